What follows belongs to an exercise in optimizing a design on an open flow for small area, a short achievable clock period and few clock cycles per item; a production flow would make more cautious choices. RTL that was checked went through simulation tests only; none was proved equivalent to the original. Runs are listed by start time; runs that overlapped did not see each other's results, and the first one shown may already differ from the original design. The series may have gaps, and a smaller design here may also do less where the tests do not look. Only the layout flow was run in run 1; the RTL was not checked for function there. Power is estimated from default activity; no workload was simulated.

$ cat flow/design.v
module conv_arith (
    input  wire        clk,
    input  wire        rst,           
    input  wire        start,         
    output wire        ready,
    input  wire [26:0] tz_v, ti_v, tr_v,    
    input  wire [26:0] tz_i, ti_i, tr_i,    
    input  wire [3:0]  flags_in,      
    input  wire [1:0]  ref_miss,      
    input  wire [19:0] q_len,         
    input  wire [30:0] vref,          
    input  wire [31:0] shunt,         
    output reg         done,          
    output wire [31:0] v_res,
    output wire [31:0] i_res,
    output reg  [2:0]  flags          
);
    localparam [16:0] C78125 = 17'd78125;    
    reg        rdy;
    reg        busy;
    reg  [5:0] cnt;
    reg        ph_mul, ph_aln, ph_vdiv, ph_vfin, ph_xdiv, ph_hor, ph_hlast, ph_idiv, ph_ifin;
    assign ready = rdy;
    wire take = rdy & start;
    wire [5:0] cnt_n = take ? 6'd1 : (busy ? cnt + 6'd1 : 6'd0);
    wire       busy_n = take | (busy & (cnt != 6'd47));
    always @(posedge clk) begin
        if (rst) begin
            rdy <= 1'b1; busy <= 1'b0; cnt <= 6'd0; done <= 1'b0;
            ph_mul <= 1'b0; ph_aln <= 1'b0; ph_vdiv <= 1'b0; ph_vfin <= 1'b0;
            ph_xdiv <= 1'b0; ph_hor <= 1'b0; ph_hlast <= 1'b0; ph_idiv <= 1'b0; ph_ifin <= 1'b0;
        end else begin
            busy     <= busy_n;
            cnt      <= cnt_n;
            rdy      <= ~busy_n;
            done     <= busy & (cnt == 6'd47);
            ph_mul   <= busy_n & (cnt_n >= 6'd1)  & (cnt_n <= 6'd7);
            ph_aln   <= busy_n & (cnt_n == 6'd8);
            ph_vdiv  <= busy_n & (cnt_n >= 6'd9)  & (cnt_n <= 6'd25);
            ph_vfin  <= busy_n & (cnt_n == 6'd26);
            ph_xdiv  <= busy_n & (cnt_n >= 6'd9)  & (cnt_n <= 6'd28);
            ph_hor   <= busy_n & (cnt_n >= 6'd10) & (cnt_n <= 6'd28);
            ph_hlast <= busy_n & (cnt_n == 6'd29);
            ph_idiv  <= busy_n & (cnt_n >= 6'd30) & (cnt_n <= 6'd46);
            ph_ifin  <= busy_n & (cnt_n == 6'd47);
        end
    end
    wire [27:0] s_num_v = {1'b0, ti_v} - {1'b0, tz_v};
    wire [27:0] s_den_v = {1'b0, tr_v} - {1'b0, tz_v};
    wire [27:0] s_num_i = {1'b0, ti_i} - {1'b0, tz_i};
    wire [27:0] s_den_i = {1'b0, tr_i} - {1'b0, tz_i};
    wire [27:0] s_qmin  = {2'b00, q_len, 6'd0};
    wire s_reff = ref_miss[0] | ref_miss[1] |
                  ($signed(s_den_v) < $signed(s_qmin)) | ($signed(s_den_i) < $signed(s_qmin));
    reg [30:0] vref_q;
    reg [31:0] shunt_q;
    reg [26:0] den_v, den_i;
    reg        neg_v, neg_i;      
    reg [3:0]  fin_q;
    reg        reff_q;
    always @(posedge clk) begin
        if (rdy) begin
            vref_q  <= vref;
            shunt_q <= shunt;
            den_v   <= s_den_v[26:0];
            den_i   <= s_den_i[26:0];
            neg_v   <= s_num_v[27];
            neg_i   <= s_num_i[27];
            fin_q   <= flags_in;
            reff_q  <= s_reff;
        end
    end
    function [34:0] booth_pp;    
        input b1, b0, bm, sgn;
        input [30:0] v;
        reg one, two, ng;
        reg [33:0] m;
        begin
            one = b0 ^ bm;
            two = (b1 & ~b0 & ~bm) | (~b1 & b0 & bm);
            ng  = b1 ^ sgn;
            m   = one ? {3'b000, v} : (two ? {2'b00, v, 1'b0} : 34'd0);
            booth_pp = {ng, ng ? ~m : m};
        end
    endfunction
    function [32:0] finish;      
        input [33:0] q;
        input        ng;
        reg   [31:0] h, r;
        reg          ovp, ovn;
        begin
            h   = q[32:1];
            ovp = q[33] | q[32] | (&q[31:0]);
            ovn = q[33] | (q[32] & (|q[31:0]));
            r   = (h + {{31{ng & ~q[0]}}, (ng & ~q[0]) | (~ng & q[0])}) ^ {32{ng}};
            if (ng) finish = ovn ? {1'b1, 32'h8000_0000} : {1'b0, r};
            else    finish = ovp ? {1'b1, 32'h7FFF_FFFF} : {1'b0, r};
        end
    endfunction
    function [32:0] result;      
        input [32:0] f;
        input        f_act, f_miss, reff;
        begin
            result[32] = f_act | f_miss | (~reff & f[32]);
            if (f_act | reff) result[31:0] = 32'h8000_0000;
            else if (f_miss)  result[31:0] = 32'h7FFF_FFFF;
            else              result[31:0] = f[31:0];
        end
    endfunction
    reg [31:0] rv;       
    reg [33:0] sv;       
    reg        bv;       
    wire [34:0] ppv0 = booth_pp(sv[1], sv[0], bv,    neg_v, vref_q);
    wire [34:0] ppv1 = booth_pp(sv[3], sv[2], sv[1], neg_v, vref_q);
    wire [33:0] av0 = ph_mul ? {{2{rv[31]}}, rv} : {5'd0, rv[27:0], sv[33]};
    wire [33:0] bv0 = ph_mul ? ppv0[33:0] : ~{7'd0, den_v};
    wire        cv0 = ph_mul ? ppv0[34] : 1'b1;
    wire [33:0] sv0 = av0 + bv0 + {33'd0, cv0};
    wire        qv0 = ~sv0[33];
    wire [27:0] rv0 = qv0 ? sv0[27:0] : av0[27:0];
    wire [31:0] mv0 = sv0[33:2];                  
    wire [33:0] av1 = ph_mul ? {{2{mv0[31]}}, mv0} : {5'd0, rv0, sv[32]};
    wire [33:0] bv1 = ph_mul ? ppv1[33:0] : ~{7'd0, den_v};
    wire        cv1 = ph_mul ? ppv1[34] : 1'b1;
    wire [33:0] sv1 = av1 + bv1 + {33'd0, cv1};
    wire        qv1 = ~sv1[33];
    wire [27:0] rv1 = qv1 ? sv1[27:0] : av1[27:0];
    wire [31:0] mv1 = sv1[33:2];
    wire [32:0] fin_v = result(finish(sv, neg_v), fin_q[0], fin_q[1], reff_q);
    always @(posedge clk) begin
        if (rdy) begin
            rv <= 32'd0;
            sv <= {6'd0, s_num_v};
            bv <= 1'b0;
        end else if (ph_mul) begin
            rv <= mv1;
            sv <= {6'd0, sv1[1:0], sv0[1:0], sv[27:4]};
            bv <= sv[3];
        end else if (ph_aln) begin
            rv <= {5'd0, rv[31:5]};
            sv <= {rv[4:0], sv[27:0], 1'b0};
        end else if (ph_vdiv) begin
            rv <= {4'd0, rv1};
            sv <= {sv[31:0], qv0, qv1};
        end else if (ph_vfin) begin
            sv <= {2'b00, fin_v[31:0]};
        end
    end
    always @(posedge clk) begin
        if (rst)          flags[0] <= 1'b0;
        else if (ph_vfin) flags[0] <= fin_v[32];
    end
    assign v_res = sv[31:0];
    reg [31:0] ri;       
    reg [39:0] si;       
    reg        bi;
    reg [54:0] y;        
    wire [34:0] ppi0 = booth_pp(si[1], si[0], bi,    neg_i, vref_q);
    wire [34:0] ppi1 = booth_pp(si[3], si[2], si[1], neg_i, vref_q);
    wire [31:0] dvi  = ph_xdiv ? {5'd0, den_i} : shunt_q;
    wire [33:0] ai0 = ph_mul ? {{2{ri[31]}}, ri} : {1'b0, ri, si[39]};
    wire [33:0] bi0 = ph_mul ? ppi0[33:0] : ~{2'd0, dvi};
    wire        ci0 = ph_mul ? ppi0[34] : 1'b1;
    wire [33:0] si0 = ai0 + bi0 + {33'd0, ci0};
    wire        qi0 = ~si0[33];
    wire [31:0] ri0 = qi0 ? si0[31:0] : ai0[31:0];
    wire [31:0] mi0 = si0[33:2];
    wire [33:0] ai1 = ph_mul ? {{2{mi0[31]}}, mi0} : {1'b0, ri0, si[38]};
    wire [33:0] bi1 = ph_mul ? ppi1[33:0] : ~{2'd0, dvi};
    wire        ci1 = ph_mul ? ppi1[34] : 1'b1;
    wire [33:0] si1 = ai1 + bi1 + {33'd0, ci1};
    wire        qi1 = ~si1[33];
    wire [31:0] ri1 = qi1 ? si1[31:0] : ai1[31:0];
    wire [31:0] mi1 = si1[33:2];
    wire [1:0]  hm   = ph_hlast ? ({1'b0, si[1]} + {1'b0, si[0]}) : si[1:0];
    wire [17:0] hmc  = (hm[0] ? {1'b0, C78125} : 18'd0) + (hm[1] ? {C78125, 1'b0} : 18'd0);
    wire [54:0] ysh  = ph_hlast ? {y[53:0], 1'b0} : {y[52:0], 2'b00};
    wire [18:0] ylo  = {1'b0, ysh[17:0]} + {1'b0, hmc};
    wire [54:0] ynx  = {ysh[54:18] + {36'd0, ylo[18]}, ylo[17:0]};
    wire [32:0] fin_i = result(finish(si[33:0], neg_i), fin_q[2], fin_q[3], reff_q);
    always @(posedge clk) begin
        if (rdy) begin
            ri <= 32'd0;
            si <= {12'd0, s_num_i};
            bi <= 1'b0;
        end else if (ph_mul) begin
            ri <= mi1;
            si <= {12'd0, si1[1:0], si0[1:0], si[27:4]};
            bi <= si[3];
        end else if (ph_aln) begin
            ri <= {14'd0, ri[31:14]};
            si <= {ri[13:0], si[27:2]};
        end else if (ph_xdiv | ph_idiv) begin
            ri <= ri1;
            si <= {si[37:0], qi0, qi1};
        end else if (ph_hlast) begin
            ri <= {3'd0, ynx[54:26]};
            si <= {ynx[25:0], 14'd0};
        end else if (ph_ifin) begin
            si <= {8'd0, fin_i[31:0]};
        end
    end
    always @(posedge clk) begin
        if (ph_hor | ph_hlast) y <= ynx;
        else                   y <= 55'd0;
    end
    always @(posedge clk) begin
        if (rst) flags[2:1] <= 2'b00;
        else if (ph_ifin) begin
            flags[1] <= fin_i[32];
            flags[2] <= reff_q;
        end
    end
    assign i_res = si[31:0];
endmodule
$ cat flow/run.sh
#!/bin/bash
# synth_recipe.tcl (not shown) runs the flow's synth.tcl, then flattens the netlist and writes it again
# the make line also repeats each setting of config.mk as NAME=value (left out here)
make -C /OpenROAD-flow-scripts/flow DESIGN_CONFIG=/design/flow/config.mk WORK_HOME=/design/flow/orfs CLKGATE_MAP_FILE= SYNTH_SCRIPT=/design/flow/synth_recipe.tcl finish
$ cat flow/config.mk
export PLATFORM = sky130hd
export DESIGN_NAME = conv_arith
export DESIGN_NICKNAME = conv_arith
export VERILOG_FILES = /design/flow/design.v
export SDC_FILE = /design/flow/constraint.sdc
export NUM_CORES = 4
export LEC_CHECK = 0
export CAP_MARGIN = 20
export CORE_MARGIN = 2
export CORE_UTILIZATION = 40
export SLEW_MARGIN = 20
$ cat flow/constraint.sdc
create_clock -name core_clock -period 17.0 [get_ports {clk}]
set_input_delay 3.4000 -clock core_clock [delete_from_list [all_inputs] [get_ports {clk}]]
set_output_delay 3.4000 -clock core_clock [all_outputs]
set_load 0.01 [all_outputs]
==> results of run 1 <==
power by group through the flow:
stage | sequential, W | combinational, W | clock, W
finish | 0.00112 | 0.00266 | 0.00107
global route | 0.00113 | 0.00289 | 0.00111
CTS | 0.00112 | 0.00261 | 0.00108
detailed placement | 0.00113 | 0.00259 | 0
global placement | 0.00113 | 0.00259 | 0
floorplan | 0.00104 | 0.00192 | 0
per-layer routing:
layer / vias to the layer above / track usage
li1: 19986 / -
met1: 20177 / 0.411
met2: 2044 / 0.454
met3: 322 / 0.0580
met4: 0 / 0.0996
met5: - / 0
sequential cells by signal (all words and copies together), names as in the netlist, 3 cells and up:
name,cells
y,54
shunt_q,32
sv,34
fin_q,4
ri,32
den_v,27
rv,32
vref_q,31
si,40
cnt,6
den_i,27
flags,3
cell usage after synthesis, types with 28 or more instances:
cell type	number	area share
a21o_1	196	0.035
and3_1	59	0.0088
or3_1	32	0.0048
clkbuf_2	28	0.0034
o21ai_0	308	0.037
a31oi_1	53	0.0079
ha_1	365	0.11
clkbuf_1	224	0.020
buf_4	64	0.012
buf_1	42	0.0038
nand3_1	124	0.015
o21bai_1	38	0.0068
inv_1	227	0.020
mux2i_1	88	0.021
a21oi_1	463	0.056
nor2b_1	122	0.018
nand2_1	417	0.038
edfxtp_1	180	0.13
dfxtp_1	159	0.076
a221oi_1	52	0.011
a211oi_1	112	0.020
nor2_1	365	0.033
o211ai_1	86	0.015
mux2_2	78	0.021
nor4_1	38	0.0057
xor2_1	212	0.044
nand2b_1	63	0.0094
nor3_1	118	0.014
a22oi_1	161	0.029
and2_1	31	0.0046
o21a_1	71	0.013
xnor2_1	239	0.050
nand4_1	50	0.0075
cell families after synthesis:
family | share of synthesized area
AO/OA/AOI/OAI | 0.301
AND/OR/NAND/NOR | 0.176
buffers and inverters | 0.0608
XOR/XNOR | 0.0964
adder cells (fa/ha/maj) | 0.117
flip-flops | 0.206
multiplexers | 0.0435
final cells by class:
type                            instances  share of cell area
Timing Repair Buffer                  405              0.0811
Multi-Input combinational cell       4388               0.649
Tap cell                             1380              0.0364
Inverter                              228              0.0181
Clock inverter                         30             0.00747
Sequential cell                       339               0.181
Clock buffer                           56              0.0266
per-stage QoR:
stage	total power, W	worst slack, ps	cell area [um2]
final	0.00486	6950	47400
after global routing	0.00513	6270	47400
after CTS	0.00481	7230	47400
after detailed placement	0.00372	7240	45800
after global placement	0.00372	7470	45800
after floorplan	0.00296	9410	41700
worst min-delay path: stages (launching register included):
cell	delay [ps]
dfxtp_1	330
a21oi_1	60
nor2_1	70
path summary, 6_finish.rpt:
kind,to,startpoint,depth (start not counted)
setup / recovery,rv[0],ph_mul,29
hold / removal,si[34],si[34],2
setup reg to reg,rv[0],ph_mul,29
hold reg to reg,si[34],si[34],2
==> flow_summary.ini, run 1 <==
[final_layout]
multi_input_area_um2 = 30800
mostFrequentLayoutCell = a21oi_1
drive_above_1_share = 0.0602
syn2layout_area_growth_pct = 13.6
final_cell_mix = a21oi_1, nand2_1, ha_1, nor2_1, clkdlybuf4s50_1
n_fill_cell = 10326
num-nets-final = 6043
antenna_cells = 0
finalNonFillerCells = 6826
register_area_um2 = 8610
fin_util = 0.458

[floorplanning]
fp-row-count = 118
die_area_um2 = 107000
die_y_um = 327
start_util = 0.403
core_area_um2 = 103000
num_io_pins = 323
die_x_um = 327

[sta]
rsz0062_at_grt = no
max-slew-margin-rel = 0.134
min_period_over_period = 0.591
max_slew.worst_pin.slew_ps = 1290
final_max_slew_viol_count = 0
fin_hold_ws_ps = 498
setup_viol = 0
min_period_ps = 10050
finalHoldViolations = 0
skew_ps = 29.9
fmax_ghz = 0.0995
tns_ps = 0

[setup_path]
cp_slowest_cell = buf_4
crit_family = compound AO/OA/AOI/OAI gates
worstPathArrival_ps = 10610
setup.worst_path.class = reg -> reg
r2r_slack_ps = 6950
cp_num_buf_inv = 4
cpMostUsedCell = buf_4
endpoint_kind = flip-flop
required_ps = 17560
cp_slowest_stage_delay_ps = 810
start_kind = flip-flop
crit_fanout = 92

[drt]
vias = 42529
drtIter0Drc = 5209
wl_met3_mm = 15.0
detail_route.wl_per_cell_um = 24.1
drtPass1Iterations = 6
viasPerCell = 6.23
top_layer = met4
drc = 0
met1_length_mm = 72.4
ant_nets = 0
drt_wl_total_mm = 164
wl_met2_mm = 71.1

[cts]
clockBufferDepth = 3
cts-root-buf = clkbuf_16
numCtsBuffers = 47
cts-resized-gates = 0
post-cts-setup-buffers = 0
tritoncts = done
clkLatencyLatePin_ps = 630
ctsHoldBuffers = 0
h-tree-depth = 2
clock_sinks = 339
path_clk_slew_ps = 60

[grt]
antenna_found_initial = 7
grt_max_degree = 93
grt_pass1_vias = 39598
grt_pass1_wl_mm = 247
grt.total_usage = 0.295
gr-total-overflow = 0

[synthesis]
ys_types = 101
synth_edf_count = 180
syn-instance-count = 5324
syn_area_per_cell_um2 = 7.84
syn_nets = 5958
ys_seq_area_frac = 0.206
ys_seq_elements = 339
syn_area_um2 = 41700
yosysWarnings = 1
synthArstFlopShare = 0
synth_ff_type = edfxtp_1

[power]
combPwrFrac = 0.549
seqPwrFrac = 0.231
internal-power_w = 0.00265
power_switching_w = 0.00220
clockPowerShare = 0.220
ir_drop_v = 0.0000883
sw_frac_of_total = 0.453
p_per_area_nw_per_um2 = 102
p_leak_nw = 19.3

[place]
port_buffers = 322
placed_cells = 6740
gp_congestion = 0.981
dp_hpwl_mm = 127

[run]
max_cap_violations = 0

[worst_hold_path]
hp-class = reg -> reg

[status]
status = complete, no violations
==> run 2: changes to the inputs <==
==> flow/design.v (replaced) <==
module conv_arith (
    input  wire        clk,
    input  wire        rst,           
    input  wire        start,         
    output wire        ready,
    input  wire [26:0] tz_v, ti_v, tr_v,    
    input  wire [26:0] tz_i, ti_i, tr_i,    
    input  wire [3:0]  flags_in,      
    input  wire [1:0]  ref_miss,      
    input  wire [19:0] q_len,         
    input  wire [30:0] vref,          
    input  wire [31:0] shunt,         
    output reg         done,          
    output wire [31:0] v_res,
    output wire [31:0] i_res,
    output reg  [2:0]  flags          
);
    localparam [16:0] C78125 = 17'd78125;    
    localparam [5:0]  LAST   = 6'd46;
    reg        rdy;
    reg        busy;
    reg  [5:0] cnt;
    reg        ph_mul, ph_m1, ph_mlast, ph_vdiv, ph_vfin, ph_xdiv, ph_hor, ph_hlast, ph_idiv, ph_ifin;
    assign ready = rdy;
    wire take = rdy & start;
    wire [5:0] cnt_n  = take ? 6'd1 : (busy ? cnt + 6'd1 : 6'd0);
    wire       busy_n = take | (busy & (cnt != LAST));
    always @(posedge clk) begin
        if (rst) begin
            rdy <= 1'b1; busy <= 1'b0; cnt <= 6'd0; done <= 1'b0;
            ph_mul <= 1'b0; ph_m1 <= 1'b0; ph_mlast <= 1'b0; ph_vdiv <= 1'b0; ph_vfin <= 1'b0;
            ph_xdiv <= 1'b0; ph_hor <= 1'b0; ph_hlast <= 1'b0; ph_idiv <= 1'b0; ph_ifin <= 1'b0;
        end else begin
            busy     <= busy_n;
            cnt      <= cnt_n;
            rdy      <= ~busy_n;
            done     <= busy & (cnt == LAST);
            ph_mul   <= busy_n & (cnt_n >= 6'd1)  & (cnt_n <= 6'd7);
            ph_m1    <= busy_n & (cnt_n == 6'd1);
            ph_mlast <= busy_n & (cnt_n == 6'd7);
            ph_vdiv  <= busy_n & (cnt_n >= 6'd8)  & (cnt_n <= 6'd24);
            ph_vfin  <= busy_n & (cnt_n == 6'd25);
            ph_xdiv  <= busy_n & (cnt_n >= 6'd8)  & (cnt_n <= 6'd27);
            ph_hor   <= busy_n & (cnt_n >= 6'd9)  & (cnt_n <= 6'd27);
            ph_hlast <= busy_n & (cnt_n == 6'd28);
            ph_idiv  <= busy_n & (cnt_n >= 6'd29) & (cnt_n <= 6'd45);
            ph_ifin  <= busy_n & (cnt_n == LAST);
        end
    end
    reg [30:0] vref_q;
    reg [31:0] shunt_q;
    reg        neg_v, neg_i;      
    reg [3:0]  fin_q;
    reg [1:0]  rmiss_q;
    reg [23:0] qs;                
    always @(posedge clk) begin
        if (rdy) begin
            vref_q  <= vref;
            shunt_q <= shunt;
            neg_v   <= ti_v < tz_v;
            neg_i   <= ti_i < tz_i;
            fin_q   <= flags_in;
            rmiss_q <= ref_miss;
        end
    end
    always @(posedge clk) begin
        if (rdy)                     qs <= {2'b00, q_len, 2'b00};
        else if (ph_mul & ~ph_m1)    qs <= {4'd0, qs[23:4]};
    end
    wire [3:0] q64c = ph_m1 ? 4'd0 : qs[3:0];    
    function [34:0] opnd;
        input mul, b1, b0, bm, sgn;
        input [30:0] v;
        input [33:0] d;
        input sub;
        reg one, two;
        begin
            one = b0 ^ bm;
            two = (b1 & ~b0 & ~bm) | (~b1 & b0 & bm);
            if (mul) opnd = {b1 ^ sgn, one ? {3'b000, v} : (two ? {2'b00, v, 1'b0} : 34'd0)};
            else     opnd = {sub, d};
        end
    endfunction
    function [4:0] sub4;
        input [3:0] a, b;
        input       bin;
        sub4 = {1'b0, a} - {1'b0, b} - {4'd0, bin};
    endfunction
    reg [31:0] rv;       
    reg [33:0] sv;       
    reg [26:0] zv;       
    reg [27:0] dv;       
    reg        bv;       
    reg        nbv, dbv, rbv;    
    wire [4:0] nvc = sub4(sv[3:0], zv[3:0], nbv);
    wire [4:0] dvc = sub4(dv[3:0], zv[3:0], dbv);
    wire [4:0] rvc = sub4(dvc[3:0], q64c, rbv);
    wire [33:0] dvx  = {7'd0, dv[26:0]};
    wire [33:0] av0 = ph_mul ? {{2{rv[31]}}, rv} : {{5{rv[27]}}, rv[27:0], sv[33]};
    wire [34:0] ov0 = opnd(ph_mul, nvc[1], nvc[0], bv, neg_v, vref_q, dvx, ~rv[27]);
    wire [33:0] bv0 = ov0[34] ? ~ov0[33:0] : ov0[33:0];
    wire        cv0 = ov0[34];
    wire [33:0] sv0 = av0 + bv0 + {33'd0, cv0};
    wire        qv0 = ~sv0[33];
    wire [31:0] mv0 = sv0[33:2];                  
    wire [33:0] av1 = ph_mul ? {{2{mv0[31]}}, mv0} : {{5{sv0[27]}}, sv0[27:0], sv[32]};
    wire [34:0] ov1 = opnd(ph_mul, nvc[3], nvc[2], nvc[1], neg_v, vref_q, dvx, qv0);
    wire [33:0] bv1 = ov1[34] ? ~ov1[33:0] : ov1[33:0];
    wire        cv1 = ov1[34];
    wire [33:0] sv1 = av1 + bv1 + {33'd0, cv1};
    wire        qv1 = ~sv1[33];
    wire [31:0] mv1 = sv1[33:2];
    wire [27:0] pv  = {sv1[1:0], sv0[1:0], sv[27:4]};    
    reg [32:0] ri;       
    reg [39:0] si;       
    reg [26:0] zi;
    reg [27:0] di;
    reg        bi;
    reg        nbi, dbi, rbi;
    reg [54:0] y;        
    wire [4:0] nic = sub4(si[3:0], zi[3:0], nbi);
    wire [4:0] dic = sub4(di[3:0], zi[3:0], dbi);
    wire [4:0] ric = sub4(dic[3:0], q64c, rbi);
    wire [33:0] dvi  = ph_xdiv ? {7'd0, di[26:0]} : {2'd0, shunt_q};
    wire [33:0] ai0 = ph_mul ? {{2{ri[31]}}, ri[31:0]} : {ri, si[39]};
    wire [34:0] oi0 = opnd(ph_mul, nic[1], nic[0], bi, neg_i, vref_q, dvi, ~ri[32]);
    wire [33:0] bi0 = oi0[34] ? ~oi0[33:0] : oi0[33:0];
    wire        ci0 = oi0[34];
    wire [33:0] si0 = ai0 + bi0 + {33'd0, ci0};
    wire        qi0 = ~si0[33];
    wire [31:0] mi0 = si0[33:2];
    wire [33:0] ai1 = ph_mul ? {{2{mi0[31]}}, mi0} : {si0[32:0], si[38]};
    wire [34:0] oi1 = opnd(ph_mul, nic[3], nic[2], nic[1], neg_i, vref_q, dvi, qi0);
    wire [33:0] bi1 = oi1[34] ? ~oi1[33:0] : oi1[33:0];
    wire        ci1 = oi1[34];
    wire [33:0] si1 = ai1 + bi1 + {33'd0, ci1};
    wire        qi1 = ~si1[33];
    wire [31:0] mi1 = si1[33:2];
    wire [27:0] pi  = {si1[1:0], si0[1:0], si[27:4]};
    wire [1:0]  hm   = ph_hlast ? ({1'b0, si[1]} + {1'b0, si[0]}) : si[1:0];
    wire [17:0] hmc  = (hm == 2'd0) ? 18'd0 : (hm == 2'd1) ? {1'b0, C78125} :
                       (hm == 2'd2) ? {C78125, 1'b0} : 18'd234375;
    wire [54:0] ysh  = ph_hlast ? {y[53:0], 1'b0} : {y[52:0], 2'b00};
    wire [18:0] ylo  = {1'b0, ysh[17:0]} + {1'b0, hmc};
    wire [36:0] yhi1 = ysh[54:18] + 37'd1;      
    wire [54:0] ynx  = {ylo[18] ? yhi1 : ysh[54:18], ylo[17:0]};
    wire        reff = rmiss_q[0] | rmiss_q[1] | rbv | dbv | rbi | dbi;
    wire [33:0] fq   = ph_vfin ? sv : si[33:0];
    wire        fng  = ph_vfin ? neg_v : neg_i;
    wire        fact = ph_vfin ? fin_q[0] : fin_q[2];
    wire        fmis = ph_vfin ? fin_q[1] : fin_q[3];
    wire [31:0] fh   = fq[32:1];
    wire        fovp = fq[33] | fq[32] | (&fq[31:0]);
    wire        fovn = fq[33] | (fq[32] & (|fq[31:0]));
    wire        fovf = fng ? fovn : fovp;
    wire [31:0] frnd = (fh + {{31{fng & ~fq[0]}}, (fng & ~fq[0]) | (~fng & fq[0])}) ^ {32{fng}};
    wire        fflg = fact | fmis | (~reff & fovf);
    wire [31:0] fres = (fact | reff)         ? 32'h8000_0000 :
                       fmis                  ? 32'h7FFF_FFFF :
                       (fovf & fng)          ? 32'h8000_0000 :
                       fovf                  ? 32'h7FFF_FFFF : frnd;
    always @(posedge clk) begin
        if (rdy) begin
            rv  <= 32'd0;
            sv  <= {7'd0, ti_v};
            zv  <= tz_v;
            dv  <= {1'b0, tr_v};
            bv  <= 1'b0;
            nbv <= 1'b0; dbv <= 1'b0; rbv <= 1'b0;
        end else if (ph_mul) begin
            rv  <= ph_mlast ? {5'd0, mv1[31:5]} : mv1;
            sv  <= ph_mlast ? {mv1[4:0], pv, 1'b0} : {6'd0, pv};
            zv  <= {4'd0, zv[26:4]};
            dv  <= {dvc[3:0], dv[27:4]};
            bv  <= nvc[3];
            nbv <= nvc[4]; dbv <= dvc[4]; rbv <= rvc[4];
        end else if (ph_vdiv) begin
            rv  <= sv1[31:0];
            sv  <= {sv[31:0], qv0, qv1};
        end else if (ph_vfin) begin
            sv  <= {2'b00, fres};
        end
    end
    always @(posedge clk) begin
        if (rdy) begin
            ri  <= 33'd0;
            si  <= {13'd0, ti_i};
            zi  <= tz_i;
            di  <= {1'b0, tr_i};
            bi  <= 1'b0;
            nbi <= 1'b0; dbi <= 1'b0; rbi <= 1'b0;
        end else if (ph_mul) begin
            ri  <= ph_mlast ? {15'd0, mi1[31:14]} : {mi1[31], mi1};
            si  <= ph_mlast ? {mi1[13:0], pi[27:2]} : {12'd0, pi};
            zi  <= {4'd0, zi[26:4]};
            di  <= {dic[3:0], di[27:4]};
            bi  <= nic[3];
            nbi <= nic[4]; dbi <= dic[4]; rbi <= ric[4];
        end else if (ph_xdiv | ph_idiv) begin
            ri  <= si1[32:0];
            si  <= {si[37:0], qi0, qi1};
        end else if (ph_hlast) begin
            ri  <= {4'd0, ynx[54:26]};
            si  <= {ynx[25:0], 14'd0};
        end else if (ph_ifin) begin
            si  <= {8'd0, fres};
        end
    end
    always @(posedge clk) begin
        if (ph_hor | ph_hlast) y <= ynx;
        else                   y <= 55'd0;
    end
    always @(posedge clk) begin
        if (rst) flags <= 3'b000;
        else if (ph_vfin) flags[0] <= fflg;
        else if (ph_ifin) begin
            flags[1] <= fflg;
            flags[2] <= reff;
        end
    end
    assign v_res = sv[31:0];
    assign i_res = si[31:0];
endmodule
==> run 2 against run 1 <==
Effect of this change: area after synthesis fell by 7.1%; critical endpoint is now ri[16]; clock skew is 12 ps higher; first-iteration DRC count fell by 31%; still clean on timing, DRC and antenna; critical path type unchanged; critical path depth grew 1.
==> flow_summary.ini, run 2 <==
[status]
status = complete, no violations

[synthesis]
synth_top_area_share = 0.196
yosys-top-cells-count = a21oi_1, nand2_1, nor2_1
syn_nets = 5087
yosysWarnings = 1
ys_top_cells_by_area = edfxtp_1, dfxtp_1, ha_1, mux2_2, xnor2_1
ys_seq_elements = 426
synthArstFlopShare = 0
synth_most_common_cell = a21oi_1
syn_area_um2 = 38800
ys_seq_area_frac = 0.285
syn_area_per_cell_um2 = 8.52
ys_types = 106
synth_edf_count = 253
synth_ff_type = edfxtp_1
netlist.top_cell.by_area = edfxtp_1
syn-instance-count = 4553

[setup_path]
cp.depth = 30
required_ps = 17550
rr_worst_depth = 30
cp_num_buf_inv = 3
setup.worst_path.class = reg -> reg
cp_slowest_stage_delay_ps = 720
worstPathArrival_ps = 10250
endpoint_kind = flip-flop
cp_slowest_cell = fa_1
cpMostUsedCell = a21oi_1
start_kind = flip-flop
crit_family = compound AO/OA/AOI/OAI gates
crit_fanout = 30

[place]
gp_congestion = 0.973
placed_cells = 5864
port_buffers = 322
dp_hpwl_mm = 116

[floorplanning]
die_x_um = 315
core_area_um2 = 96400
start_util = 0.402
die_area_um2 = 99500
num_io_pins = 323
die_y_um = 315
fp-row-count = 114

[grt]
grt_pass1_wl_mm = 220
grt_max_degree = 103
gr-total-overflow = 0
grt.total_usage = 0.293
antenna_found_initial = 9
grt_pass1_vias = 33733

[cts]
clkLatencyLatePin_ps = 670
ctsHoldBuffers = 0
clock_sinks = 426
h-tree-depth = 2
cts-root-buf = clkbuf_16
clockBufferDepth = 3
tritoncts = done
cts-resized-gates = 0
post-cts-setup-buffers = 0
numCtsBuffers = 51
path_clk_slew_ps = 60

[sta]
min_period_ps = 9700
finalHoldViolations = 0
setup_viol = 0
skew_ps = 41.9
fmax_ghz = 0.103
tns_ps = 0
min_period_over_period = 0.570
rsz0062_at_grt = no
max-slew-margin-rel = 0.244
final_max_slew_viol_count = 0
max_slew.worst_pin.slew_ps = 1130

[final_layout]
top_register = y
syn2layout_area_growth_pct = 14.2
largest_reg_flops = 54
reg.largest.list = y (54), si (40), sv (34)
drive_above_1_share = 0.0950
final_cell_mix = a21oi_1, nand2_1, nor2_1, clkdlybuf4s50_1, xnor2_1
mostFrequentLayoutCell = a21oi_1
finalNonFillerCells = 5962
num-nets-final = 5175

[run]
max_cap_violations = 0

[power]
ir_drop_v = 0.000141
finalPower_w = 0.00743
p_leak_nw = 17.3
p_per_area_nw_per_um2 = 168

[drt]
viasPerCell = 6.02
drtPass1Iterations = 7
ant_nets = 0
detail_route.wl_per_cell_um = 25.3
vias = 35906
drc = 0
drtIter0Drc = 3582
drt_wl_total_mm = 151

[worst_hold_path]
hp-class = reg -> reg
hold-path-cell-count = 2
## run 2: cell count changes in the layout (fill, tap and decap cells not counted), sizes merged, moves of 74 or more
| cell | previous run | this run |
|---|---|---|
| a22oi | 161 | 35 |
| ha | 365 | 265 |
| mux2 | 83 | 226 |
| o211ai | 86 | 11 |
| o21ai | 319 | 245 |
| xor2 | 212 | 125 |
## run 2: path summary, 6_finish.rpt
kind / start / endpoint / slack, ps
setup reg to reg: si[0] / ri[16] / 7300
hold reg to reg: qs[5] / qs[1] / 480
hold / removal: qs[5] / qs[1] / 480
setup / recovery: si[0] / ri[16] / 7300
## run 2: metrics by stage
stage	hold slack (ps)	util	instance area (um2)	worst slack (ps)
3_3_place_gp	471	0.441	42500	7650
6_report	481	0.460	44300	7300
3_5_place_dp	481	0.441	42500	7410
4_1_cts	490	0.459	44300	7370
2_1_floorplan	456	-	38800	9420
5_1_grt	512	0.460	44300	6700
## run 2: cell type report
| type | instances | area [um2] |
|---|---|---|
| clock buffer | 60 | 1370 |
| antenna | 3 | 7.51 |
| fill | 9479 | 52100 |
| multi-input combinational | 3608 | 25500 |
| sequential | 426 | 11100 |
| clock inverter | 35 | 439 |
| timing repair buffer | 379 | 3660 |
| inverter | 175 | 669 |
| tap | 1276 | 1600 |
## run 2: cell families (layout without fill, tap and decap cells)
family | Yosys count | after routing | synth area share
AOI/OAI and AO/OA | 1335 | 1335 | 0.222
xor gates and xnor gates | 400 | 400 | 0.0915
adders and majority gates | 282 | 282 | 0.0937
buffers and inverters | 519 | 649 | 0.0603
DFF | 426 | 426 | 0.285
muxes | 352 | 352 | 0.0984
other | 0 | 3 | 0
and+or+nand+nor | 1239 | 1239 | 0.149
## run 2: power breakdown
group / total, W / switching [W] / internal, W / leakage [nW]
clock: 0.00121 / 0.000502 / 0.000704 / 0.878
combinational: 0.00487 / 0.00306 / 0.00181 / 12.4
sequential: 0.00135 / 0.000141 / 0.00121 / 4.01
## run 2: per-layer routing
metal / vias to the layer above / part of all wire / track usage
met4: 12 / 0.048 / 0.127
li1: 16716 / - / -
met2: 1606 / 0.45 / 0.462
met3: 326 / 0.090 / 0.0648
met1: 17246 / 0.41 / 0.386
met5: - / 0.00055 / 0
## run 2: tightest hold or removal path: stages (launching register included)
cell and delay [ps]:
edfxtp_1 320, mux2i_1 60, nor2_1 70
Testbench counts for the RTL of run 2, summed over its fixed seeds: cycles 75,200, items 1,600.
==> run 3: changes to the inputs <==
==> flow/design.v (replaced) <==
module conv_arith (
    input  wire        clk,
    input  wire        rst,           
    input  wire        start,         
    output wire        ready,
    input  wire [26:0] tz_v, ti_v, tr_v,    
    input  wire [26:0] tz_i, ti_i, tr_i,    
    input  wire [3:0]  flags_in,      
    input  wire [1:0]  ref_miss,      
    input  wire [19:0] q_len,         
    input  wire [30:0] vref,          
    input  wire [31:0] shunt,         
    output reg         done,          
    output wire [31:0] v_res,
    output wire [31:0] i_res,
    output reg  [2:0]  flags          
);
    localparam [16:0] C78125 = 17'd78125;    
    localparam [5:0]  LAST   = 6'd46;
    reg        rdy;
    reg        rdy_o;             
    reg        busy;
    reg  [5:0] cnt;
    reg        ph_mul, ph_mlast, ph_x1, ph_vdiv, ph_vfin, ph_xdiv, ph_hor, ph_hlast, ph_idiv, ph_ifin;
    reg        mvb, mib;
    assign ready = rdy_o;
    wire take = rdy & start;
    wire [5:0] cnt_n  = take ? 6'd1 : (busy ? cnt + 6'd1 : 6'd0);
    wire       busy_n = take | (busy & (cnt != LAST));
    wire       mul_end = busy & (cnt == 6'd7);
    always @(posedge clk) begin
        if (rst) begin
            mvb <= 1'b0; mib <= 1'b0; rdy_o <= 1'b1;
        end else begin
            rdy_o <= (rdy_o & ~take) | (busy & (cnt == LAST));
            mvb <= take | (mvb & ~mul_end);
            mib <= take | (mib & ~mul_end);
        end
    end
    always @(posedge clk) begin
        if (rst) begin
            rdy <= 1'b1; busy <= 1'b0; cnt <= 6'd0; done <= 1'b0;
            ph_mul <= 1'b0; ph_mlast <= 1'b0; ph_x1 <= 1'b0;
            ph_vdiv <= 1'b0; ph_vfin <= 1'b0; ph_xdiv <= 1'b0; ph_hor <= 1'b0;
            ph_hlast <= 1'b0; ph_idiv <= 1'b0; ph_ifin <= 1'b0;
        end else begin
            busy     <= busy_n;
            cnt      <= cnt_n;
            rdy      <= ~busy_n;
            done     <= busy & (cnt == LAST);
            ph_mul   <= busy_n & (cnt_n >= 6'd1)  & (cnt_n <= 6'd7);
            ph_mlast <= busy_n & (cnt_n == 6'd7);
            ph_x1    <= busy_n & (cnt_n == 6'd8);
            ph_vdiv  <= busy_n & (cnt_n >= 6'd8)  & (cnt_n <= 6'd24);
            ph_vfin  <= busy_n & (cnt_n == 6'd25);
            ph_xdiv  <= busy_n & (cnt_n >= 6'd8)  & (cnt_n <= 6'd27);
            ph_hor   <= busy_n & (cnt_n >= 6'd9)  & (cnt_n <= 6'd27);
            ph_hlast <= busy_n & (cnt_n == 6'd28);
            ph_idiv  <= busy_n & (cnt_n >= 6'd29) & (cnt_n <= 6'd45);
            ph_ifin  <= busy_n & (cnt_n == LAST);
        end
    end
    reg [30:0] vref_q;            
    reg [31:0] shunt_q;
    reg        neg_v, neg_i;      
    reg [3:0]  fin_q;
    reg [1:0]  rmiss_q;
    reg [23:0] qs;                
    always @(posedge clk) begin
        if (rdy) begin
            shunt_q <= shunt;
            fin_q   <= flags_in;
            rmiss_q <= ref_miss;
        end
    end
    always @(posedge clk) begin
        if (rdy)                     qs <= {2'b00, q_len, 2'b00};
        else if (ph_mul & ~ph_mlast) qs <= {4'd0, qs[23:4]};
    end
    wire [3:0] q64c = qs[3:0];    
    function [2:0] benc;
        input b1, b0, bm, sgn;
        benc = {b1 ^ sgn, b0 ^ bm, (b1 & ~b0 & ~bm) | (~b1 & b0 & bm)};
    endfunction
    function [34:0] bpp;
        input [2:0]  bd;
        input [30:0] v;
        reg   [33:0] m;
        begin
            m   = bd[1] ? {3'b000, v} : (bd[0] ? {2'b00, v, 1'b0} : 34'd0);
            bpp = {bd[2], bd[2] ? ~m : m};
        end
    endfunction
    function [34:0] sdv;
        input [33:0] d;
        input        sub;
        sdv = {sub, sub ? ~d : d};
    endfunction
    function [4:0] sub4;
        input [3:0] a, b;
        input       bin;
        sub4 = {1'b0, a} - {1'b0, b} - {4'd0, bin};
    endfunction
    reg [31:0] rv;       
    reg [34:0] bv;       
    reg [33:0] sv;       
    reg [26:0] zv;       
    reg [27:0] dv;       
    reg [2:0]  bdv;      
    reg        ntv;      
    reg        nbv, dbv, rbv;    
    wire [4:0]  nvc = sub4(sv[7:4], zv[7:4], nbv);      
    wire [4:0]  nv1 = sub4(ti_v[3:0], tz_v[3:0], 1'b0);
    wire        ltv = ti_v < tz_v;
    wire [4:0]  dvc = sub4(dv[3:0], zv[7:4], dbv);      
    wire [4:0]  dv1 = sub4(tr_v[3:0], tz_v[3:0], 1'b0);
    wire [4:0]  rvc = sub4(dvc[3:0], q64c, rbv);
    wire [33:0] dvx = {7'd0, dv[26:0]};
    wire [30:0] vsrc = rdy ? vref : vref_q;
    wire [2:0]  bdv0 = rdy ? benc(nv1[1], nv1[0], 1'b0, ltv) : benc(nvc[1], nvc[0], ntv, neg_v);
    wire [2:0]  bdi0 = rdy ? benc(ni1[1], ni1[0], 1'b0, lti) : benc(nic[1], nic[0], nti, neg_i);
    wire [33:0] sv0 = {{2{rv[31]}}, rv} + bv[33:0] + {33'd0, bv[34]};
    wire        qv0 = ~sv0[33];
    wire [31:0] mv0 = sv0[33:2];                        
    wire [33:0] av1 = mvb ? {{2{mv0[31]}}, mv0} : {{5{sv0[28]}}, sv0[27:0], sv[33]};
    wire [34:0] ov1 = mvb ? bpp(bdv, vref_q) : sdv(dvx, qv0);
    wire [33:0] sv1 = av1 + ov1[33:0] + {33'd0, ov1[34]};
    wire        qv1 = ~sv1[33];
    wire [31:0] mv1 = sv1[33:2];
    wire [27:0] pv  = {sv1[1:0], sv0[1:0], sv[27:4]};    
    reg [33:0] ri;       
    reg [34:0] bi;
    reg [39:0] si;       
    reg [26:0] zi;       
    reg [27:0] di;
    reg [2:0]  bdi;
    reg        nti;
    reg        nbi, dbi, rbi;
    wire [54:0] y = {vref_q, zi[23:0]};    
    wire [4:0]  nic = sub4(si[7:4], zi[7:4], nbi);
    wire [4:0]  ni1 = sub4(ti_i[3:0], tz_i[3:0], 1'b0);
    wire        lti = ti_i < tz_i;
    wire [4:0]  dic = sub4(di[3:0], zi[7:4], dbi);
    wire [4:0]  di1 = sub4(tr_i[3:0], tz_i[3:0], 1'b0);
    wire [4:0]  ric = sub4(dic[3:0], q64c, rbi);
    wire [33:0] dvi = ph_xdiv ? {7'd0, di[26:0]} : {2'd0, shunt_q};
    wire [33:0] dvn = (ph_xdiv | ph_mlast) ? {7'd0, di[26:0]} : {2'd0, shunt_q};    
    wire [33:0] si0 = ri + bi[33:0] + {33'd0, bi[34]};
    wire        qi0 = ~si0[33];
    wire [31:0] mi0 = si0[33:2];
    wire [33:0] ai1 = mib ? {{2{mi0[31]}}, mi0} : {si0[32:0], si[39]};
    wire [34:0] oi1 = mib ? bpp(bdi, vref_q) : sdv(dvi, qi0);
    wire [33:0] si1 = ai1 + oi1[33:0] + {33'd0, oi1[34]};
    wire        qi1 = ~si1[33];
    wire [31:0] mi1 = si1[33:2];
    wire [27:0] pi  = {si1[1:0], si0[1:0], si[27:4]};
    wire [1:0]  hm   = ph_hlast ? ({1'b0, si[1]} + {1'b0, si[0]}) : si[1:0];
    wire [17:0] hmc  = (hm == 2'd0) ? 18'd0 : (hm == 2'd1) ? {1'b0, C78125} :
                       (hm == 2'd2) ? {C78125, 1'b0} : 18'd234375;
    wire [54:0] ysh  = ph_hlast ? {y[53:0], 1'b0} : {y[52:0], 2'b00};
    wire [18:0] ylo  = {1'b0, ysh[17:0]} + {1'b0, hmc};
    wire [36:0] yhi1 = ysh[54:18] + 37'd1;      
    wire [54:0] ynx  = {ylo[18] ? yhi1 : ysh[54:18], ylo[17:0]};
    wire        reff = rmiss_q[0] | rmiss_q[1] | rbv | dbv | rbi | dbi;
    wire [33:0] fq   = ph_vfin ? sv : si[33:0];
    wire        fng  = ph_vfin ? neg_v : neg_i;
    wire        fact = ph_vfin ? fin_q[0] : fin_q[2];
    wire        fmis = ph_vfin ? fin_q[1] : fin_q[3];
    wire [31:0] fh   = fq[32:1];
    wire        fovp = fq[33] | fq[32] | (&fq[31:0]);
    wire        fovn = fq[33] | (fq[32] & (|fq[31:0]));
    wire        fovf = fng ? fovn : fovp;
    wire [31:0] frnd = (fh + {{31{fng & ~fq[0]}}, (fng & ~fq[0]) | (~fng & fq[0])}) ^ {32{fng}};
    wire        fflg = fact | fmis | (~reff & fovf);
    wire [31:0] fres = (fact | reff)         ? 32'h8000_0000 :
                       fmis                  ? 32'h7FFF_FFFF :
                       (fovf & fng)          ? 32'h8000_0000 :
                       fovf                  ? 32'h7FFF_FFFF : frnd;
    always @(posedge clk) begin
        if (rdy | (ph_mul & ~ph_mlast)) bv <= bpp(bdv0, vsrc);
        else                              bv <= sdv(dvx, ph_mlast | qv1);
    end
    always @(posedge clk) begin
        if (rdy) begin
            rv  <= 32'd0;
            bdv <= benc(nv1[3], nv1[2], nv1[1], ltv);
            sv  <= {7'd0, ti_v};
            zv  <= tz_v;
            dv  <= {dv1[3:0], 1'b0, tr_v[26:4]};
            neg_v <= ltv;
            ntv <= nv1[3];
            nbv <= nv1[4]; dbv <= dv1[4]; rbv <= 1'b0;
        end else if (ph_mul) begin
            rv  <= ph_mlast ? {4'd0, mv1[31:4]} : mv1;
            bdv <= benc(nvc[3], nvc[2], nvc[1], neg_v);
            sv  <= ph_mlast ? {mv1[3:0], pv, 2'b00} : {6'd0, pv};
            zv  <= {4'd0, zv[26:4]};
            ntv <= nvc[3];
            nbv <= nvc[4];
            if (~ph_mlast) begin
                dv  <= {dvc[3:0], dv[27:4]};
                dbv <= dvc[4]; rbv <= rvc[4];
            end
        end else if (ph_vdiv) begin
            rv  <= {{3{sv1[28]}}, sv1[27:0], sv[32]};
            sv  <= {sv[31:0], qv0, qv1};
        end else if (ph_vfin) begin
            sv  <= {2'b00, fres};
        end
    end
    always @(posedge clk) begin
        if (rdy | (ph_mul & ~ph_mlast)) bi <= bpp(bdi0, vsrc);
        else                              bi <= sdv(dvn, ph_mlast | ph_hlast | qi1);
    end
    always @(posedge clk) begin
        if (rdy) begin
            ri  <= 34'd0;
            bdi <= benc(ni1[3], ni1[2], ni1[1], lti);
            si  <= {13'd0, ti_i};
            zi  <= tz_i;
            di  <= {di1[3:0], 1'b0, tr_i[26:4]};
            neg_i <= lti;
            nti <= ni1[3];
            nbi <= ni1[4]; dbi <= di1[4]; rbi <= 1'b0;
        end else if (ph_mul) begin
            ri  <= ph_mlast ? {21'd0, mi1[31:13]} : {{2{mi1[31]}}, mi1};
            bdi <= benc(nic[3], nic[2], nic[1], neg_i);
            si  <= ph_mlast ? {mi1[12:0], pi[27:2], 1'b0} : {12'd0, pi};
            zi  <= {4'd0, zi[26:4]};    
            nti <= nic[3];
            nbi <= nic[4];
            if (~ph_mlast) begin
                di  <= {dic[3:0], di[27:4]};
                dbi <= dic[4]; rbi <= ric[4];
            end
        end else if (ph_xdiv | ph_idiv) begin
            ri  <= {si1[32:0], si[38]};
            si  <= {si[37:0], qi0, qi1};
        end else if (ph_hlast) begin
            ri  <= {4'd0, ynx[54:25]};
            si  <= {ynx[24:0], 15'd0};
        end else if (ph_ifin) begin
            si  <= {8'd0, fres};
        end
        if (~rdy & ~ph_mul & (ph_hor | ph_hlast))
            zi  <= {3'd0, ynx[23:0]};
    end
    always @(posedge clk) begin
        if (rdy)                    vref_q <= vref;
        else if (ph_x1)             vref_q <= 31'd0;
        else if (ph_hor | ph_hlast) vref_q <= ynx[54:24];
    end
    always @(posedge clk) begin
        if (rst) flags <= 3'b000;
        else if (ph_vfin) flags[0] <= fflg;
        else if (ph_ifin) begin
            flags[1] <= fflg;
            flags[2] <= reff;
        end
    end
    assign v_res = sv[31:0];
    assign i_res = si[31:0];
endmodule
--- a/flow/config.mk
+++ b/flow/config.mk
@@ -5,6 +5,7 @@
 export SDC_FILE = /design/flow/constraint.sdc
 export NUM_CORES = 4
 export LEC_CHECK = 0
+export ABC_AREA = 1
 export CAP_MARGIN = 20
 export CORE_MARGIN = 2
 export CORE_UTILIZATION = 40
==> run 3 against run 2 <==
Effect of this change: sequential power is 16% higher; largest power group unchanged; clock power grew 7%; worst hold slack got worse by 42 ps; final area is 10% higher; largest cell class unchanged; still clean; combinational power grew 29%; sequential share of layout area fell by 1.5 points; setup slack better by 3000 ps; highest routed layer unchanged; fmax grew 45%; critical path depth down 1.
==> flow_summary.ini, run 3 <==
[grt]
grt_pass1_wl_mm = 287
grt_max_degree = 87
busiest_layer = met2
gr-total-overflow = 0
antenna_found_initial = 4
grt_pass1_vias = 42794
use_met2 = 0.530
grtUsageMet1 = 0.477
grt.total_usage = 0.346
use_met3 = 0.0618

[floorplanning]
die_area_um2 = 110000
num_io_pins = 323
die_x_um = 332
die_y_um = 332
start_util = 0.403
fp-row-count = 120
core_area_um2 = 107000

[setup_path]
setup.worst_path.class = reg -> reg
start_kind = flip-flop
r2r_start = bi[8]
crit_fanout = 40
cpMostUsedCell = nand2_1
required_ps = 17570
endpoint_kind = flip-flop
worstPathArrival_ps = 7250
r2r-end = bi[5]
r2r_slack_ps = 10310
rr_worst_depth = 29
cp_slowest_stage_delay_ps = 580
cp_slowest_cell = nand3_2

[synthesis]
syn_nets = 7177
syn_area_um2 = 43100
netlist.top_cell.by_area = edfxtp_1
ys_top_cells_by_area = edfxtp_1, nand2_1, dfxtp_1, o21ai_0, ha_1
yosys.area_share.simple = 0.283
synth_xor_xnor_area_share = 0.0500
yosysWarnings = 1
synth_compound_area_frac = 0.199
synthArstFlopShare = 0
synth_ff_type = edfxtp_1
synth_most_common_cell = nand2_1
yosys-mux-area-fraction = 0.00139
syn_area_per_cell_um2 = 6.51
yosys-top-cells-count = nand2_1, inv_1, o21ai_0
ys_types = 61
syn-instance-count = 6624
ys_seq_elements = 444
ys_seq_area_frac = 0.266
synth_adder_area_share = 0.0906
synth_top_area_share = 0.180
synth_comb_area_leader = simple AND/OR/NAND/NOR gates
synth_edf_count = 258

[sta]
min_period_over_period = 0.393
max_slew.worst_pin.slew_ps = 1080
fmax_ghz = 0.150
skew_ps = 30.4
setup_viol = 0
final_max_slew_viol_count = 0
finalWorstSetupSlack_ps = 10310
max-slew-margin-rel = 0.273
finalHoldViolations = 0
min_period_ps = 6690
rsz0062_at_grt = no
tns_ps = 0

[drt]
drtIter0Drc = 5961
ant_nets = 0
viasPerCell = 5.74
drt_wl_total_mm = 199
drtPass1Iterations = 7
vias = 46862
drc = 0
detail_route.wl_per_cell_um = 24.4

[final_layout]
reg.largest.list = si (40), ri (34), sv (34)
syn2layout_area_growth_pct = 13.4
finalNonFillerCells = 8166
final_cell_mix = nand2_1, inv_1, o21ai_0, nor2_1, nand3_1
drive_above_1_share = 0.0423
mostFrequentLayoutCell = nand2_1
largest_reg_flops = 40
top_register = si
num-nets-final = 7265

[power]
p_leak_nw = 22.4
p_per_area_nw_per_um2 = 187
ir_drop_v = 0.000147

[cts]
ctsHoldBuffers = 0
h-tree-depth = 2
tritoncts = done
path_clk_slew_ps = 60
post-cts-setup-buffers = 0
cts-resized-gates = 0
clock_sinks = 444
clkLatencyLatePin_ps = 690
numCtsBuffers = 57
clockBufferDepth = 3
cts-root-buf = clkbuf_16

[place]
placed_cells = 8054
dp_slack_ps = 9770
gp_congestion = 0.977
port_buffers = 322
dp_hpwl_mm = 158

[worst_hold_path]
min-delay-start = qs[4]
hold-path-cell-count = 2
hp-class = reg -> reg
hold_end = q64c[0]

[status]
status = complete, no violations

[run]
max_cap_violations = 0
run 3: changes by cell type after synthesis, moves of 48 or more:
cell	before	now
nand2_1	383	1804
xor2_1	125	176
mux2i_1	123	6
a21o_1	124	20
o21ai_0	231	708
nor2b_1	59	1
mux2_2	225	0
nand3_1	78	420
a211oi_1	98	16
inv_1	170	769
nand2b_1	53	0
nor2_1	369	495
xnor2_1	272	70
a21oi_1	442	394
run 3: how the worst max path moves through the flow:
stage,from,to,slack [ps]
2_1_floorplan,tz_v[1],bv[31],11610
3_3_place_gp,tz_v[1],bv[11],9420
3_5_place_dp,tz_v[1],bv[0],9770
4_1_cts,tz_v[1],bv[0],10470
5_1_grt,bi[33],bi[4],9740
6_report,bi[8],bi[5],10310
run 3: cell families (layout without fill, tap and decap cells):
group           Yosys count  after routing
simple gates           2955           2955
compound gates         1529           1529
buf+inv                1145           1282
flops                   444            444
fa+ha+maj               299            299
xor+xnor                246            246
mux                       6              6
other cells               0              2
run 3: area by class of cell:
class	count	area, um2
Fill cell	11342	58200
Multi-Input combinational cell	5035	27000
Sequential cell	444	11500
Timing Repair Buffer	386	3740
Inverter	788	2970
Tap cell	1403	1760
Clock buffer	79	1640
Clock inverter	29	279
Antenna cell	2	5.00
run 3: critical path, delay by kind of cell, from the launching register on:
family | cells | cell delay [ps]
and+or+nand+nor | 22 | 4120
AOI/OAI and AO/OA | 1 | 300
buffers and inverters | 4 | 900
adders and majority gates | 2 | 830
DFF | 1 | 360
run 3: through the flow:
stage | cell area (um2) | total power (W) | util | hold slack, ps
6_report | 48900 | 0.00914 | 0.457 | 439
5_1_grt | 48900 | 0.00969 | 0.457 | 471
4_1_cts | 48800 | 0.00896 | 0.456 | 445
3_5_place_dp | 46900 | 0.00765 | 0.438 | 434
3_3_place_gp | 46900 | 0.00768 | 0.438 | 432
2_1_floorplan | 43100 | 0.00558 | - | 422
run 3: per-layer routing:
layer	wire (um)	vias to the layer above
met1	84900	21809
met5	10	-
met4	9980	2
li1	-	22184
met2	85900	2469
met3	18700	398
run 3: power breakdown:
part / internal, W / total [W] / switching, W
Sequential: 0.00136 / 0.00157 / 0.000207
Clock: 0.000739 / 0.00129 / 0.000551
Combinational: 0.00187 / 0.00628 / 0.00442
Testbench counts for the RTL of run 3, summed over its fixed seeds: cycles 75,200, items 1,600.
==> run 4: changes to the inputs <==
--- a/flow/design.v
+++ b/flow/design.v
@@ -16,7 +16,7 @@
     output reg  [2:0]  flags          
 );
     localparam [16:0] C78125 = 17'd78125;    
-    localparam [5:0]  LAST   = 6'd46;
+    localparam [5:0]  LAST   = 6'd28;
     reg        rdy;
     reg        rdy_o;             
     reg        busy;
@@ -53,10 +53,10 @@
             ph_x1    <= busy_n & (cnt_n == 6'd8);
             ph_vdiv  <= busy_n & (cnt_n >= 6'd8)  & (cnt_n <= 6'd24);
             ph_vfin  <= busy_n & (cnt_n == 6'd25);
-            ph_xdiv  <= busy_n & (cnt_n >= 6'd8)  & (cnt_n <= 6'd27);
-            ph_hor   <= busy_n & (cnt_n >= 6'd9)  & (cnt_n <= 6'd27);
-            ph_hlast <= busy_n & (cnt_n == 6'd28);
-            ph_idiv  <= busy_n & (cnt_n >= 6'd29) & (cnt_n <= 6'd45);
+            ph_xdiv  <= busy_n & (cnt_n >= 6'd8)  & (cnt_n <= 6'd17);
+            ph_hor   <= busy_n & (cnt_n >= 6'd9)  & (cnt_n <= 6'd17);
+            ph_hlast <= busy_n & (cnt_n == 6'd18);
+            ph_idiv  <= busy_n & (cnt_n >= 6'd19) & (cnt_n <= 6'd27);
             ph_ifin  <= busy_n & (cnt_n == LAST);
         end
     end
@@ -95,6 +95,27 @@
         input [33:0] d;
         input        sub;
         sdv = {sub, sub ? ~d : d};
+    endfunction
+    function [20:0] hmc_f;
+        input [3:0] m;
+        case (m)
+            4'd0 : hmc_f = 21'd0;
+            4'd1 : hmc_f = 21'd78125;
+            4'd2 : hmc_f = 21'd156250;
+            4'd3 : hmc_f = 21'd234375;
+            4'd4 : hmc_f = 21'd312500;
+            4'd5 : hmc_f = 21'd390625;
+            4'd6 : hmc_f = 21'd468750;
+            4'd7 : hmc_f = 21'd546875;
+            4'd8 : hmc_f = 21'd625000;
+            4'd9 : hmc_f = 21'd703125;
+            4'd10: hmc_f = 21'd781250;
+            4'd11: hmc_f = 21'd859375;
+            4'd12: hmc_f = 21'd937500;
+            4'd13: hmc_f = 21'd1015625;
+            4'd14: hmc_f = 21'd1093750;
+            4'd15: hmc_f = 21'd1171875;
+        endcase
     endfunction
     function [4:0] sub4;
         input [3:0] a, b;
@@ -116,9 +137,6 @@
     wire [4:0]  dv1 = sub4(tr_v[3:0], tz_v[3:0], 1'b0);
     wire [4:0]  rvc = sub4(dvc[3:0], q64c, rbv);
     wire [33:0] dvx = {7'd0, dv[26:0]};
-    wire [30:0] vsrc = rdy ? vref : vref_q;
-    wire [2:0]  bdv0 = rdy ? benc(nv1[1], nv1[0], 1'b0, ltv) : benc(nvc[1], nvc[0], ntv, neg_v);
-    wire [2:0]  bdi0 = rdy ? benc(ni1[1], ni1[0], 1'b0, lti) : benc(nic[1], nic[0], nti, neg_i);
     wire [33:0] sv0 = {{2{rv[31]}}, rv} + bv[33:0] + {33'd0, bv[34]};
     wire        qv0 = ~sv0[33];
     wire [31:0] mv0 = sv0[33:2];                        
@@ -129,10 +147,10 @@
     wire [31:0] mv1 = sv1[33:2];
     wire [27:0] pv  = {sv1[1:0], sv0[1:0], sv[27:4]};    
     reg [33:0] ri;       
-    reg [34:0] bi;
+    reg [35:0] bi;       
     reg [39:0] si;       
     reg [26:0] zi;       
-    reg [27:0] di;
+    reg [31:0] di;       
     reg [2:0]  bdi;
     reg        nti;
     reg        nbi, dbi, rbi;
@@ -143,26 +161,47 @@
     wire [4:0]  dic = sub4(di[3:0], zi[7:4], dbi);
     wire [4:0]  di1 = sub4(tr_i[3:0], tz_i[3:0], 1'b0);
     wire [4:0]  ric = sub4(dic[3:0], q64c, rbi);
-    wire [33:0] dvi = ph_xdiv ? {7'd0, di[26:0]} : {2'd0, shunt_q};
-    wire [33:0] dvn = (ph_xdiv | ph_mlast) ? {7'd0, di[26:0]} : {2'd0, shunt_q};    
-    wire [33:0] si0 = ri + bi[33:0] + {33'd0, bi[34]};
-    wire        qi0 = ~si0[33];
+    wire [33:0] dvn = ph_mlast ? {7'd0, di[26:0]} : {2'd0, shunt_q};
+    reg  [33:0] d3i;     
+    wire [34:0] nd1 = ~{3'b0, di};
+    wire [34:0] nd2 = ~{2'b0, di, 1'b0};
+    wire [34:0] nd3 = ~{1'b0, d3i};
+    wire [30:0] vsrc = rdy ? vref : vref_q;
+    wire [2:0]  bdv0 = rdy ? benc(nv1[1], nv1[0], 1'b0, ltv) : benc(nvc[1], nvc[0], ntv, neg_v);
+    wire [2:0]  bdi0 = rdy ? benc(ni1[1], ni1[0], 1'b0, lti) : benc(nic[1], nic[0], nti, neg_i);
+    function [33:0] rsel;
+        input [33:0] w;
+        input [34:0] t1, t2, t3;
+        begin
+            if (~t3[34])      rsel = {2'd3, t3[31:0]};
+            else if (~t2[34]) rsel = {2'd2, t2[31:0]};
+            else if (~t1[34]) rsel = {2'd1, t1[31:0]};
+            else              rsel = {2'd0, w[31:0]};
+        end
+    endfunction
+    wire [34:0] si0 = {1'b0, ri} + bi[34:0] + {34'd0, bi[35]};
+    wire [34:0] t12 = {1'b0, ri} + nd2 + 35'd1;
+    wire [34:0] t13 = {1'b0, ri} + nd3 + 35'd1;
+    wire [33:0] k1  = rsel(ri, si0, t12, t13);
     wire [31:0] mi0 = si0[33:2];
-    wire [33:0] ai1 = mib ? {{2{mi0[31]}}, mi0} : {si0[32:0], si[39]};
-    wire [34:0] oi1 = mib ? bpp(bdi, vref_q) : sdv(dvi, qi0);
-    wire [33:0] si1 = ai1 + oi1[33:0] + {33'd0, oi1[34]};
-    wire        qi1 = ~si1[33];
+    wire [33:0] w2  = {k1[31:0], si[39:38]};
+    wire [34:0] bpi = bpp(bdi, vref_q);
+    wire [34:0] ai1 = mib ? {1'b0, {2{mi0[31]}}, mi0} : {1'b0, w2};
+    wire [35:0] oi1 = mib ? {bpi[34], 1'b0, bpi[33:0]} : {1'b1, nd1};
+    wire [34:0] si1 = ai1 + oi1[34:0] + {34'd0, oi1[35]};
+    wire [34:0] t22 = {1'b0, w2} + nd2 + 35'd1;
+    wire [34:0] t23 = {1'b0, w2} + nd3 + 35'd1;
+    wire [33:0] k2  = rsel(w2, si1, t22, t23);
     wire [31:0] mi1 = si1[33:2];
     wire [27:0] pi  = {si1[1:0], si0[1:0], si[27:4]};
-    wire [1:0]  hm   = ph_hlast ? ({1'b0, si[1]} + {1'b0, si[0]}) : si[1:0];
-    wire [17:0] hmc  = (hm == 2'd0) ? 18'd0 : (hm == 2'd1) ? {1'b0, C78125} :
-                       (hm == 2'd2) ? {C78125, 1'b0} : 18'd234375;
-    wire [54:0] ysh  = ph_hlast ? {y[53:0], 1'b0} : {y[52:0], 2'b00};
-    wire [18:0] ylo  = {1'b0, ysh[17:0]} + {1'b0, hmc};
-    wire [36:0] yhi1 = ysh[54:18] + 37'd1;      
-    wire [54:0] ynx  = {ylo[18] ? yhi1 : ysh[54:18], ylo[17:0]};
+    wire [3:0]  hm   = ph_hlast ? ({1'b0, si[3:1]} + {3'd0, si[0]}) : si[3:0];
+    wire [20:0] hmc  = hmc_f(hm);
+    wire [54:0] ysh  = ph_hlast ? {y[51:0], 3'b000} : {y[50:0], 4'b0000};
+    wire [21:0] ylo  = {1'b0, ysh[20:0]} + {1'b0, hmc};
+    wire [33:0] yhi1 = ysh[54:21] + 34'd1;      
+    wire [54:0] ynx  = {ylo[21] ? yhi1 : ysh[54:21], ylo[20:0]};
     wire        reff = rmiss_q[0] | rmiss_q[1] | rbv | dbv | rbi | dbi;
-    wire [33:0] fq   = ph_vfin ? sv : si[33:0];
+    wire [33:0] fq   = ph_vfin ? sv : {si[35] | si[34] | si[33], si[32:0]};
     wire        fng  = ph_vfin ? neg_v : neg_i;
     wire        fact = ph_vfin ? fin_q[0] : fin_q[2];
     wire        fmis = ph_vfin ? fin_q[1] : fin_q[3];
@@ -208,9 +247,13 @@
             sv  <= {2'b00, fres};
         end
     end
-    always @(posedge clk) begin
-        if (rdy | (ph_mul & ~ph_mlast)) bi <= bpp(bdi0, vsrc);
-        else                              bi <= sdv(dvn, ph_mlast | ph_hlast | qi1);
+    wire [34:0] bpi0 = bpp(bdi0, vsrc);
+    always @(posedge clk) begin
+        if (rdy | (ph_mul & ~ph_mlast)) bi <= {bpi0[34], 1'b0, bpi0[33:0]};
+        else if (ph_mlast | ph_hlast)    bi <= {1'b1, ~{1'b0, dvn}};
+    end
+    always @(posedge clk) begin
+        if (ph_mlast | ph_hlast) d3i <= dvn + {dvn[32:0], 1'b0};
     end
     always @(posedge clk) begin
         if (rdy) begin
@@ -218,27 +261,28 @@
             bdi <= benc(ni1[3], ni1[2], ni1[1], lti);
             si  <= {13'd0, ti_i};
             zi  <= tz_i;
-            di  <= {di1[3:0], 1'b0, tr_i[26:4]};
+            di  <= {4'd0, di1[3:0], 1'b0, tr_i[26:4]};
             neg_i <= lti;
             nti <= ni1[3];
             nbi <= ni1[4]; dbi <= di1[4]; rbi <= 1'b0;
         end else if (ph_mul) begin
-            ri  <= ph_mlast ? {21'd0, mi1[31:13]} : {{2{mi1[31]}}, mi1};
+            ri  <= ph_mlast ? {14'd0, mi1[31:12]} : {{2{mi1[31]}}, mi1};
             bdi <= benc(nic[3], nic[2], nic[1], neg_i);
-            si  <= ph_mlast ? {mi1[12:0], pi[27:2], 1'b0} : {12'd0, pi};
+            si  <= ph_mlast ? {mi1[11:0], pi[27:2], 2'b00} : {12'd0, pi};
             zi  <= {4'd0, zi[26:4]};    
             nti <= nic[3];
             nbi <= nic[4];
             if (~ph_mlast) begin
-                di  <= {dic[3:0], di[27:4]};
+                di  <= {4'd0, dic[3:0], di[27:4]};
                 dbi <= dic[4]; rbi <= ric[4];
             end
         end else if (ph_xdiv | ph_idiv) begin
-            ri  <= {si1[32:0], si[38]};
-            si  <= {si[37:0], qi0, qi1};
+            ri  <= {k2[31:0], si[37:36]};
+            si  <= {si[35:0], k1[33:32], k2[33:32]};
         end else if (ph_hlast) begin
-            ri  <= {4'd0, ynx[54:25]};
-            si  <= {ynx[24:0], 15'd0};
+            ri  <= {5'd0, ynx[54:26]};
+            si  <= {ynx[25:0], 14'd0};
+            di  <= shunt_q;
         end else if (ph_ifin) begin
             si  <= {8'd0, fres};
         end
--- a/flow/config.mk
+++ b/flow/config.mk
@@ -6,7 +6,7 @@
 export NUM_CORES = 4
 export LEC_CHECK = 0
 export ABC_AREA = 1
-export CAP_MARGIN = 20
+export CAP_MARGIN = 50
 export CORE_MARGIN = 2
 export CORE_UTILIZATION = 40
-export SLEW_MARGIN = 20
+export SLEW_MARGIN = 75
==> run 4 against run 3 <==
Effect of this change: still clean; total power grew 14%; global-route usage grew 4.6 points; sequential power grew 5%; setup slack lost 560 ps; first-iteration DRC count grew 25%; critical path depth grew 5; final cell count grew 22%; routed wire length grew 38%; synthesized cell count grew 20%; highest routed layer unchanged.
==> flow_summary.ini, run 4 <==
[status]
status = complete, no violations

[setup_path]
setup.worst_path.class = reg -> reg
cpMostUsedCell = nand2_1
cp.depth = 34
worstPathArrival_ps = 7850
endpoint_kind = flip-flop
rr_worst_depth = 34
start_kind = flip-flop
crit_family = simple AND/OR/NAND/NOR gates
cp_num_buf_inv = 8
cp_slowest_stage_delay_ps = 520
required_ps = 17600
crit_fanout = 35
cp_slowest_cell = ha_1
r2r_slack_ps = 9750

[floorplanning]
core_area_um2 = 131000
fp-row-count = 133
die_y_um = 368
die_x_um = 368
die_area_um2 = 135000
start_util = 0.403
num_io_pins = 323

[cts]
clockBufferDepth = 3
cts-root-buf = clkbuf_16
path_clk_slew_ps = 60
h-tree-depth = 2
clock_sinks = 483
post-cts-setup-buffers = 0
clkLatencyLatePin_ps = 720
numCtsBuffers = 61
tritoncts = done
ctsHoldBuffers = 0
cts-resized-gates = 0

[sta]
tns_ps = 0
fin_hold_ws_ps = 450
fmax_ghz = 0.138
rsz0062_at_grt = no
max_slew.worst_pin.slew_ps = 422
skew_ps = 31.4
max-slew-margin-rel = 0.715
finalHoldViolations = 0
min_period_over_period = 0.426
min_period_ps = 7250
final_max_slew_viol_count = 0
setup_viol = 0

[place]
dp_hpwl_mm = 229
port_buffers = 322
gp_congestion = 1.02

[final_layout]
num-nets-final = 8898
syn2layout_area_growth_pct = 20.4
largest_reg_flops = 40
top_register = si
mostFrequentLayoutCell = nand2_1
final_cell_mix = nand2_1, inv_1, o21ai_0, a21oi_1, nor2_1
drive_above_1_share = 0.0991

[worst_hold_path]
hold-path-cell-count = 2
hp-class = reg -> reg

[drt]
drtIter0Drc = 7468
ant_nets = 0
viasPerCell = 5.92
detail_route.wl_per_cell_um = 27.5
drc = 0
drtPass1Iterations = 6
vias = 59090
drt_wl_total_mm = 275

[grt]
grt.total_usage = 0.392
grt_pass1_vias = 56745
grt_pass1_wl_mm = 391
antenna_found_initial = 16
gr-total-overflow = 0
grt_max_degree = 62

[synthesis]
ys_types = 68
netlist.top_cell.by_area = edfxtp_1
syn_area_per_cell_um2 = 6.67
yosysWarnings = 1
yosys-mux-area-fraction = 0.000378
yosys-top-cells-count = nand2_1, inv_1, o21ai_0
syn_nets = 8669
synth_top_area_share = 0.184
yosys.area_share.simple = 0.256
synthArstFlopShare = 0
synth_adder_area_share = 0.116
ys_seq_elements = 483
synth_ff_type = edfxtp_1
synth_edf_count = 325
syn_area_um2 = 53000
syn-instance-count = 7942
ys_seq_area_frac = 0.244
synth_compound_area_frac = 0.210
synth_xor_xnor_area_share = 0.0722
synth_most_common_cell = nand2_1
synth_comb_area_leader = simple AND/OR/NAND/NOR gates
ys_top_cells_by_area = edfxtp_1, nand2_1, ha_1, o21ai_0, inv_1

[power]
ir_drop_v = 0.0000989
p_per_area_nw_per_um2 = 164
p_leak_nw = 29.0

[run]
max_cap_violations = 0
## run 4: report_power, final
group | switching [W] | internal, W | leakage (nW)
Clock | 0.000611 | 0.000812 | 1.02
Combinational | 0.00508 | 0.00229 | 23.3
Sequential | 0.000172 | 0.00147 | 4.64
## run 4: final timing paths
path         startpoint       to
max              di[28]   ri[25]
min               qs[5]  q64c[1]
max reg2reg      di[28]   ri[25]
min reg2reg       qs[5]  q64c[1]
## run 4: layout make-up
class / instances / area, um2
Timing Repair Buffer: 527 / 5580
Fill cell: 13508 / 67700
Sequential cell: 483 / 12900
Multi-Input combinational cell: 6127 / 37300
Antenna cell: 6 / 15.0
Clock buffer: 87 / 1730
Clock inverter: 29 / 353
Tap cell: 1755 / 2200
Inverter: 971 / 3690
## run 4: worst reg2reg max path, delay by kind of cell, from the launching register on
family | cells | cell delay, ps
compound gates | 4 | 930
fa+ha+maj | 2 | 870
buf+inv | 8 | 1390
flops | 1 | 300
simple gates | 20 | 3630
## run 4: per-layer routing
| layer | vias up | GRT usage | routed length [um] |
|---|---|---|---|
| li1 | 27101 | - | - |
| met1 | 28237 | 0.532 | 114000 |
| met2 | 3181 | 0.610 | 119000 |
| met3 | 567 | 0.0581 | 25700 |
| met4 | 4 | 0.188 | 15600 |
| met5 | - | 0 | 28 |
## run 4: per-stage QoR
stage	cell area, um2	total power, W	std cells	setup WS [ps]	utilization
floorplan	53000	0.00560	7942	11400	-
global placement	57300	0.00814	9732	8630	0.436
detailed placement	61200	0.00869	9852	9970	0.466
CTS	63300	0.0101	9968	9930	0.481
global route	63800	0.0109	9979	9640	0.485
finish	63800	0.0104	9985	9750	0.485
## run 4: cells by family after synthesis
group | Yosys count
muxes | 2
DFF | 483
adders and majority gates | 473
AOI/OAI and AO/OA | 1946
buffers and inverters | 1332
xor gates and xnor gates | 437
and+or+nand+nor | 3269
Testbench counts for the RTL of run 4, summed over its fixed seeds: cycles 46,400, items 1,600.
==> run 5: changes to the inputs <==
--- a/flow/config.mk
+++ b/flow/config.mk
@@ -7,6 +7,9 @@
 export LEC_CHECK = 0
 export ABC_AREA = 1
 export CAP_MARGIN = 50
+export CELL_PAD_IN_SITES_DETAIL_PLACEMENT = 0
+export CELL_PAD_IN_SITES_GLOBAL_PLACEMENT = 0
 export CORE_MARGIN = 2
 export CORE_UTILIZATION = 40
+export PLACE_DENSITY = 0.8
 export SLEW_MARGIN = 75
==> run 5 against run 4 <==
Effect of this change: still clean on timing, DRC and antenna; clock power about the same; area after synthesis unchanged; utilization down 0.58 points; sequential power about the same; clock-buffer cell count up 3; critical path depth up 1; setup slack better by 390 ps; non-clock buffer count down 1; largest cell class unchanged; largest power group unchanged.
==> flow_summary.ini, run 5 <==
[synthesis]
syn-instance-count = 7942
syn_nets = 8669
ys_seq_elements = 483
synth_top_area_share = 0.184
netlist.top_cell.by_area = edfxtp_1
yosysWarnings = 1
synthArstFlopShare = 0
ys_types = 68
syn_area_per_cell_um2 = 6.67
yosys-top-cells-count = nand2_1, inv_1, o21ai_0
ys_top_cells_by_area = edfxtp_1, nand2_1, ha_1, o21ai_0, inv_1
synth_ff_type = edfxtp_1
synth_edf_count = 325
synth_most_common_cell = nand2_1
ys_seq_area_frac = 0.244
syn_area_um2 = 53000

[cts]
post-cts-setup-buffers = 0
cts-resized-gates = 0
clock_sinks = 483
ctsHoldBuffers = 0
h-tree-depth = 3
clockBufferDepth = 3
tritoncts = done
path_clk_slew_ps = 60
numCtsBuffers = 68
clkLatencyLatePin_ps = 680
cts-root-buf = clkbuf_16

[place]
gp_congestion = 1.05
dp_hpwl_mm = 209
port_buffers = 322

[floorplanning]
fp-row-count = 133
die_area_um2 = 135000
die_y_um = 368
start_util = 0.403
die_x_um = 368
num_io_pins = 323
core_area_um2 = 131000

[sta]
finalHoldViolations = 0
fmax_ghz = 0.146
tns_ps = 0
max-slew-margin-rel = 0.701
skew_ps = 42.9
final_max_slew_viol_count = 0
min_period_over_period = 0.404
setup_viol = 0
min_period_ps = 6860
rsz0062_at_grt = no
max_slew.worst_pin.slew_ps = 447

[setup_path]
cp_slowest_stage_delay_ps = 430
setup.worst_path.class = reg -> reg
worstPathArrival_ps = 7410
r2r_slack_ps = 10140
endpoint_kind = flip-flop
r2r_start = ri[1]
cpMostUsedCell = nand2_1
crit_fanout = 24
start_kind = flip-flop
required_ps = 17550
cp_slowest_cell = fa_1
cp-startpoint = ri[1]

[grt]
gr-total-overflow = 0
grt.total_usage = 0.362
grt_pass1_vias = 56423
antenna_found_initial = 7
grt_pass1_wl_mm = 367
grt_max_degree = 62

[power]
p_leak_nw = 28.8
p_per_area_nw_per_um2 = 157
finalPower_w = 0.00987
ir_drop_v = 0.000121

[final_layout]
mostFrequentLayoutCell = nand2_1
syn2layout_area_growth_pct = 18.9
final_cell_mix = nand2_1, inv_1, o21ai_0, a21oi_1, nor2_1
drive_above_1_share = 0.0887
largest_reg_flops = 40
num-nets-final = 8904
top_register = si

[status]
status = complete, no violations

[drt]
met1_length_mm = 102
top_layer = met5
detail_route.wl_per_cell_um = 25.5
drtIter0Drc = 7976
drtPass1Iterations = 7
wl_met3_mm = 28.7
drc = 0
ant_nets = 0
wl_met2_mm = 110
viasPerCell = 5.97
drt_wl_total_mm = 255
vias = 59615

[worst_hold_path]
min-delay-start = qs[4]
hp-class = reg -> reg

[run]
max_cap_violations = 0
[run 5: kinds of logic (layout without fill, tap and decap cells)]
group	after synthesis	in the layout	share of synthesized area
other	0	2	0
and+or+nand+nor	3269	3269	0.256
adders and majority gates	473	473	0.116
DFF	483	483	0.244
xor gates and xnor gates	437	437	0.0722
AOI/OAI and AO/OA	1946	1946	0.210
buffers and inverters	1332	1620	0.103
muxes	2	2	0.000378
[run 5: layer usage]
| layer | GRT usage | vias up |
|---|---|---|
| li1 | - | 27132 |
| met1 | 0.479 | 28051 |
| met2 | 0.558 | 3745 |
| met3 | 0.0739 | 679 |
| met4 | 0.180 | 8 |
| met5 | 0 | - |
[run 5: metrics by stage]
stage / cells / hold WS [ps] / cell area [um2] / util / setup slack, ps
3_3_place_gp: 9743 / 443 / 57300 / 0.436 / 9480
3_5_place_dp: 9844 / 443 / 60300 / 0.459 / 10340
2_1_floorplan: 7942 / 422 / 53000 / - / 11400
5_1_grt: 9987 / 473 / 63000 / 0.479 / 9840
6_report: 9987 / 458 / 63000 / 0.479 / 10140
4_1_cts: 9967 / 460 / 62400 / 0.475 / 10460
[run 5: worst paths after layout]
kind                            cells past startpoint  endpoint
worst min register to register                      2   q64c[0]
worst min-delay path                                2   q64c[0]
worst max-delay path                               35    ri[31]
worst max register to register                     35    ri[31]
[run 5: cell type report]
type	count	area, um2
diodes	2	5.00
clock buffers	90	1860
clock inverters	33	287
fillers	13314	68500
inverters	971	3700
multi-input cells	6127	36500
flip-flops and latches	483	13000
well taps	1755	2200
repair buffers	526	5470
[run 5: report_power, final]
group          switching (W)  total [W]  leakage [nW]  internal (W)
Sequential          0.000180    0.00166          4.64       0.00148
Combinational        0.00457    0.00677          23.1       0.00220
Clock               0.000623    0.00144          1.04      0.000818
[run 5: worst max-delay path, delay by kind of cell, from the launching register on]
kind                     cells  cell delay (ps)
AND/OR/NAND/NOR             17             1890
AO/OA/AOI/OAI                8             1650
buffers and inverters        7             1560
adder cells (fa/ha/maj)      3             1190
flip-flops                   1              420
==> run 6: changes to the inputs <==
--- a/flow/config.mk
+++ b/flow/config.mk
@@ -11,5 +11,5 @@
 export CELL_PAD_IN_SITES_GLOBAL_PLACEMENT = 0
 export CORE_MARGIN = 2
 export CORE_UTILIZATION = 40
-export PLACE_DENSITY = 0.8
+export PLACE_DENSITY = 0.7
 export SLEW_MARGIN = 75
==> run 6 against run 5 <==
Effect of this change: critical path depth increased by 8; still clean on timing, DRC and antenna; sequential cell count unchanged; highest routed layer unchanged; largest cell class unchanged; fmax decreased by 2.5%.
==> flow_summary.ini, run 6 <==
[setup_path]
cp_slowest_cell = fa_1
worstPathArrival_ps = 7580
rr_worst_depth = 43
r2r_start = bv[33]
cp_slowest_stage_delay_ps = 380
cp_num_buf_inv = 11
crit_fanout = 52
setup.worst_path.class = reg -> reg
start_kind = flip-flop
r2r-end = bv[12]
required_ps = 17540
crit_family = simple AND/OR/NAND/NOR gates
r2r_slack_ps = 9960
endpoint_kind = flip-flop
cpMostUsedCell = nand2_1

[place]
dp_hpwl_mm = 210
port_buffers = 322
dp_slack_ps = 10210
gp_congestion = 1.05

[synthesis]
ys_top_cells_by_area = edfxtp_1, nand2_1, ha_1, o21ai_0, inv_1
syn_area_um2 = 53000
synth_ff_type = edfxtp_1
netlist.top_cell.by_area = edfxtp_1
ys_types = 68
ys_seq_area_frac = 0.244
syn_area_per_cell_um2 = 6.67
ys_seq_elements = 483
synth_most_common_cell = nand2_1
synthArstFlopShare = 0
synth_top_area_share = 0.184
syn-instance-count = 7942
yosys-top-cells-count = nand2_1, inv_1, o21ai_0
yosysWarnings = 1
syn_nets = 8669
synth_edf_count = 325

[power]
p_leak_nw = 28.9
finalPower_w = 0.00998
p_per_area_nw_per_um2 = 157
ir_drop_v = 0.000105

[worst_hold_path]
hold_end = q64c[1]
hold-path-cell-count = 2
hp-class = reg -> reg
min-delay-start = qs[5]

[final_layout]
mostFrequentLayoutCell = nand2_1
top_register = si
syn2layout_area_growth_pct = 19.9
final_cell_mix = nand2_1, inv_1, o21ai_0, a21oi_1, nor2_1
largest_reg_flops = 40
drive_above_1_share = 0.0958
num-nets-final = 8892
fin_util = 0.483

[sta]
max_slew.worst_pin.slew_ps = 437
fmax_ghz = 0.142
finalHoldViolations = 0
setup_viol = 0
min_period_ps = 7040
final_max_slew_viol_count = 0
max-slew-margin-rel = 0.707
min_period_over_period = 0.414
fin_hold_ws_ps = 448
finalWorstSetupSlack_ps = 9960
tns_ps = 0
rsz0062_at_grt = no
skew_ps = 25.8

[drt]
ant_nets = 0
vias = 58932
drt_wl_total_mm = 256
drc = 0
viasPerCell = 5.90
detail_route.wl_per_cell_um = 25.6
drtPass1Iterations = 6
drtIter0Drc = 7469

[grt]
grt.total_usage = 0.363
grt_pass1_vias = 55229
grt_max_degree = 62
antenna_found_initial = 18
grt_pass1_wl_mm = 366
gr-total-overflow = 0

[cts]
cts-root-buf = clkbuf_16
post-cts-setup-buffers = 0
path_clk_slew_ps = 60
clock_sinks = 483
ctsHoldBuffers = 0
clockBufferDepth = 3
numCtsBuffers = 67
h-tree-depth = 3
cts-resized-gates = 0
clkLatencyLatePin_ps = 690
tritoncts = done

[floorplanning]
fp-row-count = 133
die_area_um2 = 135000
core_area_um2 = 131000
die_x_um = 368
num_io_pins = 323
start_util = 0.403
die_y_um = 368

[run]
max_cap_violations = 0

[status]
status = complete, no violations
==> run 6: cell types whose count changed in the layout (fill, tap and decap cells not counted), moves of 13 or more <==
| cell | before | now |
|---|---|---|
| a21oi_1 | 518 | 505 |
| dfxtp_2 | 20 | 7 |
| inv_1 | 920 | 906 |
| inv_2 | 29 | 46 |
| o21ai_0 | 671 | 635 |
| o21ai_1 | 136 | 164 |
| o22ai_1 | 106 | 87 |
| xor2_1 | 239 | 221 |
==> run 6: tightest hold or removal path: cells and delay by family (launching register included) <==
family	cells	cell delay, ps
flops	1	320
simple gates	1	50
compound gates	1	50
==> run 6: worst max-delay path by stage <==
stage,start,endpoint,cells after the start
after CTS,bv[33],bv[12],42
after floorplan,tz_i[2],bi[10],14
after global routing,bv[33],rv[24],45
after detailed placement,bv[33],bv[12],42
after global placement,ri[7],ri[31],30
final,bv[33],bv[12],43
==> run 6: through the flow <==
stage	cells	instance area, um2
3_3_place_gp	9750	57400
2_1_floorplan	7942	53000
5_1_grt	9975	63500
3_5_place_dp	9838	60700
6_report	9984	63500
4_1_cts	9960	62900
==> run 6: metal layers <==
layer | up-vias | wire length [um] | GRT usage
li1 | 27127 | - | -
met1 | 27949 | 104000 | 0.486
met2 | 3326 | 111000 | 0.561
met3 | 520 | 27000 | 0.0702
met4 | 10 | 13500 | 0.172
met5 | - | 72 | 0
==> run 6: area by class of cell <==
class / count / area [um2]
clock buffer: 92 / 1890
timing repair buffer: 515 / 5390
fill: 13369 / 67900
inverter: 971 / 3690
clock inverter: 30 / 319
tap: 1755 / 2200
multi-input combinational: 6127 / 37100
antenna: 11 / 27.5
sequential: 483 / 12900
==> run 6: report_power, final <==
part           internal, W  total, W  switching (W)
logic              0.00223   0.00686        0.00463
clock network     0.000861   0.00148       0.000620
registers          0.00148   0.00164       0.000162
==> run 6: logic make-up after synthesis <==
| group | Yosys count | synth area share |
|---|---|---|
| xor+xnor | 437 | 0.0722 |
| mux | 2 | 0.000378 |
| fa+ha+maj | 473 | 0.116 |
| flops | 483 | 0.244 |
| compound gates | 1946 | 0.210 |
| simple gates | 3269 | 0.256 |
| buf+inv | 1332 | 0.103 |
==> run 7: changes to the inputs <==
--- a/flow/config.mk
+++ b/flow/config.mk
@@ -10,6 +10,6 @@
 export CELL_PAD_IN_SITES_DETAIL_PLACEMENT = 0
 export CELL_PAD_IN_SITES_GLOBAL_PLACEMENT = 0
 export CORE_MARGIN = 2
-export CORE_UTILIZATION = 40
-export PLACE_DENSITY = 0.7
+export CORE_UTILIZATION = 45
+export PLACE_DENSITY = 0.92
 export SLEW_MARGIN = 75
==> run 7 against run 6 <==
Effect of this change: still clean on timing, DRC and antenna; critical path depth increased by 1; sequential cell count unchanged; worst hold slack improved by 14 ps; non-clock buffer count up 1; sequential power is essentially flat; clock skew grew 13 ps; combinational power grew 4.2%; critical endpoint is now rv[24]; highest routed layer unchanged.
==> flow_summary.ini, run 7 <==
[synthesis]
yosys-mux-area-fraction = 0.000378
synth_adder_area_share = 0.116
ys_top_cells_by_area = edfxtp_1, nand2_1, ha_1, o21ai_0, inv_1
yosysWarnings = 1
synth_edf_count = 325
synth_compound_area_frac = 0.210
syn_area_per_cell_um2 = 6.67
ys_types = 68
syn_nets = 8669
syn_area_um2 = 53000
ys_seq_area_frac = 0.244
ys_seq_elements = 483
synth_top_area_share = 0.184
netlist.top_cell.by_area = edfxtp_1
yosys-top-cells-count = nand2_1, inv_1, o21ai_0
synth_comb_area_leader = simple AND/OR/NAND/NOR gates
yosys.area_share.simple = 0.256
synth_ff_type = edfxtp_1
synthArstFlopShare = 0
synth_xor_xnor_area_share = 0.0722
synth_most_common_cell = nand2_1
syn-instance-count = 7942

[drt]
detail_route.wl_per_cell_um = 26.8
drtIter0Drc = 9315
drc = 0
drt_wl_total_mm = 261
drtPass1Iterations = 8
ant_nets = 0
vias = 60300
viasPerCell = 6.19

[place]
gp_congestion = 1.09
port_buffers = 322
placed_cells = 9610
dp_hpwl_mm = 213

[cts]
clkLatencyLatePin_ps = 680
clockBufferDepth = 3
numCtsBuffers = 66
ctsHoldBuffers = 0
tritoncts = done
h-tree-depth = 3
cts-resized-gates = 0
path_clk_slew_ps = 60
post-cts-setup-buffers = 0
clock_sinks = 483
cts-root-buf = clkbuf_16

[setup_path]
cp-startpoint = bv[33]
cp.depth = 44
r2r-end = rv[24]
worstPathArrival_ps = 7420
r2r_slack_ps = 10160
endpoint_kind = flip-flop
crit_end = rv[24]
cp_slowest_cell = fa_1
crit_fanout = 33
start_kind = flip-flop
crit_family = simple AND/OR/NAND/NOR gates
rr_worst_depth = 44
required_ps = 17580
cp_slowest_stage_delay_ps = 440
cp_num_buf_inv = 8
setup.worst_path.class = reg -> reg
r2r_start = bv[33]
cpMostUsedCell = nand2_1

[final_layout]
top_register = si
finalNonFillerCells = 9747
num-nets-final = 8892
register_area_um2 = 13000
multi_input_area_um2 = 37000
largest_reg_flops = 40
drive_above_1_share = 0.0964
syn2layout_area_growth_pct = 19.3
mostFrequentLayoutCell = nand2_1
n_fill_cell = 11229
final_cell_mix = nand2_1, inv_1, o21ai_0, a21oi_1, nor2_1

[sta]
tns_ps = 0
skew_ps = 38.7
max-slew-margin-rel = 0.703
min_period_over_period = 0.403
setup_viol = 0
rsz0062_at_grt = no
min_period_ps = 6850
final_max_slew_viol_count = 0
fmax_ghz = 0.146
max_slew.worst_pin.slew_ps = 444
finalHoldViolations = 0

[grt]
grt.total_usage = 0.418
antenna_found_initial = 14
grt_max_degree = 62
grt_pass1_wl_mm = 376
gr-total-overflow = 0
grt_pass1_vias = 56751

[worst_hold_path]
hp-class = reg -> reg

[status]
status = complete, no violations

[power]
p_leak_nw = 28.9
ir_drop_v = 0.000119
p_per_area_nw_per_um2 = 163

[floorplanning]
fp-row-count = 125
die_x_um = 347
die_area_um2 = 120000
num_io_pins = 323
start_util = 0.455
core_area_um2 = 117000
die_y_um = 347

[run]
max_cap_violations = 0
run 7: worst min-delay path by stage:
stage | endpoint | slack (ps) | cells past startpoint | from
4_1_cts | q64c[1] | 460 | 2 | qs[5]
3_5_place_dp | q64c[1] | 450 | 2 | qs[5]
3_3_place_gp | q64c[1] | 430 | 2 | qs[5]
6_report | q64c[1] | 460 | 2 | qs[5]
2_1_floorplan | dv[23] | 420 | 2 | dv[27]
5_1_grt | zi[24] | 470 | 2 | zi[24]
run 7: worst min-delay path: stages, from the launching register on:
cell,delay (ps)
edfxtp_1,320
nand2_1,50
o21ai_0,60
run 7: cell type report:
cell class / instances / share of cell area
clock buffer: 89 / 0.0298
timing repair buffer: 516 / 0.0860
inverter: 971 / 0.0585
tap: 1524 / 0.0302
sequential: 483 / 0.205
multi-input combinational: 6127 / 0.585
antenna: 5 / 0.000198
clock inverter: 32 / 0.00533
run 7: metrics by stage:
stage / utilization / power [W] / setup WS [ps] / instance area (um2) / hold WS (ps)
6_report: 0.542 / 0.0103 / 10160 / 63200 / 462
3_3_place_gp: 0.490 / 0.00782 / 9520 / 57100 / 433
3_5_place_dp: 0.518 / 0.00833 / 10080 / 60300 / 449
5_1_grt: 0.542 / 0.0107 / 9550 / 63200 / 474
4_1_cts: 0.537 / 0.00984 / 10340 / 62500 / 462
2_1_floorplan: - / 0.00560 / 11400 / 53000 / 422
run 7: where the power goes:
| part | total [W] | internal [W] | switching (W) |
|---|---|---|---|
| sequential | 0.00163 | 0.00147 | 0.000158 |
| clock | 0.00149 | 0.000860 | 0.000626 |
| combinational | 0.00715 | 0.00229 | 0.00486 |
| total | 0.0103 | 0.00463 | 0.00564 |
run 7: kinds of logic after synthesis:
kind of cell,count (synthesis)
flops,483
buf+inv,1332
compound gates,1946
fa+ha+maj,473
simple gates,3269
xor+xnor,437
mux,2
run 7: per-layer routing:
metal / vias to the layer above / GRT usage / routed length [um]
met5: - / 0 / 108
met4: 14 / 0.209 / 15500
met3: 794 / 0.0909 / 31800
met2: 4248 / 0.650 / 113000
met1: 28133 / 0.546 / 101000
li1: 27111 / - / -

==> what the ideal ports hide <==
The results above use ideal ports. As a check the final layouts listed here were re-extracted and re-timed, cells and wires unchanged. Step 1, drivers: a clkbuf_16 drives clk and a buf_2 each remaining input, both assumed. Step 2 adds t to the input delays and takes it off the output delays; t is the mean of the earliest and latest rising clock arrival at the registers after step 1. Input paths then give back, and output paths get back, about the clock's delay inside the block. Three values: no drivers, after step 1, after step 2; two values: the first two.
| run | shift t [ns] | setup slack, ns | worst register clock-pin slew, ns | pins driven straight from the clock port |
|---|---|---|---|---|
| run 1 | 0.680 | 6.953 / 6.953 / 6.953 | 0.07 / 0.07 | 1 |
| run 2 | 0.722 | 7.302 / 7.302 / 7.302 | 0.07 / 0.07 | 1 |
| run 3 | 0.753 | 10.314 / 10.314 / 9.671 | 0.07 / 0.07 | 1 |
| run 4 | 0.784 | 9.751 / 9.751 / 9.751 | 0.07 / 0.07 | 1 |
| run 5 | 0.739 | 10.138 / 10.138 / 10.138 | 0.06 / 0.06 | 1 |
| run 6 | 0.751 | 9.963 / 9.963 / 9.963 | 0.07 / 0.07 | 1 |
| run 7 | 0.732 | 10.155 / 10.155 / 10.016 | 0.07 / 0.07 | 1 |
After both steps setup and hold are still met in every run listed. The setup slack of run 3, which loses most, moves by 0.000 ns with the drivers and by -0.643 ns with both steps.
